Context: an optimization exercise on an open-source flow, tuned for small area, a short achievable clock period and few clock cycles per item. The choices shown serve that exercise and are no tape-out recipe.
The RTL was checked by simulation tests, not by an equivalence proof against the original design.
The runs stand in the order in which they began. Some may have run side by side, so a run need not build on the results above it, and the first need not be the original design.
Some runs may be left out. An edit can pass the tests and still lose a function that they never use.

[flow/design.v]
module rl_gf_mul (
    input  wire [15:0] a,
    input  wire [15:0] b,
    output reg  [15:0] y
);
    integer i;
    reg [15:0] acc;
    reg [15:0] sh;
    always @* begin
        acc = 16'h0000;
        sh  = a;
        for (i = 0; i < 16; i = i + 1) begin
            if (b[i])
                acc = acc ^ sh;
            sh = {sh[14:0], 1'b0} ^ (sh[15] ? 16'h100B : 16'h0000);
        end
        y = acc;
    end
endmodule
module rs_locator (
    input  wire         clk,
    input  wire         rst,
    input  wire         in_valid,
    output wire         in_ready,
    input  wire [127:0] in_syn,       
    output reg          out_valid,
    input  wire         out_ready,
    output reg  [1:0]   out_status,   
    output reg  [1:0]   out_count,    
    output reg  [23:0]  out_pos,      
    output reg  [47:0]  out_val       
);
    localparam [1:0] ST_CLEAN = 2'd0, ST_CORR = 2'd1, ST_UNC = 2'd2, ST_TAG = 2'd3;
    localparam [2:0] S_IDLE   = 3'd0,
                     S_DISC   = 3'd1,
                     S_UPD    = 3'd2,
                     S_OMEGA  = 3'd3,
                     S_CHIEN  = 3'd4,
                     S_INV    = 3'd5,
                     S_VAL    = 3'd6,
                     S_DONE   = 3'd7;
    localparam [15:0] AINV1 = 16'h8805, AINV2 = 16'hCC07, AINV3 = 16'hEE06;
    reg  [2:0]  state;
    reg  [15:0] syn   [0:7];
    reg  [15:0] lam   [0:8];      
    reg  [15:0] bpol  [0:8];      
    reg  [15:0] gam;              
    reg  [15:0] delta;            
    reg  [3:0]  len;              
    reg  [2:0]  r;                
    reg  [3:0]  idx;              
    reg  [15:0] om    [0:2];      
    reg  [15:0] cl    [0:3];      
    reg  [15:0] co    [0:2];      
    reg  [7:0]  pos;              
    reg  [1:0]  nroots;
    reg         too_many;
    reg  [7:0]  rpos  [0:2];
    reg  [15:0] rnum  [0:2];      
    reg  [15:0] rden  [0:2];      
    reg  [15:0] rval  [0:2];
    reg  [1:0]  k;                
    reg  [15:0] acc;              
    reg  [1:0]  status;
    assign in_ready = (state == S_IDLE);
    reg  [15:0] ma_a, ma_b, mb_a, mb_b;
    wire [15:0] ma_y, mb_y;
    rl_gf_mul u_ma (.a(ma_a), .b(ma_b), .y(ma_y));
    rl_gf_mul u_mb (.a(mb_a), .b(mb_b), .y(mb_y));
    reg  [1:0]  om_k;
    reg  [1:0]  om_j;
    always @* begin
        case (idx)
            4'd0:    begin om_k = 2'd0; om_j = 2'd0; end
            4'd1:    begin om_k = 2'd1; om_j = 2'd0; end
            4'd2:    begin om_k = 2'd1; om_j = 2'd1; end
            4'd3:    begin om_k = 2'd2; om_j = 2'd0; end
            4'd4:    begin om_k = 2'd2; om_j = 2'd1; end
            default: begin om_k = 2'd2; om_j = 2'd2; end
        endcase
    end
    wire [2:0]  r_minus_i = r - idx[2:0];
    wire        disc_term = (idx <= {1'b0, r});
    wire [3:0]  idx_m1    = idx - 4'd1;
    always @* begin
        ma_a = 16'h0000; ma_b = 16'h0000;
        mb_a = 16'h0000; mb_b = 16'h0000;
        case (state)
            S_DISC: begin
                ma_a = lam[idx];
                ma_b = disc_term ? syn[r_minus_i] : 16'h0000;
            end
            S_UPD: begin
                ma_a = gam;
                ma_b = lam[idx];
                mb_a = delta;
                mb_b = (idx != 4'd0) ? bpol[idx_m1] : 16'h0000;
            end
            S_OMEGA: begin
                ma_a = syn[om_j];
                ma_b = lam[om_k - om_j];
            end
            S_INV: begin
                ma_a = acc;                
                ma_b = acc;
                mb_a = ma_y;               
                mb_b = rden[k];
            end
            S_VAL: begin
                ma_a = rnum[k];
                ma_b = acc;
            end
            default: ;
        endcase
    end
    wire [15:0] cl1_n, cl2_n, cl3_n, co1_n, co2_n;
    rl_gf_mul u_c1 (.a(cl[1]), .b(AINV1), .y(cl1_n));
    rl_gf_mul u_c2 (.a(cl[2]), .b(AINV2), .y(cl2_n));
    rl_gf_mul u_c3 (.a(cl[3]), .b(AINV3), .y(cl3_n));
    rl_gf_mul u_o1 (.a(co[1]), .b(AINV1), .y(co1_n));
    rl_gf_mul u_o2 (.a(co[2]), .b(AINV2), .y(co2_n));
    wire [15:0] lam_at  = cl[0] ^ cl[1] ^ cl[2] ^ cl[3];
    wire [15:0] odd_at  = cl[1] ^ cl[3];
    wire [15:0] om_at   = co[0] ^ co[1] ^ co[2];
    wire        syn_zero  = (in_syn == 128'd0);
    wire        upd_jump  = (delta != 16'h0000) && ({len, 1'b0} <= {2'b00, r});
    wire [3:0]  len_next  = upd_jump ? ({1'b0, r} + 4'd1 - len) : len;
    wire        tag_hit   = (nroots != 2'd0 && rpos[0] >= 8'd136) ||
                            (nroots >= 2'd2 && rpos[1] >= 8'd136) ||
                            (nroots == 2'd3 && rpos[2] >= 8'd136);
    integer n;
    always @(posedge clk) begin
        if (rst) begin
            state     <= S_IDLE;
            out_valid <= 1'b0;
        end else begin
            if (out_valid && out_ready)
                out_valid <= 1'b0;
            case (state)
                S_IDLE: begin
                    if (in_valid) begin
                        for (n = 0; n < 8; n = n + 1)
                            syn[n] <= in_syn[16*n +: 16];
                        lam[0]  <= 16'h0001;
                        bpol[0] <= 16'h0001;
                        for (n = 1; n < 9; n = n + 1) begin
                            lam[n]  <= 16'h0000;
                            bpol[n] <= 16'h0000;
                        end
                        gam    <= 16'h0001;
                        delta  <= 16'h0000;
                        len    <= 4'd0;
                        r      <= 3'd0;
                        idx    <= 4'd0;
                        nroots <= 2'd0;
                        too_many <= 1'b0;
                        for (n = 0; n < 3; n = n + 1) begin
                            rpos[n] <= 8'd0;
                            rval[n] <= 16'h0000;
                        end
                        if (syn_zero) begin
                            status <= ST_CLEAN;
                            state  <= S_DONE;
                        end else begin
                            state  <= S_DISC;
                        end
                    end
                end
                S_DISC: begin
                    delta <= ((idx == 4'd0) ? 16'h0000 : delta) ^ ma_y;
                    if (idx == 4'd8) begin
                        state <= S_UPD;
                    end else begin
                        idx <= idx + 4'd1;
                    end
                end
                S_UPD: begin
                    lam[idx]  <= ma_y ^ mb_y;
                    bpol[idx] <= upd_jump ? lam[idx]
                                          : ((idx != 4'd0) ? bpol[idx_m1] : 16'h0000);
                    if (idx == 4'd0) begin
                        len <= len_next;
                        if (upd_jump)
                            gam <= delta;
                        if (len_next > 4'd3) begin
                            status <= ST_UNC;
                            state  <= S_DONE;
                        end else if (r == 3'd7) begin
                            for (n = 0; n < 3; n = n + 1)
                                om[n] <= 16'h0000;
                            state <= S_OMEGA;
                        end else begin
                            r     <= r + 3'd1;
                            state <= S_DISC;
                        end
                    end else begin
                        idx <= idx - 4'd1;
                    end
                end
                S_OMEGA: begin
                    om[om_k] <= om[om_k] ^ ma_y;
                    if (idx == 4'd5) begin
                        state <= S_CHIEN;
                        pos   <= 8'd0;
                        for (n = 0; n < 4; n = n + 1)
                            cl[n] <= lam[n];
                    end else begin
                        idx <= idx + 4'd1;
                    end
                end
                S_CHIEN: begin
                    if (idx == 4'd5) begin
                        for (n = 0; n < 3; n = n + 1)
                            co[n] <= om[n];
                        idx <= 4'd0;
                    end else begin
                        if (lam_at == 16'h0000) begin
                            if (nroots == 2'd3) begin
                                too_many <= 1'b1;
                            end else begin
                                rpos[nroots] <= pos;
                                rnum[nroots] <= om_at;
                                rden[nroots] <= odd_at;
                                nroots       <= nroots + 2'd1;
                            end
                        end
                        cl[1] <= cl1_n;
                        cl[2] <= cl2_n;
                        cl[3] <= cl3_n;
                        co[1] <= co1_n;
                        co[2] <= co2_n;
                        pos   <= pos + 8'd1;
                        if (pos == 8'd139) begin
                            k   <= 2'd0;
                            acc <= 16'h0001;
                            idx <= 4'd15;
                            if (too_many || (lam_at == 16'h0000 && nroots == 2'd3) ||
                                ({2'b00, nroots} + ((lam_at == 16'h0000) ? 4'd1 : 4'd0)) != len) begin
                                status <= ST_UNC;
                                state  <= S_DONE;
                            end else begin
                                state  <= S_INV;
                            end
                        end
                    end
                end
                S_INV: begin
                    acc <= (idx != 4'd0) ? mb_y : ma_y;
                    if (idx == 4'd0)
                        state <= S_VAL;
                    else
                        idx <= idx - 4'd1;
                end
                S_VAL: begin
                    rval[k] <= ma_y;
                    if (k + 2'd1 == nroots) begin
                        status <= tag_hit ? ST_TAG : ST_CORR;
                        state  <= S_DONE;
                    end else begin
                        k     <= k + 2'd1;
                        acc   <= 16'h0001;
                        idx   <= 4'd15;
                        state <= S_INV;
                    end
                end
                S_DONE: begin
                    if (!out_valid || out_ready) begin
                        out_valid  <= 1'b1;
                        out_status <= status;
                        if (status == ST_CORR || status == ST_TAG) begin
                            out_count <= nroots;
                            out_pos   <= {rpos[2], rpos[1], rpos[0]};
                            out_val   <= {rval[2], rval[1], rval[0]};
                        end else begin
                            out_count <= 2'd0;
                            out_pos   <= 24'd0;
                            out_val   <= 48'd0;
                        end
                        state <= S_IDLE;
                    end
                end
                default: state <= S_IDLE;
            endcase
        end
    end
endmodule
[flow/run.sh]
#!/bin/bash
# synth_recipe.tcl (not shown) runs the flow's synth.tcl, then flattens the netlist and writes it again
# the make line also repeats each setting of config.mk as NAME=value (left out here)
make -C /OpenROAD-flow-scripts/flow DESIGN_CONFIG=/design/flow/config.mk WORK_HOME=/design/flow/orfs CLKGATE_MAP_FILE= SYNTH_SCRIPT=/design/flow/synth_recipe.tcl finish
[flow/config.mk]
export PLATFORM = sky130hd
export DESIGN_NAME = rs_locator
export DESIGN_NICKNAME = rs_locator
export VERILOG_FILES = /design/flow/design.v
export SDC_FILE = /design/flow/constraint.sdc
export NUM_CORES = 4
export LEC_CHECK = 0
export CAP_MARGIN = 20
export CORE_MARGIN = 2
export CORE_UTILIZATION = 40
export SLEW_MARGIN = 20
[flow/constraint.sdc]
create_clock -name core_clock -period 12.0 [get_ports {clk}]
set_input_delay 2.4000 -clock core_clock [delete_from_list [all_inputs] [get_ports {clk}]]
set_output_delay 2.4000 -clock core_clock [all_outputs]
set_load 0.01 [all_outputs]
==> results of run 1 <==
sequential cells by signal (all words and copies together) (netlist names), 24 cells and up, named ones only:
register  flops
co           48
rden         48
rnum         48
lam         256
syn         128
rpos         24
om           48
out_pos      24
cl           64
rval         48
out_val      48
bpol        256
synth_stat cells (all sizes together), types with 13 or more instances:
master	instances
nand2	508
o22ai	27
mux4	109
and3	55
edfxtp	1116
or3	15
nand2b	31
o211ai	13
a32oi	16
xor2	133
nand4	24
nand3	112
nor2b	44
xnor2	455
or2	13
a21oi	120
a22oi	39
o21ai	121
mux2i	137
nor4	44
and2	102
xnor3	68
a211oi	30
clkbuf	216
inv	82
mux2	39
a31oi	25
nor3	44
nor2	887
o32ai	14
ha	27
buf	85
a32o	15
routing by layer:
metal | GRT usage, % | vias to the layer above | wire [um]
met4 | 11.8 | 2 | 10100
li1 | - | 18178 | -
met1 | 37.3 | 21047 | 84700
met2 | 41.2 | 2255 | 93200
met3 | 5.10 | 416 | 18800
met5 | 0 | - | 10
worst max-delay path by stage:
stage               depth (start not counted)    endpoint  slack (ns)  startpoint
CTS                                        26  lam[12][7]        1.84      idx[0]
floorplan                                  37  lam[10][6]        1.04      idx[0]
global route                               27  lam[12][0]        1.16      idx[1]
detailed placement                         26  lam[14][7]        1.86      idx[0]
global placement                           28  lam[10][0]        1.82      idx[0]
finish                                     26  lam[12][0]        1.69      idx[1]
critical path, delay by kind of cell, from the launching register on:
kind / cells / cell delay (ns)
XOR/XNOR: 11 / 3.95
flip-flops: 1 / 0.53
multiplexers: 1 / 0.74
buffers and inverters: 3 / 0.52
AND/OR/NAND/NOR: 4 / 1.11
AO/OA/AOI/OAI: 5 / 2.57
adder cells (fa/ha/maj): 2 / 0.53
logic make-up (layout without fill, tap and decap cells):
family / after synthesis / in the layout / synth area share [%]
muxes: 285 / 285 / 7.17
and+or+nand+nor: 1924 / 1924 / 14.3
xor gates and xnor gates: 664 / 664 / 12.1
adders and majority gates: 29 / 29 / 0.635
buffers and inverters: 385 / 670 / 2.66
AOI/OAI and AO/OA: 551 / 551 / 6.40
DFF: 1128 / 1128 / 56.7
cell type report:
type	instances	area [sq um]	area share (%)
multi-input cells	3453	24500	36.0
clock buffers	139	3100	4.55
repair buffers	362	3250	4.78
clock inverters	85	732	1.08
inverters	84	320	0.471
well taps	1930	2410	3.55
flip-flops and latches	1128	33800	49.6
metrics by stage:
step,instance area (sq um),std cells,hold slack (ns),worst slack (ns)
final,68000,7181,0.445,1.69
after detailed placement,64200,6955,0.434,1.86
after CTS,68000,7179,0.431,1.84
after global routing,68000,7181,0.452,1.16
after floorplan,59500,4966,0.400,1.04
after global placement,64200,6955,0.408,1.82
==> results.yml, run 1 <==
outcome:
  outcome: "complete, no violations"
cts:
  cts_hold_buf: 0
  htreeDepth: 3
  cts_resized: 0
  post-cts-setup-buffers: 0
  clk-insertion-delay-late_ns: 0.78
  cts_tree: "built"
  cts_buffer_depth: 3
  cts_buffers: 121
  clk_pin_slew_ns: 0.06
  clkSinkCount: 1128
  cts_root_buf: "clkbuf_16"
logic_synthesis:
  syn_inst: 4966
  synth_cell_types: 109
  yosysWarnings: 8
  yosys.area.top_type: "edfxtp_1"
  yosys-top-cells-area: "edfxtp_1, xnor2_1, nor2_1"
  synth_edf_count: 1116
  synth.net_count: 5127
  synth.avg_cell_area_sq_um: 12.0
  syn-cell-area_sq_um: 59500
  synthFlopType: "edfxtp_1"
  synth-seq-cells: 1128
  async_flop_share_pct: 0
  synth_top_area_share_pct: 56.3
  ys_seq_area_share_pct: 56.7
worst_setup_path:
  cp_max_fo: 16
  critical_path_class: "reg -> reg"
  reg2reg_to: "lam[12][0]"
  timing.critical_path.arrival_ns: 10.73
  required_ns: 12.42
  worst_path_most_repeated_cell: "xnor2_1"
  r2r_start: "idx[1]"
  r2r_cells: 26
  crit_path_start_kind: "register"
  crit_path_max_incr_delay_ns: 0.76
  crit_slowest_cell: "a221oi_1"
  rrSetupSlack_ns: 1.69
  worst_setup_path_end_kind: "register"
die:
  die_area_sq_um: 152000
  die-width_um: 390
  fp.coreArea_sq_um: 148000
  rows: 141
  ios: 210
  start_util_pct: 40.3
  die_y_um: 390
sta:
  skew_ns: 0.0618
  slew_violations: 0
  grt_setup_unrepaired: "false"
  setup-tns-final_ns: 0
  hold_viol_final: 0
  setup_violations: 0
  tightest_slew_ns: 1.22
  max_freq_mhz: 97.0
  finalCriticalPeriod_ns: 10.31
  period_share_pct: 85.9
  slew_headroom_pct: 17.7
grt:
  gr-total-overflow: 0
  grt.total_usage_pct: 26.9
  antenna_found_initial: 5
  grt_pass1_vias: 40249
  grt_max_degree: 77
  grt_pass1_wl_mm: 295
layout:
  layout-drive-gt1-share_pct: 11.6
  syn2layout_area_growth_pct: 14.4
  layout_commonest_cell: "edfxtp_1"
  utilization_pct: 46.1
  fin_nets: 5311
  fill_cells: 13284
  final_cell_mix: "edfxtp_1, nor2_1, nand2_1, xnor2_1, clkdlybuf4s50_1"
  antennaDiodeCount: 0
min_path:
  hold_class: "reg -> reg"
  hp-start: "status[1]"
  min_path_cells: 0
  min_to: "out_status[1]"
placed_design:
  hpwl_mm: 144
  port-buffer-count: 209
  place.gp.congestion: 0.992
routing:
  drt-pass1-iter-count: 6
  drt_iter0_drc: 5358
  wire_per_inst_um: 28.8
  via_per_inst: 5.83
  num_vias: 41898
  drt_wl_total_mm: 207
  ant_nets: 0
  drc: 0
run:
  maxCapViolCount: 0
Testbench counts, summed over its fixed seeds: cycles 126,266, items 480.
Power of run 1 is left out: the tool's default activity adds up to more than one toggle a clock period on the data nets, which glitch-free logic cannot reach.
==> run 2: changes to the inputs <==
==> flow/design.v (replaced) <==
module rl_gf_mul (
    input  wire [15:0] a,
    input  wire [15:0] b,
    output wire [15:0] y
);
    function [14:0] pm8(input [7:0] x, input [7:0] z);
        integer i, j;
        begin
            pm8 = 15'd0;
            for (i = 0; i < 8; i = i + 1)
                for (j = 0; j < 8; j = j + 1)
                    pm8[i+j] = pm8[i+j] ^ (x[i] & z[j]);
        end
    endfunction
    wire [14:0] lo = pm8(a[7:0], b[7:0]);
    wire [14:0] hi = pm8(a[15:8], b[15:8]);
    wire [14:0] md = pm8(a[7:0] ^ a[15:8], b[7:0] ^ b[15:8]) ^ lo ^ hi;
    wire [30:0] p  = {hi, 16'd0} ^ {8'd0, md, 8'd0} ^ {16'd0, lo};
    assign y[0] = ^{p[0], p[16], p[20], p[24], p[28], p[29]};
    assign y[1] = ^{p[1], p[16], p[17], p[20], p[21], p[24], p[25], p[28], p[30]};
    assign y[2] = ^{p[2], p[17], p[18], p[21], p[22], p[25], p[26], p[29]};
    assign y[3] = ^{p[3], p[16], p[18], p[19], p[20], p[22], p[23], p[24], p[26], p[27], p[28], p[29], p[30]};
    assign y[4] = ^{p[4], p[17], p[19], p[20], p[21], p[23], p[24], p[25], p[27], p[28], p[29], p[30]};
    assign y[5] = ^{p[5], p[18], p[20], p[21], p[22], p[24], p[25], p[26], p[28], p[29], p[30]};
    assign y[6] = ^{p[6], p[19], p[21], p[22], p[23], p[25], p[26], p[27], p[29], p[30]};
    assign y[7] = ^{p[7], p[20], p[22], p[23], p[24], p[26], p[27], p[28], p[30]};
    assign y[8] = ^{p[8], p[21], p[23], p[24], p[25], p[27], p[28], p[29]};
    assign y[9] = ^{p[9], p[22], p[24], p[25], p[26], p[28], p[29], p[30]};
    assign y[10] = ^{p[10], p[23], p[25], p[26], p[27], p[29], p[30]};
    assign y[11] = ^{p[11], p[24], p[26], p[27], p[28], p[30]};
    assign y[12] = ^{p[12], p[16], p[20], p[24], p[25], p[27]};
    assign y[13] = ^{p[13], p[17], p[21], p[25], p[26], p[28]};
    assign y[14] = ^{p[14], p[18], p[22], p[26], p[27], p[29]};
    assign y[15] = ^{p[15], p[19], p[23], p[27], p[28], p[30]};
endmodule
module rl_gf_lin (input wire [15:0] a, output wire [15:0] sq, output wire [15:0] f8,
                  output wire [15:0] f9, output wire [15:0] f4);
    function [15:0] fsq(input [15:0] a);
        begin
            fsq[0] = ^(a & 16'h5501);
            fsq[1] = ^(a & 16'hd500);
            fsq[2] = ^(a & 16'h2a02);
            fsq[3] = ^(a & 16'hff00);
            fsq[4] = ^(a & 16'hd404);
            fsq[5] = ^(a & 16'hfe00);
            fsq[6] = ^(a & 16'ha808);
            fsq[7] = ^(a & 16'hfc00);
            fsq[8] = ^(a & 16'h5010);
            fsq[9] = ^(a & 16'hf800);
            fsq[10] = ^(a & 16'ha020);
            fsq[11] = ^(a & 16'hf000);
            fsq[12] = ^(a & 16'h1540);
            fsq[13] = ^(a & 16'h6000);
            fsq[14] = ^(a & 16'h2a80);
            fsq[15] = ^(a & 16'hc000);
        end
    endfunction
    function [15:0] ff8(input [15:0] a);
        begin
            ff8[0] = ^(a & 16'h080b);
            ff8[1] = ^(a & 16'h0646);
            ff8[2] = ^(a & 16'h7c0e);
            ff8[3] = ^(a & 16'he85e);
            ff8[4] = ^(a & 16'h0074);
            ff8[5] = ^(a & 16'hee32);
            ff8[6] = ^(a & 16'h9258);
            ff8[7] = ^(a & 16'h8504);
            ff8[8] = ^(a & 16'hdb2a);
            ff8[9] = ^(a & 16'hc796);
            ff8[10] = ^(a & 16'h2f84);
            ff8[11] = ^(a & 16'he612);
            ff8[12] = ^(a & 16'h3584);
            ff8[13] = ^(a & 16'h2820);
            ff8[14] = ^(a & 16'h4620);
            ff8[15] = ^(a & 16'h8820);
        end
    endfunction
    function [15:0] ff9(input [15:0] a);
        begin
            ff9[0] = ^(a & 16'h8f01);
            ff9[1] = ^(a & 16'h0f2a);
            ff9[2] = ^(a & 16'h0fe2);
            ff9[3] = ^(a & 16'h068e);
            ff9[4] = ^(a & 16'ha80e);
            ff9[5] = ^(a & 16'hdda4);
            ff9[6] = ^(a & 16'hae4c);
            ff9[7] = ^(a & 16'h1a32);
            ff9[8] = ^(a & 16'h73d0);
            ff9[9] = ^(a & 16'h35b6);
            ff9[10] = ^(a & 16'h4e32);
            ff9[11] = ^(a & 16'hd3a4);
            ff9[12] = ^(a & 16'h5372);
            ff9[13] = ^(a & 16'h6e00);
            ff9[14] = ^(a & 16'h8ca0);
            ff9[15] = ^(a & 16'hce00);
        end
    endfunction
    function [15:0] ff4(input [15:0] a);
        begin
            ff4[0] = ^(a & 16'hefeb);
            ff4[1] = ^(a & 16'h6726);
            ff4[2] = ^(a & 16'hc77c);
            ff4[3] = ^(a & 16'h2666);
            ff4[4] = ^(a & 16'h7ecc);
            ff4[5] = ^(a & 16'h8afc);
            ff4[6] = ^(a & 16'he5c4);
            ff4[7] = ^(a & 16'h6c44);
            ff4[8] = ^(a & 16'hf224);
            ff4[9] = ^(a & 16'hfba4);
            ff4[10] = ^(a & 16'h7778);
            ff4[11] = ^(a & 16'h82dc);
            ff4[12] = ^(a & 16'h34f6);
            ff4[13] = ^(a & 16'habe0);
            ff4[14] = ^(a & 16'hf9f8);
            ff4[15] = ^(a & 16'h0be0);
        end
    endfunction
    assign sq = fsq(a);
    assign f8 = ff8(a);
    assign f9 = ff9(a);
    assign f4 = ff4(a);
endmodule
module rl_gf_inv16 (input wire [15:0] a, output reg [15:0] y);
    always @* begin
        case (a[3:0])
            4'h0: y = 16'h0000;
            4'h1: y = 16'h0001;
            4'ha: y = 16'h1ce9;
            4'h4: y = 16'h1dad;
            4'h8: y = 16'h1db7;
            4'hb: y = 16'h1db6;
            4'he: y = 16'h015f;
            4'hc: y = 16'h1cf2;
            4'h3: y = 16'h0145;
            4'h5: y = 16'h1cf3;
            4'h2: y = 16'h1dac;
            4'hf: y = 16'h015e;
            4'h6: y = 16'h001b;
            4'h7: y = 16'h1ce8;
            4'hd: y = 16'h0144;
            4'h9: y = 16'h001a;
            default: y = 16'h0000;
        endcase
    end
endmodule
module rl_gf_log (input wire [15:0] x, output reg v, output reg [7:0] p);
    always @* begin
        v = 1'b1;
        case (x)
            16'h0001: p = 8'd0;
            16'h0002: p = 8'd1;
            16'h0004: p = 8'd2;
            16'h0008: p = 8'd3;
            16'h0010: p = 8'd4;
            16'h0020: p = 8'd5;
            16'h0040: p = 8'd6;
            16'h0080: p = 8'd7;
            16'h0100: p = 8'd8;
            16'h0200: p = 8'd9;
            16'h0400: p = 8'd10;
            16'h0800: p = 8'd11;
            16'h1000: p = 8'd12;
            16'h2000: p = 8'd13;
            16'h4000: p = 8'd14;
            16'h8000: p = 8'd15;
            16'h100b: p = 8'd16;
            16'h2016: p = 8'd17;
            16'h402c: p = 8'd18;
            16'h8058: p = 8'd19;
            16'h10bb: p = 8'd20;
            16'h2176: p = 8'd21;
            16'h42ec: p = 8'd22;
            16'h85d8: p = 8'd23;
            16'h1bbb: p = 8'd24;
            16'h3776: p = 8'd25;
            16'h6eec: p = 8'd26;
            16'hddd8: p = 8'd27;
            16'habbb: p = 8'd28;
            16'h477d: p = 8'd29;
            16'h8efa: p = 8'd30;
            16'h0dff: p = 8'd31;
            16'h1bfe: p = 8'd32;
            16'h37fc: p = 8'd33;
            16'h6ff8: p = 8'd34;
            16'hdff0: p = 8'd35;
            16'hafeb: p = 8'd36;
            16'h4fdd: p = 8'd37;
            16'h9fba: p = 8'd38;
            16'h2f7f: p = 8'd39;
            16'h5efe: p = 8'd40;
            16'hbdfc: p = 8'd41;
            16'h6bf3: p = 8'd42;
            16'hd7e6: p = 8'd43;
            16'hbfc7: p = 8'd44;
            16'h6f85: p = 8'd45;
            16'hdf0a: p = 8'd46;
            16'hae1f: p = 8'd47;
            16'h4c35: p = 8'd48;
            16'h986a: p = 8'd49;
            16'h20df: p = 8'd50;
            16'h41be: p = 8'd51;
            16'h837c: p = 8'd52;
            16'h16f3: p = 8'd53;
            16'h2de6: p = 8'd54;
            16'h5bcc: p = 8'd55;
            16'hb798: p = 8'd56;
            16'h7f3b: p = 8'd57;
            16'hfe76: p = 8'd58;
            16'hece7: p = 8'd59;
            16'hc9c5: p = 8'd60;
            16'h8381: p = 8'd61;
            16'h1709: p = 8'd62;
            16'h2e12: p = 8'd63;
            16'h5c24: p = 8'd64;
            16'hb848: p = 8'd65;
            16'h609b: p = 8'd66;
            16'hc136: p = 8'd67;
            16'h9267: p = 8'd68;
            16'h34c5: p = 8'd69;
            16'h698a: p = 8'd70;
            16'hd314: p = 8'd71;
            16'hb623: p = 8'd72;
            16'h7c4d: p = 8'd73;
            16'hf89a: p = 8'd74;
            16'he13f: p = 8'd75;
            16'hd275: p = 8'd76;
            16'hb4e1: p = 8'd77;
            16'h79c9: p = 8'd78;
            16'hf392: p = 8'd79;
            16'hf72f: p = 8'd80;
            16'hfe55: p = 8'd81;
            16'heca1: p = 8'd82;
            16'hc949: p = 8'd83;
            16'h8299: p = 8'd84;
            16'h1539: p = 8'd85;
            16'h2a72: p = 8'd86;
            16'h54e4: p = 8'd87;
            16'ha9c8: p = 8'd88;
            16'h439b: p = 8'd89;
            16'h8736: p = 8'd90;
            16'h1e67: p = 8'd91;
            16'h3cce: p = 8'd92;
            16'h799c: p = 8'd93;
            16'hf338: p = 8'd94;
            16'hf67b: p = 8'd95;
            16'hfcfd: p = 8'd96;
            16'he9f1: p = 8'd97;
            16'hc3e9: p = 8'd98;
            16'h97d9: p = 8'd99;
            16'h3fb9: p = 8'd100;
            16'h7f72: p = 8'd101;
            16'hfee4: p = 8'd102;
            16'hedc3: p = 8'd103;
            16'hcb8d: p = 8'd104;
            16'h8711: p = 8'd105;
            16'h1e29: p = 8'd106;
            16'h3c52: p = 8'd107;
            16'h78a4: p = 8'd108;
            16'hf148: p = 8'd109;
            16'hf29b: p = 8'd110;
            16'hf53d: p = 8'd111;
            16'hfa71: p = 8'd112;
            16'he4e9: p = 8'd113;
            16'hd9d9: p = 8'd114;
            16'ha3b9: p = 8'd115;
            16'h5779: p = 8'd116;
            16'haef2: p = 8'd117;
            16'h4def: p = 8'd118;
            16'h9bde: p = 8'd119;
            16'h27b7: p = 8'd120;
            16'h4f6e: p = 8'd121;
            16'h9edc: p = 8'd122;
            16'h2db3: p = 8'd123;
            16'h5b66: p = 8'd124;
            16'hb6cc: p = 8'd125;
            16'h7d93: p = 8'd126;
            16'hfb26: p = 8'd127;
            16'he647: p = 8'd128;
            16'hdc85: p = 8'd129;
            16'ha901: p = 8'd130;
            16'h4209: p = 8'd131;
            16'h8412: p = 8'd132;
            16'h182f: p = 8'd133;
            16'h305e: p = 8'd134;
            16'h60bc: p = 8'd135;
            16'hc178: p = 8'd136;
            16'h92fb: p = 8'd137;
            16'h35fd: p = 8'd138;
            16'h6bfa: p = 8'd139;
            default: begin v = 1'b0; p = 8'd0; end
        endcase
    end
endmodule
module rs_locator (
    input  wire         clk,
    input  wire         rst,
    input  wire         in_valid,
    output wire         in_ready,
    input  wire [127:0] in_syn,       
    output reg          out_valid,
    input  wire         out_ready,
    output reg  [1:0]   out_status,   
    output reg  [1:0]   out_count,    
    output reg  [23:0]  out_pos,      
    output reg  [47:0]  out_val       
);
    localparam [1:0] ST_CLEAN = 2'd0, ST_CORR = 2'd1, ST_UNC = 2'd2, ST_TAG = 2'd3;
    localparam integer P  = 8;
    localparam integer PW = 3;
    localparam integer IDLE = 0,
                       L1 = 1, L2 = 2, L3A = 3, L3B = 4, L4A = 5, L4B = 6, L5 = 7,
                       V1A = 8, V1B = 9, V1C = 10,
                       F31 = 11, F32 = 12, F33 = 13, F34 = 14, F35 = 15, F36 = 16, W3 = 17,
                       Q1 = 18, Q2 = 19, Q3 = 20, Q4 = 21,
                       P21 = 22, P22 = 23, P23 = 24, P24 = 25, W2 = 26, R21 = 27, R22 = 28;
    localparam integer NS = 29;
    function [15:0] gfm(input [15:0] a, input [15:0] b);
        integer i;
        reg [15:0] acc, sh;
        begin
            acc = 16'h0000;
            sh  = a;
            for (i = 0; i < 16; i = i + 1) begin
                if (b[i]) acc = acc ^ sh;
                sh = {sh[14:0], 1'b0} ^ (sh[15] ? 16'h100B : 16'h0000);
            end
            gfm = acc;
        end
    endfunction
    function [15:0] apow(input integer e);
        integer i;
        reg [15:0] r;
        begin
            r = 16'h0001;
            for (i = 0; i < e; i = i + 1)
                r = {r[14:0], 1'b0} ^ (r[15] ? 16'h100B : 16'h0000);
            apow = r;
        end
    endfunction
    function [15:0] sel(input c, input [15:0] v);
        sel = {16{c}} & v;
    endfunction
    reg  [NS-1:0] st;
    reg  [15:0] S0, S1, S2, S3, S4, S5, S6, S7;
    reg  [15:0] g0, g1, g2, g3, g4, g5;
    reg  [15:0] a0, a1, a2, a3;
    reg  [15:0] xa, xb;                      
    reg  [15:0] chk;                         
    reg         lval;                        
    reg         ridx;                        
    reg         fail, clean;
    reg         cact, need2;
    reg  [1:0]  nf;
    reg  [7:0]  base;
    reg  [P-1:0] mask;
    reg  [15:0] t1, t2, t3, xp;
    wire fin_flag = fail || clean || (chk != 16'h0000);
    wire fin_ok   = st[V1C] || st[R22] || (st[Q4] && ridx);
    assign in_ready = fin_flag || fin_ok;
    wire go  = in_valid && (!out_valid || out_ready);
    wire sL1 = st[IDLE] && go, sL2 = st[L2], sL3A = st[L3A], sL3B = st[L3B], sL4A = st[L4A], sL4B = st[L4B];
    wire sL5 = st[L5], sV1A = st[V1A], sV1B = st[V1B], sV1C = st[V1C];
    wire sF31 = st[F31], sF32 = st[F32], sF33 = st[F33], sF34 = st[F34], sF35 = st[F35], sF36 = st[F36];
    wire sQ1 = st[Q1], sQ2 = st[Q2], sQ3 = st[Q3], sQ4 = st[Q4];
    wire sP21 = st[P21], sP22 = st[P22], sP23 = st[P23], sP24 = st[P24], sR21 = st[R21], sR22 = st[R22];
    wire [15:0] sq_S1, sq_S4, sq_S5, sq_S6;
    wire [15:0] f8_a0, f4_g0, sq_g4, sq_g5, f8_g5, lut_g2, sq_x, f9_x;
    rl_gf_lin u_l1 (.a(S1), .sq(sq_S1), .f8(), .f9(), .f4());
    rl_gf_lin u_l4 (.a(S4), .sq(sq_S4), .f8(), .f9(), .f4());
    rl_gf_lin u_l5 (.a(S5), .sq(sq_S5), .f8(), .f9(), .f4());
    rl_gf_lin u_l6 (.a(S6), .sq(sq_S6), .f8(), .f9(), .f4());
    rl_gf_lin u_la (.a(a0), .sq(),      .f8(f8_a0), .f9(), .f4());
    rl_gf_lin u_lg (.a(g0), .sq(),      .f8(),      .f9(), .f4(f4_g0));
    rl_gf_lin u_g4 (.a(g4), .sq(sq_g4), .f8(),      .f9(), .f4());
    rl_gf_lin u_g5 (.a(g5), .sq(sq_g5), .f8(f8_g5), .f9(), .f4());
    rl_gf_inv16 u_i16 (.a(g2), .y(lut_g2));
    wire [15:0] I1 = in_syn[31:16], I2 = in_syn[47:32], I3 = in_syn[63:48], I4 = in_syn[79:64];
    wire [15:0] isq2, isq3;
    rl_gf_lin u_i2 (.a(I2), .sq(isq2), .f8(), .f9(), .f4());
    rl_gf_lin u_i3 (.a(I3), .sq(isq3), .f8(), .f9(), .f4());
    wire [15:0] xr = ridx ? xb : xa;         
    rl_gf_lin u_lr (.a(xr), .sq(sq_x), .f8(), .f9(f9_x), .f4());
    wire [15:0] dq   = sq_x ^ g5;            
    wire [15:0] f8dq = f9_x ^ f8_g5;         
    wire [15:0] m0y, m1y, m2y, m3y;
    wire [15:0] m0a = sel(sL1, I2) | sel(sL5, S2) | sel(sL2, S0) | sel(sL3A | sF32 | sP21, a0) |
                      sel(sL3B, S4) | sel(sL4A | sL4B, S3) | sel(sV1A | sV1B | sF34 | sQ3 | sP23, g1) |
                      sel(sF31, S6) | sel(sF33 | sQ2 | sP22, f8_a0) | sel(sQ1, dq);
    wire [15:0] m0b = sel(sL1, I4) | sel(sL2, S4) | sel(sL3A | sF32 | sP21, f8_a0) | sel(sL3B, g5) |
                      sel(sL4A | sL4B, g4) | sel(sL5, g0) | sel(sV1A | sF33 | sQ2 | sP22, f4_g0) |
                      sel(sV1B | sF34 | sQ3 | sP23, lut_g2) | sel(sF31, a0) | sel(sQ1, f8dq);
    wire [15:0] m1a = sel(sL1, I2) | sel(sL4A | sL4B, S2) | sel(sL2 | sL3A, S1) | sel(sL3B | sL5 | sF31, S5) |
                      sel(sV1A | sF33 | sF35 | sQ2 | sQ4 | sP22 | sP24, g0) | sel(sF32 | sP23, S7) |
                      sel(sF36 | sR21, S0) | sel(sQ1, xr) | sel(sP21, S4) | sel(sR22, S1 ^ a1);
    wire [15:0] m1b = sel(sL1, I3) | sel(sL2, S2) | sel(sL3A, f8_a0) | sel(sL3B | sL4A | sL4B | sQ4, g3) |
                      sel(sL5 | sP23 | sR22, g5) | sel(sV1A | sF33 | sQ2 | sP22, f4_g0) |
                      sel(sF31 | sF35, a1) | sel(sF32, a0) | sel(sF36 | sP21, g4) | sel(sQ1, a2) |
                      sel(sP24, sq_g4) | sel(sR21, g4 ^ xa);
    wire [15:0] m2a = sel(sL1, I1) | sel(sF36, S1) | sel(sL2 | sQ1, S0) | sel(sL3A | sL5 | sP21, S3) |
                      sel(sL3B | sF31 | sF33, S4) | sel(sL4A, g5) | sel(sL4B | sV1A | sP22, S5) |
                      sel(sF32 | sP23, S6) | sel(sF35 | sP24, g0);
    wire [15:0] m2b = sel(sL1, I4) | sel(sL2, S3) | sel(sL3A, S5) | sel(sL3B, g1) |
                      sel(sL4A | sL4B | sF36 | sP22 | sP23, g4) | sel(sL5, g2) | sel(sV1A, S7) |
                      sel(sF31 | sF35, a2) | sel(sF32, a1) | sel(sF33, a3) | sel(sQ1, sq_x) |
                      sel(sP21, g3) | sel(sP24, sq_g5);
    wire [15:0] m3a = sel(sL1, I1) | sel(sL2 | sF36, S0) | sel(sL3A | sL4B | sP22, S4) |
                      sel(sL3B | sF31, S3) | sel(sL4A | sF32 | sP23, S5) | sel(sL5, S2) | sel(sP21, S6);
    wire [15:0] m3b = sel(sL1, I3) | sel(sL2, S2) | sel(sL3A, S6) | sel(sL3B, g0) |
                      sel(sL4A | sF36 | sP21, g5) | sel(sL4B, g2) | sel(sL5, g1) | sel(sF31, a3) |
                      sel(sF32, a2) | sel(sP22 | sP23, g3);
    rl_gf_mul u_m0 (.a(m0a), .b(m0b), .y(m0y));
    rl_gf_mul u_m1 (.a(m1a), .b(m1b), .y(m1y));
    rl_gf_mul u_m2 (.a(m2a), .b(m2b), .y(m2y));
    rl_gf_mul u_m3 (.a(m3a), .b(m3b), .y(m3y));
    wire [15:0] m12  = m1y ^ m2y;
    wire [15:0] m23  = m2y ^ m3y;
    wire [15:0] m123 = m1y ^ m2y ^ m3y;
    wire [15:0] lx = sel(sR21, g4 ^ xa) | sel(sQ1, g4 ^ xa ^ xb) | sel(sV1C, a1);
    wire       lg_v;
    wire [7:0] lg_p;
    rl_gf_log u_log (.x(lx), .v(lg_v), .p(lg_p));
    wire [15:0] c0 = need2 ? a3 : g3;
    wire [P-1:0] hit;
    wire [15:0] lane_x [0:P-1];
    genvar gi;
    generate
        for (gi = 0; gi < P; gi = gi + 1) begin : lane
            localparam [15:0] K1 = apow(gi), K2 = apow(2 * gi), K3 = apow(3 * gi);
            wire [15:0] v = gfm(t1, K1) ^ gfm(t2, K2) ^ gfm(t3, K3) ^ c0;
            assign hit[gi] = (v == 16'h0000) && ({1'b0, base} + gi < 140) && !mask[gi];
            assign lane_x[gi] = gfm(xp, K1);
        end
    endgenerate
    localparam [15:0] KP1 = apow(P), KP2 = apow(2 * P), KP3 = apow(3 * P);
    reg  [PW-1:0] fi;
    integer n;
    always @* begin
        fi = {PW{1'b0}};
        for (n = P - 1; n >= 0; n = n - 1)
            if (hit[n]) fi = n;
    end
    wire [15:0]  fx     = lane_x[fi];
    wire [7:0]   fpos   = base + {{(8-PW){1'b0}}, fi};
    wire         anyhit = |hit;
    wire [P-1:0] fone   = {{(P-1){1'b0}}, 1'b1} << fi;
    wire         more   = |(hit & ~fone);
    wire         last_blk = ({1'b0, base} + P >= 140);
    wire         c_done = anyhit && (nf == 2'd1 || !need2);      
    wire         c_hold = anyhit && !c_done && more;             
    wire         c_step = cact && !c_done && !c_hold;
    wire bz_n  = (g3 == 16'h0000) && (m12 == 16'h0000) && ((sq_S1 ^ m3y) == 16'h0000);
    wire a3z_n = (m123 == 16'h0000);
    wire wq    = sF36 || st[W3] || (sQ4 && !ridx);                
    wire rdy3  = sF36 ? (nf != 2'd0) : st[W3] ? (nf > {1'b0, ridx}) : (nf == 2'd2);
    wire wr2   = sP24 || st[W2];
    reg  [NS-1:0] nx;
    always @* begin
        nx = {NS{1'b0}};
        nx[IDLE] = (st[IDLE] && !go) || fin_ok;
        nx[L2]   = sL1;
        nx[L3A]  = sL2 && bz_n;
        nx[L3B]  = sL2 && !bz_n;
        nx[V1A]  = sL3A;
        nx[V1B]  = sV1A;
        nx[V1C]  = sV1B;
        nx[L4A]  = sL3B && a3z_n;
        nx[L4B]  = sL3B && !a3z_n;
        nx[L5]   = sL4B;
        nx[F31]  = sL5;
        nx[F32]  = sF31;
        nx[F33]  = sF32;
        nx[F34]  = sF33;
        nx[F35]  = sF34;
        nx[F36]  = sF35;
        nx[Q1]   = wq && rdy3;
        nx[W3]   = wq && !rdy3;
        nx[Q2]   = sQ1;
        nx[Q3]   = sQ2;
        nx[Q4]   = sQ3;
        nx[P21]  = sL4A;
        nx[P22]  = sP21;
        nx[P23]  = sP22;
        nx[P24]  = sP23;
        nx[R21]  = wr2 && (nf != 2'd0);
        nx[W2]   = wr2 && (nf == 2'd0);
        nx[R22]  = sR21;
        if (fin_flag)
            nx = {{(NS-1){1'b0}}, 1'b1};
    end
    wire [15:0] e_last = m1y;                
    always @(posedge clk) begin
        {S7, S6, S5, S4, S3, S2, S1, S0} <= in_syn;
        if (sL1 | sL3A | sF32 | sF34 | sP21 | sP23 | sQ1 | sQ3)
            g0 <= m0y ^ sel(sL1, isq3);
        if (sL1 | sL3A | sV1A | sF33 | sQ2 | sP22)
            g1 <= sel(sL1, m12) | sel(sL3A, m1y) | sel(sV1A | sF33 | sQ2 | sP22, m0y);
        if (sL1 | sL2 | sV1A | sF33 | sQ2 | sP22)
            g2 <= sel(sL1, m3y) | sel(sL2, g2 ^ m0y) | sel(sV1A | sF33 | sQ2 | sP22, m1y);
        if (sL1 | sF32 | sQ1)
            g3 <= sel(sL1, isq2 ^ m3y) | sel(sF32, m123) | sel(sQ1, a1 ^ m12);
        if (sL2 | sF35 | sP24)
            g4 <= sel(sL2, m12) | sel(sF35 | sP24, m1y);
        if (sL2 | sF35 | sP24)
            g5 <= sel(sL2, sq_S1 ^ m3y) | sel(sF35 | sP24, m2y);
        if (sL2 | sL3B | sL4A | sL4B | sQ1)
            a0 <= sel(sL2, S0) | sel(sL3B, m0y) | sel(sL4A, m2y) | sel(sL4B, a0 ^ m0y ^ m1y) | sel(sQ1, dq);
        if (sV1B | sL4A | sL5 | sF36 | sR21)
            a1 <= sel(sV1B, m0y) | sel(sL4A, m3y) | sel(sL5, m123) | sel(sF36, S2 ^ m23) | sel(sR21, m1y);
        if (sL4B | sL5 | sF36 | sP21)
            a2 <= sel(sL4B, m23) | sel(sL5, a2 ^ m0y) | sel(sF36, S1 ^ m1y) | sel(sP21, m3y);
        if (sL3B)
            a3 <= m123;
        chk <= sel(sL3A, (m2y ^ sq_S4) | (m3y ^ sq_S5) | g0) | sel(sV1A, m2y ^ sq_S6) |
               sel(sL4A, a0 ^ m0y ^ m1y) | sel(sF31, m0y ^ m123) | sel(sF33, g3 ^ m2y) |
               sel(sP21, a1 ^ m12) | sel(sP22, a2 ^ m23) | sel(sP23, m123);
        if (sF36) ridx <= 1'b0;
        if (sQ4)  ridx <= 1'b1;
        if (cact && anyhit) begin
            if (nf == 2'd0) xa <= fx;
            else            xb <= fx;
            nf <= nf + 2'd1;
        end
        if (c_hold)
            mask <= mask | fone;
        if (c_step) begin
            t1   <= gfm(t1, KP1);
            t2   <= gfm(t2, KP2);
            t3   <= gfm(t3, KP3);
            xp   <= gfm(xp, KP1);
            base <= base + P;
            mask <= {P{1'b0}};
        end
        if (sL2) begin
            t1 <= m12; t2 <= sq_S1 ^ m3y; t3 <= 16'h0000;
            need2 <= 1'b0;
        end
        if (sL5) begin
            t1 <= a2 ^ m0y; t2 <= m123; t3 <= a0;
            need2 <= 1'b1;
        end
        if (sL2 | sL5) begin
            xp <= 16'h0001; base <= 8'd0; mask <= {P{1'b0}}; nf <= 2'd0;
        end
        if (sL1)
            out_pos <= 24'd0;
        if (cact && anyhit && nf == 2'd0)
            out_pos[7:0] <= fpos;
        if (cact && anyhit && nf != 2'd0)
            out_pos[15:8] <= fpos;
        if (sR21)
            out_pos[15:8] <= lg_p;
        if (sQ1 && ridx)
            out_pos[23:16] <= lg_p;
        if (sR21)
            lval <= lg_v && (lg_p > out_pos[7:0]);
        if (sQ1 && ridx)
            lval <= lg_v && (lg_p > out_pos[15:8]);
        if (sL1)
            out_val <= 48'd0;
        if (sQ4 && !ridx)
            out_val[15:0] <= e_last;
        if (rst) begin
            st        <= {{(NS-1){1'b0}}, 1'b1};
            out_valid <= 1'b0;
            cact      <= 1'b0;
            fail      <= 1'b0;
            clean     <= 1'b0;
            chk       <= 16'h0000;
        end else begin
            st <= nx;
            if (out_valid && out_ready)
                out_valid <= 1'b0;
            if (sL1 && in_syn == 128'd0)
                clean <= 1'b1;
            if ((sL3A && (S0 == 16'h0000 || S1 == 16'h0000)) ||
                (sL4A && (g5 == 16'h0000 || g4 == 16'h0000)) ||
                (sL5 && a0 == 16'h0000) ||
                (c_step && last_blk))                    
                fail <= 1'b1;
            if (sL2 | sL5)
                cact <= 1'b1;
            else if (c_done || (c_step && last_blk))
                cact <= 1'b0;
            if (sV1C) begin
                out_valid <= 1'b1;
                cact <= 1'b0;
                out_status <= lg_v ? ((lg_p >= 8'd136) ? ST_TAG : ST_CORR) : ST_UNC;
                out_count  <= lg_v ? 2'd1 : 2'd0;
                out_pos    <= lg_v ? {16'd0, lg_p} : 24'd0;
                out_val    <= lg_v ? {32'd0, S0} : 48'd0;
            end
            if (sR22) begin
                out_valid <= 1'b1;
                cact <= 1'b0;
                out_status <= lval ? ((out_pos[15:8] >= 8'd136) ? ST_TAG : ST_CORR) : ST_UNC;
                out_count  <= lval ? 2'd2 : 2'd0;
                if (!lval) out_pos <= 24'd0;
                out_val    <= lval ? {16'd0, S0 ^ e_last, e_last} : 48'd0;
            end
            if (sQ4 && ridx) begin
                out_valid <= 1'b1;
                cact <= 1'b0;
                out_status <= lval ? ((out_pos[23:16] >= 8'd136) ? ST_TAG : ST_CORR) : ST_UNC;
                out_count  <= lval ? 2'd3 : 2'd0;
                if (!lval) out_pos <= 24'd0;
                out_val    <= lval ? {S0 ^ out_val[15:0] ^ e_last, e_last, out_val[15:0]} : 48'd0;
            end
            if (fin_flag) begin
                out_valid  <= 1'b1;
                out_status <= clean ? ST_CLEAN : ST_UNC;
                out_count  <= 2'd0;
                out_pos    <= 24'd0;
                out_val    <= 48'd0;
                cact  <= 1'b0;
            end
            if (fin_flag || fin_ok) begin
                fail  <= 1'b0;
                clean <= 1'b0;
                chk   <= 16'h0000;
            end
        end
    end
endmodule
--- a/flow/config.mk
+++ b/flow/config.mk
@@ -7,5 +7,6 @@
 export LEC_CHECK = 0
 export CAP_MARGIN = 20
 export CORE_MARGIN = 2
-export CORE_UTILIZATION = 40
+export CORE_UTILIZATION = 30
+export SETUP_SLACK_MARGIN = 5
 export SLEW_MARGIN = 20
==> run 2 against run 1 <==
Against the previous run:
- maximum frequency increased by 36%
- setup slack improved by 2.8 ns
- synthesized cell count increased by 54%
- die area rose by 47%
- global-route usage is 15 points higher
- critical path depth decreased by 9
- wire length increased by 140%
- via count rose by 80%
- critical path type unchanged
==> results.yml, run 2 <==
grt:
  grt.total_usage_pct: 42.3
  gr-total-overflow: 0
  antenna_found_initial: 48
  grt_pass1_wl_mm: 643
  grt_pass1_vias: 69161
  grt_max_degree: 92
worst_setup_path:
  worst_setup_path_end_kind: "register"
  reg2reg_to: "g3[4]"
  timing.critical_path.arrival_ns: 7.97
  critical_path_class: "reg -> reg"
  rrSetupSlack_ns: 4.45
  r2r_start: "st[4]"
  required_ns: 12.42
  r2r_cells: 17
  cp_max_fo: 91
  crit_path_start_kind: "register"
logic_synthesis:
  yosysWarnings: 5
  synth.most_common_cell: "xnor2_1"
  synth_cell_types: 103
  synth_edf_count: 261
  synthFlopType: "dfxtp_1"
  synthTopCellsByCount: "xnor2_1, nor2_1, nand2_1"
  synth.avg_cell_area_sq_um: 8.61
  syn-cell-area_sq_um: 65900
  synth.net_count: 7847
  yosys.area.top_type: "xnor2_1"
  synth-seq-cells: 532
  synth_top_area_share_pct: 19.5
  async_flop_share_pct: 0
  syn_inst: 7656
  ys_seq_area_share_pct: 20.1
  yosys-top-cells-area: "xnor2_1, edfxtp_1, dfxtp_1"
sta:
  finalCriticalPeriod_ns: 7.55
  slew_violations: 0
  grt_setup_unrepaired: "true"
  tightest_slew_ns: 1.36
  slew_headroom_pct: 9.08
  setup-tns-final_ns: 0
  period_share_pct: 62.9
  hold_viol_final: 0
  setup_violations: 0
  skew_ns: 0.0558
  max_freq_mhz: 132
  hold_ws_ns: 0.441
  layout_setup_ws_ns: 4.45
cts:
  clk_pin_slew_ns: 0.08
  cts_tree: "built"
  cts_root_buf: "clkbuf_16"
  htreeDepth: 3
  cts_buffers: 73
  clk-insertion-delay-late_ns: 0.75
  cts_buffer_depth: 3
  clkSinkCount: 532
routing:
  wire_per_inst_um: 44.5
  drt_iter0_drc: 14826
  via_per_inst: 6.74
  ant_nets: 0
  drc: 0
  drt_wl_total_mm: 499
  num_vias: 75618
  drt-pass1-iter-count: 14
placed_design:
  pre_cts_ws_ns: 2.13
  place.gp.congestion: 1.17
  port-buffer-count: 209
  hpwl_mm: 362
die:
  fp.coreArea_sq_um: 219000
  rows: 172
  die-width_um: 473
  die_area_sq_um: 224000
  start_util_pct: 30.1
  die_y_um: 473
  ios: 210
layout:
  largest_registers: "out_val x48, st x28, out_pos x24"
  regMostFlops: "out_val"
  layout-drive-gt1-share_pct: 20.2
  fill_cells: 21624
  largest_reg_flops: 48
  fin_nets: 8434
  ff_latch_area_sq_um: 13300
  layout_commonest_cell: "xnor2_1"
  multi_input_area_sq_um: 53500
  syn2layout_area_growth_pct: 26.7
  final_cell_mix: "xnor2_1, nor2_1, buf_4, nand2_1, xor2_1"
min_path:
  min_path_cells: 2
  hp-start: "mask[7]"
  min_to: "mask[7]"
  hold_class: "reg -> reg"
outcome:
  outcome: "complete, no violations"
run:
  maxCapViolCount: 0
==> run 2: final cells by class <==
type	instances	area share, %
clock buffers	96	2.38
clock inverters	39	0.642
repair buffers	1102	11.9
diodes	38	0.114
multi-input cells	6379	64.0
flip-flops and latches	532	15.9
inverters	155	0.710
well taps	2871	4.30
==> run 2: cell families after synthesis <==
group / Yosys count / share of synthesized area [%]
multiplexers: 120 / 1.92
XOR/XNOR: 2393 / 38.8
adder cells (fa/ha/maj): 59 / 1.12
AND/OR/NAND/NOR: 2364 / 16.3
flip-flops: 532 / 20.1
buffers and inverters: 747 / 4.67
AO/OA/AOI/OAI: 1441 / 17.0
==> run 2: timing repair <==
| action | CTS | global route |
|---|---|---|
| setup buffers | 305 | 163 |
| hold buffers | 0 | 0 |
| resized for setup | 459 | 289 |
| gates cloned | 6 | 8 |
| pin swaps | 170 | 166 |
| endpoints found under the setup margin | 358 | 225 |
==> run 2: worst max-delay path, stage by stage, from the launching register on <==
cell,delay (ns)
dfxtp_4,0.51
buf_12,0.28
a221oi_1,1.01
nand4_1,0.70
a211oi_4,0.48
buf_6,0.18
buf_4,0.18
xnor2_2,0.12
nor2_1,0.21
xnor3_1,0.48
xnor2_1,0.37
xnor3_2,0.49
xnor3_4,0.60
buf_12,0.21
xnor2_4,0.41
xor2_1,0.18
a22oi_1,0.20
o21ai_0,0.13
==> run 2: through the flow <==
step | area, sq um | cells | util (%)
after detailed placement | 72800 | 10549 | 33.2
after global placement | 72600 | 10542 | 33.2
final | 83500 | 11212 | 38.1
after floorplan | 66100 | 7656 | -
after global routing | 83500 | 11179 | 38.1
after CTS | 80300 | 10995 | 36.6
==> run 2: worst max-delay path by stage <==
stage                     startpoint  endpoint  slack, ns  cells after the start
after floorplan             in_valid     st[6]       4.97                     19
after global placement      in_valid     st[6]       2.10                     19
after CTS                 in_syn[45]     st[6]       4.95                     20
after detailed placement    in_valid     st[6]       2.13                     19
final                          st[4]     g3[4]       4.45                     17
after global routing       out_ready    chk[3]       4.78                     23
==> run 2: layer usage <==
layer / vias to the layer above / wire, um / part of all wire [%] / GRT usage [%]
met5: - / 999 / 0.20 / 2.31
met4: 30 / 50200 / 10 / 33.1
met3: 2485 / 82500 / 17 / 22.8
met2: 7864 / 192000 / 38 / 57.5
met1: 37005 / 173000 / 35 / 48.7
li1: 28234 / - / - / -
Testbench counts for the RTL of run 2, summed over its fixed seeds: cycles 5,258, items 480.
Power of run 2 is left out for the same reason.
==> run 3: changes to the inputs <==
--- a/flow/design.v
+++ b/flow/design.v
@@ -3,13 +3,22 @@
     input  wire [15:0] b,
     output wire [15:0] y
 );
-    function [14:0] pm8(input [7:0] x, input [7:0] z);
+    function [6:0] pm4(input [3:0] x, input [3:0] z);
         integer i, j;
         begin
-            pm8 = 15'd0;
-            for (i = 0; i < 8; i = i + 1)
-                for (j = 0; j < 8; j = j + 1)
-                    pm8[i+j] = pm8[i+j] ^ (x[i] & z[j]);
+            pm4 = 7'd0;
+            for (i = 0; i < 4; i = i + 1)
+                for (j = 0; j < 4; j = j + 1)
+                    pm4[i+j] = pm4[i+j] ^ (x[i] & z[j]);
+        end
+    endfunction
+    function [14:0] pm8(input [7:0] x, input [7:0] z);
+        reg [6:0] l, h, m;
+        begin
+            l = pm4(x[3:0], z[3:0]);
+            h = pm4(x[7:4], z[7:4]);
+            m = pm4(x[3:0] ^ x[7:4], z[3:0] ^ z[7:4]) ^ l ^ h;
+            pm8 = {h, 8'd0} ^ {4'd0, m, 4'd0} ^ {8'd0, l};
         end
     endfunction
     wire [14:0] lo = pm8(a[7:0], b[7:0]);
@@ -120,28 +129,123 @@
     assign f9 = ff9(a);
     assign f4 = ff4(a);
 endmodule
-module rl_gf_inv16 (input wire [15:0] a, output reg [15:0] y);
-    always @* begin
-        case (a[3:0])
-            4'h0: y = 16'h0000;
-            4'h1: y = 16'h0001;
-            4'ha: y = 16'h1ce9;
-            4'h4: y = 16'h1dad;
-            4'h8: y = 16'h1db7;
-            4'hb: y = 16'h1db6;
-            4'he: y = 16'h015f;
-            4'hc: y = 16'h1cf2;
-            4'h3: y = 16'h0145;
-            4'h5: y = 16'h1cf3;
-            4'h2: y = 16'h1dac;
-            4'hf: y = 16'h015e;
-            4'h6: y = 16'h001b;
-            4'h7: y = 16'h1ce8;
-            4'hd: y = 16'h0144;
-            4'h9: y = 16'h001a;
-            default: y = 16'h0000;
-        endcase
-    end
+module rl_gf_inv256 (input wire [15:0] a, output wire [15:0] y);
+    function [7:0] phi(input [7:0] k);
+        begin
+            phi[0] = ^(k & 8'h57);
+            phi[1] = ^(k & 8'h02);
+            phi[2] = ^(k & 8'h04);
+            phi[3] = ^(k & 8'hdc);
+            phi[4] = ^(k & 8'h7c);
+            phi[5] = ^(k & 8'hb8);
+            phi[6] = ^(k & 8'haa);
+            phi[7] = ^(k & 8'h56);
+        end
+    endfunction
+    function [15:0] psi(input [7:0] c);    
+        begin
+            psi[0] = ^(c & 8'h81);
+            psi[1] = ^(c & 8'h02);
+            psi[2] = ^(c & 8'h04);
+            psi[3] = ^(c & 8'h5a);
+            psi[4] = ^(c & 8'h62);
+            psi[5] = ^(c & 8'h58);
+            psi[6] = ^(c & 8'h5c);
+            psi[7] = ^(c & 8'hc8);
+            psi[8] = ^(c & 8'he4);
+            psi[9] = ^(c & 8'hd0);
+            psi[10] = ^(c & 8'h88);
+            psi[11] = ^(c & 8'h58);
+            psi[12] = ^(c & 8'h48);
+            psi[13] = ^(c & 8'ha0);
+            psi[14] = ^(c & 8'h60);
+            psi[15] = ^(c & 8'ha0);
+        end
+    endfunction
+    function [3:0] mul16(input [3:0] x, input [3:0] z);
+        reg [6:0] p;
+        integer i, j;
+        begin
+            p = 7'd0;
+            for (i = 0; i < 4; i = i + 1)
+                for (j = 0; j < 4; j = j + 1)
+                    p[i+j] = p[i+j] ^ (x[i] & z[j]);
+            mul16 = p[3:0] ^ ({4{p[4]}} & 4'h3) ^ ({4{p[5]}} & 4'h6) ^ ({4{p[6]}} & 4'hc);
+        end
+    endfunction
+    function [3:0] inv16(input [3:0] x);
+        begin
+            case (x)
+                4'h0: inv16 = 4'h0;
+                4'h1: inv16 = 4'h1;
+                4'h2: inv16 = 4'h9;
+                4'h3: inv16 = 4'he;
+                4'h4: inv16 = 4'hd;
+                4'h5: inv16 = 4'hb;
+                4'h6: inv16 = 4'h7;
+                4'h7: inv16 = 4'h6;
+                4'h8: inv16 = 4'hf;
+                4'h9: inv16 = 4'h2;
+                4'ha: inv16 = 4'hc;
+                4'hb: inv16 = 4'h5;
+                4'hc: inv16 = 4'ha;
+                4'hd: inv16 = 4'h4;
+                4'he: inv16 = 4'h3;
+                4'hf: inv16 = 4'h8;
+                default: inv16 = 4'h0;
+            endcase
+        end
+    endfunction
+    function [3:0] lsq16(input [3:0] x);
+        begin
+            case (x)
+                4'h0: lsq16 = 4'h0;
+                4'h1: lsq16 = 4'h8;
+                4'h2: lsq16 = 4'h6;
+                4'h3: lsq16 = 4'he;
+                4'h4: lsq16 = 4'hb;
+                4'h5: lsq16 = 4'h3;
+                4'h6: lsq16 = 4'hd;
+                4'h7: lsq16 = 4'h5;
+                4'h8: lsq16 = 4'ha;
+                4'h9: lsq16 = 4'h2;
+                4'ha: lsq16 = 4'hc;
+                4'hb: lsq16 = 4'h4;
+                4'hc: lsq16 = 4'h1;
+                4'hd: lsq16 = 4'h9;
+                4'he: lsq16 = 4'h7;
+                4'hf: lsq16 = 4'hf;
+                default: lsq16 = 4'h0;
+            endcase
+        end
+    endfunction
+    function [3:0] sq16(input [3:0] x);
+        begin
+            case (x)
+                4'h0: sq16 = 4'h0;
+                4'h1: sq16 = 4'h1;
+                4'h2: sq16 = 4'h4;
+                4'h3: sq16 = 4'h5;
+                4'h4: sq16 = 4'h3;
+                4'h5: sq16 = 4'h2;
+                4'h6: sq16 = 4'h7;
+                4'h7: sq16 = 4'h6;
+                4'h8: sq16 = 4'hc;
+                4'h9: sq16 = 4'hd;
+                4'ha: sq16 = 4'h8;
+                4'hb: sq16 = 4'h9;
+                4'hc: sq16 = 4'hf;
+                4'hd: sq16 = 4'he;
+                4'he: sq16 = 4'hb;
+                4'hf: sq16 = 4'ha;
+                default: sq16 = 4'h0;
+            endcase
+        end
+    endfunction
+    wire [7:0] hl = phi({a[9], a[8], a[7], a[4], a[3], a[2], a[1], a[0]});
+    wire [3:0] h = hl[7:4], l = hl[3:0];
+    wire [3:0] di = inv16(lsq16(h) ^ mul16(h, l) ^ sq16(l));
+    assign y = psi({mul16(h, di), mul16(h ^ l, di)});
 endmodule
 module rl_gf_log (input wire [15:0] x, output reg v, output reg [7:0] p);
     always @* begin
@@ -308,40 +412,18 @@
     localparam integer P  = 8;
     localparam integer PW = 3;
     localparam integer IDLE = 0,
-                       L1 = 1, L2 = 2, L3A = 3, L3B = 4, L4A = 5, L4B = 6, L5 = 7,
-                       V1A = 8, V1B = 9, V1C = 10,
-                       F31 = 11, F32 = 12, F33 = 13, F34 = 14, F35 = 15, F36 = 16, W3 = 17,
-                       Q1 = 18, Q2 = 19, Q3 = 20, Q4 = 21,
-                       P21 = 22, P22 = 23, P23 = 24, P24 = 25, W2 = 26, R21 = 27, R22 = 28;
-    localparam integer NS = 29;
-    function [15:0] gfm(input [15:0] a, input [15:0] b);
-        integer i;
-        reg [15:0] acc, sh;
-        begin
-            acc = 16'h0000;
-            sh  = a;
-            for (i = 0; i < 16; i = i + 1) begin
-                if (b[i]) acc = acc ^ sh;
-                sh = {sh[14:0], 1'b0} ^ (sh[15] ? 16'h100B : 16'h0000);
-            end
-            gfm = acc;
-        end
-    endfunction
-    function [15:0] apow(input integer e);
-        integer i;
-        reg [15:0] r;
-        begin
-            r = 16'h0001;
-            for (i = 0; i < e; i = i + 1)
-                r = {r[14:0], 1'b0} ^ (r[15] ? 16'h100B : 16'h0000);
-            apow = r;
-        end
-    endfunction
+                       L2 = 1, L3A = 2, L3B = 3, L4A = 4, L4B = 5, L5 = 6,
+                       V1A = 7,
+                       F31 = 8, F32 = 9, F33 = 10, F34 = 11, F35 = 12, W3 = 13,
+                       Q1 = 14, Q2 = 15, Q3 = 16,
+                       P21 = 17, P22 = 18, P23 = 19, W2 = 20, R21 = 21, R22 = 22, V1B = 23;
+    localparam integer NS = 24;
     function [15:0] sel(input c, input [15:0] v);
         sel = {16{c}} & v;
     endfunction
     reg  [NS-1:0] st;
     reg  [15:0] S0, S1, S2, S3, S4, S5, S6, S7;
+    wire [15:0] I1 = in_syn[31:16], I2 = in_syn[47:32], I3 = in_syn[63:48], I4 = in_syn[79:64];
     reg  [15:0] g0, g1, g2, g3, g4, g5;
     reg  [15:0] a0, a1, a2, a3;
     reg  [15:0] xa, xb;                      
@@ -352,61 +434,57 @@
     reg         cact, need2;
     reg  [1:0]  nf;
     reg  [7:0]  base;
-    reg  [P-1:0] mask;
     reg  [15:0] t1, t2, t3, xp;
+    wire go       = in_valid && (!out_valid || out_ready);
     wire fin_flag = fail || clean || (chk != 16'h0000);
-    wire fin_ok   = st[V1C] || st[R22] || (st[Q4] && ridx);
+    wire fin_ok   = st[V1B] || st[R22] || (st[Q3] && ridx);
     assign in_ready = fin_flag || fin_ok;
-    wire go  = in_valid && (!out_valid || out_ready);
-    wire sL1 = st[IDLE] && go, sL2 = st[L2], sL3A = st[L3A], sL3B = st[L3B], sL4A = st[L4A], sL4B = st[L4B];
-    wire sL5 = st[L5], sV1A = st[V1A], sV1B = st[V1B], sV1C = st[V1C];
-    wire sF31 = st[F31], sF32 = st[F32], sF33 = st[F33], sF34 = st[F34], sF35 = st[F35], sF36 = st[F36];
-    wire sQ1 = st[Q1], sQ2 = st[Q2], sQ3 = st[Q3], sQ4 = st[Q4];
-    wire sP21 = st[P21], sP22 = st[P22], sP23 = st[P23], sP24 = st[P24], sR21 = st[R21], sR22 = st[R22];
-    wire [15:0] sq_S1, sq_S4, sq_S5, sq_S6;
-    wire [15:0] f8_a0, f4_g0, sq_g4, sq_g5, f8_g5, lut_g2, sq_x, f9_x;
+    wire sI  = st[IDLE];                      
+    wire sL1 = sI && go, sL2 = st[L2], sL3A = st[L3A], sL3B = st[L3B], sL4A = st[L4A], sL4B = st[L4B];
+    wire sL5 = st[L5], sV1A = st[V1A], sV1B = st[V1B];
+    wire sF31 = st[F31], sF32 = st[F32], sF33 = st[F33], sF34 = st[F34], sF35 = st[F35];
+    wire sQ1 = st[Q1], sQ2 = st[Q2], sQ3 = st[Q3];
+    wire sP21 = st[P21], sP22 = st[P22], sP23 = st[P23], sR21 = st[R21], sR22 = st[R22];
+    wire [15:0] sq_S1, sq_S2, sq_S3, sq_S4, sq_S5, sq_S6;
+    wire [15:0] f8_a0, t_g0, sq_g4, sq_g5, f8_g5, sq_x, f9_x;
     rl_gf_lin u_l1 (.a(S1), .sq(sq_S1), .f8(), .f9(), .f4());
+    rl_gf_lin u_l2 (.a(I2), .sq(sq_S2), .f8(), .f9(), .f4());
+    rl_gf_lin u_l3 (.a(I3), .sq(sq_S3), .f8(), .f9(), .f4());
     rl_gf_lin u_l4 (.a(S4), .sq(sq_S4), .f8(), .f9(), .f4());
     rl_gf_lin u_l5 (.a(S5), .sq(sq_S5), .f8(), .f9(), .f4());
     rl_gf_lin u_l6 (.a(S6), .sq(sq_S6), .f8(), .f9(), .f4());
     rl_gf_lin u_la (.a(a0), .sq(),      .f8(f8_a0), .f9(), .f4());
-    rl_gf_lin u_lg (.a(g0), .sq(),      .f8(),      .f9(), .f4(f4_g0));
     rl_gf_lin u_g4 (.a(g4), .sq(sq_g4), .f8(),      .f9(), .f4());
     rl_gf_lin u_g5 (.a(g5), .sq(sq_g5), .f8(f8_g5), .f9(), .f4());
-    rl_gf_inv16 u_i16 (.a(g2), .y(lut_g2));
-    wire [15:0] I1 = in_syn[31:16], I2 = in_syn[47:32], I3 = in_syn[63:48], I4 = in_syn[79:64];
-    wire [15:0] isq2, isq3;
-    rl_gf_lin u_i2 (.a(I2), .sq(isq2), .f8(), .f9(), .f4());
-    rl_gf_lin u_i3 (.a(I3), .sq(isq3), .f8(), .f9(), .f4());
+    rl_gf_inv256 u_t (.a(g0), .y(t_g0));      
     wire [15:0] xr = ridx ? xb : xa;         
     rl_gf_lin u_lr (.a(xr), .sq(sq_x), .f8(), .f9(f9_x), .f4());
     wire [15:0] dq   = sq_x ^ g5;            
     wire [15:0] f8dq = f9_x ^ f8_g5;         
     wire [15:0] m0y, m1y, m2y, m3y;
-    wire [15:0] m0a = sel(sL1, I2) | sel(sL5, S2) | sel(sL2, S0) | sel(sL3A | sF32 | sP21, a0) |
-                      sel(sL3B, S4) | sel(sL4A | sL4B, S3) | sel(sV1A | sV1B | sF34 | sQ3 | sP23, g1) |
-                      sel(sF31, S6) | sel(sF33 | sQ2 | sP22, f8_a0) | sel(sQ1, dq);
-    wire [15:0] m0b = sel(sL1, I4) | sel(sL2, S4) | sel(sL3A | sF32 | sP21, f8_a0) | sel(sL3B, g5) |
-                      sel(sL4A | sL4B, g4) | sel(sL5, g0) | sel(sV1A | sF33 | sQ2 | sP22, f4_g0) |
-                      sel(sV1B | sF34 | sQ3 | sP23, lut_g2) | sel(sF31, a0) | sel(sQ1, f8dq);
-    wire [15:0] m1a = sel(sL1, I2) | sel(sL4A | sL4B, S2) | sel(sL2 | sL3A, S1) | sel(sL3B | sL5 | sF31, S5) |
-                      sel(sV1A | sF33 | sF35 | sQ2 | sQ4 | sP22 | sP24, g0) | sel(sF32 | sP23, S7) |
-                      sel(sF36 | sR21, S0) | sel(sQ1, xr) | sel(sP21, S4) | sel(sR22, S1 ^ a1);
-    wire [15:0] m1b = sel(sL1, I3) | sel(sL2, S2) | sel(sL3A, f8_a0) | sel(sL3B | sL4A | sL4B | sQ4, g3) |
-                      sel(sL5 | sP23 | sR22, g5) | sel(sV1A | sF33 | sQ2 | sP22, f4_g0) |
-                      sel(sF31 | sF35, a1) | sel(sF32, a0) | sel(sF36 | sP21, g4) | sel(sQ1, a2) |
-                      sel(sP24, sq_g4) | sel(sR21, g4 ^ xa);
-    wire [15:0] m2a = sel(sL1, I1) | sel(sF36, S1) | sel(sL2 | sQ1, S0) | sel(sL3A | sL5 | sP21, S3) |
+    wire [15:0] m0a = sel(sI, I2) | sel(sL5, S2) | sel(sL2, S0) | sel(sL3A | sF32 | sP21, a0) | sel(sL3B, S4) |
+                      sel(sL4A | sL4B, S3) | sel(sV1A, g1) | sel(sF31 | sP23, S6) |
+                      sel(sF33 | sP22 | sQ2, f8_a0) | sel(sQ1, dq);
+    wire [15:0] m0b = sel(sI, I4) | sel(sL2, S4) | sel(sL3A | sF32 | sP21, f8_a0) | sel(sL3B, g5) |
+                      sel(sL4A | sL4B | sP23, g4) | sel(sL5, g0) | sel(sV1A | sF33 | sP22 | sQ2, t_g0) |
+                      sel(sF31, a0) | sel(sQ1, f8dq);
+    wire [15:0] m1a = sel(sI, I2) | sel(sL4A | sL4B, S2) | sel(sL2 | sL3A, S1) | sel(sL3B | sL5 | sF31, S5) |
+                      sel(sF32 | sP22, S7) | sel(sF34 | sQ3 | sP23, g0) | sel(sF35 | sR21, S0) |
+                      sel(sQ1, xr) | sel(sP21, S4) | sel(sR22, S1 ^ a1);
+    wire [15:0] m1b = sel(sI, I3) | sel(sL2, S2) | sel(sL3A, f8_a0) | sel(sL3B | sL4A | sL4B | sQ3, g3) |
+                      sel(sL5 | sP22 | sR22, g5) | sel(sF31 | sF34, a1) | sel(sF32, a0) |
+                      sel(sF35 | sP21, g4) | sel(sQ1, a2) | sel(sP23, sq_g4) | sel(sR21, g4 ^ xa);
+    wire [15:0] m2a = sel(sI, I1) | sel(sF35, S1) | sel(sL2 | sQ1, S0) | sel(sL3A | sL5 | sP21, S3) |
                       sel(sL3B | sF31 | sF33, S4) | sel(sL4A, g5) | sel(sL4B | sV1A | sP22, S5) |
-                      sel(sF32 | sP23, S6) | sel(sF35 | sP24, g0);
-    wire [15:0] m2b = sel(sL1, I4) | sel(sL2, S3) | sel(sL3A, S5) | sel(sL3B, g1) |
-                      sel(sL4A | sL4B | sF36 | sP22 | sP23, g4) | sel(sL5, g2) | sel(sV1A, S7) |
-                      sel(sF31 | sF35, a2) | sel(sF32, a1) | sel(sF33, a3) | sel(sQ1, sq_x) |
-                      sel(sP21, g3) | sel(sP24, sq_g5);
-    wire [15:0] m3a = sel(sL1, I1) | sel(sL2 | sF36, S0) | sel(sL3A | sL4B | sP22, S4) |
+                      sel(sF32, S6) | sel(sF34 | sP23, g0);
+    wire [15:0] m2b = sel(sI, I4) | sel(sL2, S3) | sel(sL3A, S5) | sel(sL3B, g1) |
+                      sel(sL4A | sL4B | sF35 | sP22, g4) | sel(sL5, g2) | sel(sV1A, S7) |
+                      sel(sF31 | sF34, a2) | sel(sF32, a1) | sel(sF33, a3) | sel(sQ1, sq_x) |
+                      sel(sP21, g3) | sel(sP23, sq_g5);
+    wire [15:0] m3a = sel(sI, I1) | sel(sL2 | sF35, S0) | sel(sL3A | sL4B | sP22, S4) |
                       sel(sL3B | sF31, S3) | sel(sL4A | sF32 | sP23, S5) | sel(sL5, S2) | sel(sP21, S6);
-    wire [15:0] m3b = sel(sL1, I3) | sel(sL2, S2) | sel(sL3A, S6) | sel(sL3B, g0) |
-                      sel(sL4A | sF36 | sP21, g5) | sel(sL4B, g2) | sel(sL5, g1) | sel(sF31, a3) |
+    wire [15:0] m3b = sel(sI, I3) | sel(sL2, S2) | sel(sL3A, S6) | sel(sL3B, g0) |
+                      sel(sL4A | sF35 | sP21, g5) | sel(sL4B, g2) | sel(sL5, g1) | sel(sF31, a3) |
                       sel(sF32, a2) | sel(sP22 | sP23, g3);
     rl_gf_mul u_m0 (.a(m0a), .b(m0b), .y(m0y));
     rl_gf_mul u_m1 (.a(m1a), .b(m1b), .y(m1y));
@@ -415,44 +493,66 @@
     wire [15:0] m12  = m1y ^ m2y;
     wire [15:0] m23  = m2y ^ m3y;
     wire [15:0] m123 = m1y ^ m2y ^ m3y;
-    wire [15:0] lx = sel(sR21, g4 ^ xa) | sel(sQ1, g4 ^ xa ^ xb) | sel(sV1C, a1);
+    wire [15:0] lx = sel(sR21, g4 ^ xa) | sel(sQ1, g4 ^ xa ^ xb) | sel(sV1B, a1);
     wire       lg_v;
     wire [7:0] lg_p;
     rl_gf_log u_log (.x(lx), .v(lg_v), .p(lg_p));
     wire [15:0] c0 = need2 ? a3 : g3;
+    function [15:0] mula(input [15:0] a);      
+        mula = {a[14:0], 1'b0} ^ (a[15] ? 16'h100B : 16'h0000);
+    endfunction
     wire [P-1:0] hit;
-    wire [15:0] lane_x [0:P-1];
+    wire [15:0] c1 [0:P], c2 [0:P], c3 [0:P], lane_x [0:P];
+    assign c1[0] = t1; assign c2[0] = t2; assign c3[0] = t3; assign lane_x[0] = xp;
     genvar gi;
     generate
         for (gi = 0; gi < P; gi = gi + 1) begin : lane
-            localparam [15:0] K1 = apow(gi), K2 = apow(2 * gi), K3 = apow(3 * gi);
-            wire [15:0] v = gfm(t1, K1) ^ gfm(t2, K2) ^ gfm(t3, K3) ^ c0;
-            assign hit[gi] = (v == 16'h0000) && ({1'b0, base} + gi < 140) && !mask[gi];
-            assign lane_x[gi] = gfm(xp, K1);
+            wire [15:0] v = c1[gi] ^ c2[gi] ^ c3[gi] ^ c0;
+            assign hit[gi] = (v == 16'h0000) && ({1'b0, base} + gi < 140);
+            assign c1[gi+1] = mula(c1[gi]);
+            assign c2[gi+1] = mula(mula(c2[gi]));
+            assign c3[gi+1] = mula(mula(mula(c3[gi])));
+            assign lane_x[gi+1] = mula(lane_x[gi]);
         end
     endgenerate
-    localparam [15:0] KP1 = apow(P), KP2 = apow(2 * P), KP3 = apow(3 * P);
-    reg  [PW-1:0] fi;
+    reg  [P-1:0] h1, h2;
+    reg          seen1, seen2;
+    reg  [15:0]  fx1, fx2;
+    reg  [PW-1:0] fi1, fi2;
     integer n;
     always @* begin
-        fi = {PW{1'b0}};
-        for (n = P - 1; n >= 0; n = n - 1)
-            if (hit[n]) fi = n;
+        seen1 = 1'b0; seen2 = 1'b0;
+        h1 = {P{1'b0}}; h2 = {P{1'b0}};
+        for (n = 0; n < P; n = n + 1) begin
+            h1[n] = hit[n] && !seen1;
+            h2[n] = hit[n] && seen1 && !seen2;
+            seen2 = seen2 || (hit[n] && seen1);
+            seen1 = seen1 || hit[n];
+        end
+        fx1 = 16'h0000; fx2 = 16'h0000;
+        fi1 = {PW{1'b0}}; fi2 = {PW{1'b0}};
+        for (n = 0; n < P; n = n + 1) begin
+            fx1 = fx1 | sel(h1[n], lane_x[n]);
+            fx2 = fx2 | sel(h2[n], lane_x[n]);
+            fi1 = fi1 | ({PW{h1[n]}} & n[PW-1:0]);
+            fi2 = fi2 | ({PW{h2[n]}} & n[PW-1:0]);
+        end
     end
-    wire [15:0]  fx     = lane_x[fi];
-    wire [7:0]   fpos   = base + {{(8-PW){1'b0}}, fi};
-    wire         anyhit = |hit;
-    wire [P-1:0] fone   = {{(P-1){1'b0}}, 1'b1} << fi;
-    wire         more   = |(hit & ~fone);
+    wire [7:0]   fp1    = base + {{(8-PW){1'b0}}, fi1};
+    wire [7:0]   fp2    = base + {{(8-PW){1'b0}}, fi2};
+    wire         any1   = |hit;
+    wire         any2   = |h2;
     wire         last_blk = ({1'b0, base} + P >= 140);
-    wire         c_done = anyhit && (nf == 2'd1 || !need2);      
-    wire         c_hold = anyhit && !c_done && more;             
-    wire         c_step = cact && !c_done && !c_hold;
+    wire         cap_a  = cact && any1 && nf == 2'd0;                  
+    wire         cap_b1 = cact && any1 && nf == 2'd1;                  
+    wire         cap_b2 = cact && any2 && nf == 2'd0 && need2;         
+    wire [1:0]   nf_n   = nf + {1'b0, cap_a | cap_b1} + {1'b0, cap_b2};
+    wire         c_done = cact && (need2 ? nf_n[1] : (nf_n != 2'd0));   
     wire bz_n  = (g3 == 16'h0000) && (m12 == 16'h0000) && ((sq_S1 ^ m3y) == 16'h0000);
     wire a3z_n = (m123 == 16'h0000);
-    wire wq    = sF36 || st[W3] || (sQ4 && !ridx);                
-    wire rdy3  = sF36 ? (nf != 2'd0) : st[W3] ? (nf > {1'b0, ridx}) : (nf == 2'd2);
-    wire wr2   = sP24 || st[W2];
+    wire wq    = sF35 || st[W3] || (sQ3 && !ridx);                
+    wire rdy3  = sF35 ? (nf != 2'd0) : st[W3] ? (nf > {1'b0, ridx}) : (nf == 2'd2);
+    wire wr2   = sP23 || st[W2];
     reg  [NS-1:0] nx;
     always @* begin
         nx = {NS{1'b0}};
@@ -462,7 +562,6 @@
         nx[L3B]  = sL2 && !bz_n;
         nx[V1A]  = sL3A;
         nx[V1B]  = sV1A;
-        nx[V1C]  = sV1B;
         nx[L4A]  = sL3B && a3z_n;
         nx[L4B]  = sL3B && !a3z_n;
         nx[L5]   = sL4B;
@@ -471,16 +570,13 @@
         nx[F33]  = sF32;
         nx[F34]  = sF33;
         nx[F35]  = sF34;
-        nx[F36]  = sF35;
         nx[Q1]   = wq && rdy3;
         nx[W3]   = wq && !rdy3;
         nx[Q2]   = sQ1;
         nx[Q3]   = sQ2;
-        nx[Q4]   = sQ3;
         nx[P21]  = sL4A;
         nx[P22]  = sP21;
         nx[P23]  = sP22;
-        nx[P24]  = sP23;
         nx[R21]  = wr2 && (nf != 2'd0);
         nx[W2]   = wr2 && (nf == 2'd0);
         nx[R22]  = sR21;
@@ -488,47 +584,44 @@
             nx = {{(NS-1){1'b0}}, 1'b1};
     end
     wire [15:0] e_last = m1y;                
+    wire        v1_ok  = lg_v;                      
     always @(posedge clk) begin
         {S7, S6, S5, S4, S3, S2, S1, S0} <= in_syn;
-        if (sL1 | sL3A | sF32 | sF34 | sP21 | sP23 | sQ1 | sQ3)
-            g0 <= m0y ^ sel(sL1, isq3);
-        if (sL1 | sL3A | sV1A | sF33 | sQ2 | sP22)
-            g1 <= sel(sL1, m12) | sel(sL3A, m1y) | sel(sV1A | sF33 | sQ2 | sP22, m0y);
-        if (sL1 | sL2 | sV1A | sF33 | sQ2 | sP22)
-            g2 <= sel(sL1, m3y) | sel(sL2, g2 ^ m0y) | sel(sV1A | sF33 | sQ2 | sP22, m1y);
+        if (sL1 | sL3A | sF32 | sF33 | sP21 | sP22 | sQ1 | sQ2)
+            g0 <= m0y ^ sel(sI, sq_S3);
+        if (sL1 | sL3A)
+            g1 <= sel(sI, m12) | sel(sL3A, m1y);
+        if (sL1 | sL2)
+            g2 <= sel(sI, m3y) | sel(sL2, g2 ^ m0y);
         if (sL1 | sF32 | sQ1)
-            g3 <= sel(sL1, isq2 ^ m3y) | sel(sF32, m123) | sel(sQ1, a1 ^ m12);
-        if (sL2 | sF35 | sP24)
-            g4 <= sel(sL2, m12) | sel(sF35 | sP24, m1y);
-        if (sL2 | sF35 | sP24)
-            g5 <= sel(sL2, sq_S1 ^ m3y) | sel(sF35 | sP24, m2y);
+            g3 <= sel(sI, sq_S2 ^ m3y) | sel(sF32, m123) | sel(sQ1, a1 ^ m12);
+        if (sL2 | sF34 | sP23)
+            g4 <= sel(sL2, m12) | sel(sF34 | sP23, m1y);
+        if (sL2 | sF34 | sP23)
+            g5 <= sel(sL2, sq_S1 ^ m3y) | sel(sF34 | sP23, m2y);
         if (sL2 | sL3B | sL4A | sL4B | sQ1)
             a0 <= sel(sL2, S0) | sel(sL3B, m0y) | sel(sL4A, m2y) | sel(sL4B, a0 ^ m0y ^ m1y) | sel(sQ1, dq);
-        if (sV1B | sL4A | sL5 | sF36 | sR21)
-            a1 <= sel(sV1B, m0y) | sel(sL4A, m3y) | sel(sL5, m123) | sel(sF36, S2 ^ m23) | sel(sR21, m1y);
-        if (sL4B | sL5 | sF36 | sP21)
-            a2 <= sel(sL4B, m23) | sel(sL5, a2 ^ m0y) | sel(sF36, S1 ^ m1y) | sel(sP21, m3y);
+        if (sV1A | sL4A | sL5 | sF35 | sP22 | sR21)
+            a1 <= sel(sV1A, m0y) | sel(sL4A, m3y) | sel(sP22 | sR21, m1y) | sel(sL5, m123) | sel(sF35, S2 ^ m23);
+        if (sL4B | sL5 | sF35 | sP21)
+            a2 <= sel(sL4B, m23) | sel(sL5, a2 ^ m0y) | sel(sF35, S1 ^ m1y) | sel(sP21, m3y);
         if (sL3B)
             a3 <= m123;
         chk <= sel(sL3A, (m2y ^ sq_S4) | (m3y ^ sq_S5) | g0) | sel(sV1A, m2y ^ sq_S6) |
                sel(sL4A, a0 ^ m0y ^ m1y) | sel(sF31, m0y ^ m123) | sel(sF33, g3 ^ m2y) |
-               sel(sP21, a1 ^ m12) | sel(sP22, a2 ^ m23) | sel(sP23, m123);
-        if (sF36) ridx <= 1'b0;
-        if (sQ4)  ridx <= 1'b1;
-        if (cact && anyhit) begin
-            if (nf == 2'd0) xa <= fx;
-            else            xb <= fx;
-            nf <= nf + 2'd1;
-        end
-        if (c_hold)
-            mask <= mask | fone;
-        if (c_step) begin
-            t1   <= gfm(t1, KP1);
-            t2   <= gfm(t2, KP2);
-            t3   <= gfm(t3, KP3);
-            xp   <= gfm(xp, KP1);
+               sel(sP21, a1 ^ m12) | sel(sP22, a2 ^ m23) | sel(sP23, a1 ^ m0y ^ m3y);
+        if (sF35) ridx <= 1'b0;
+        if (sQ3)  ridx <= 1'b1;
+        if (cap_a)  xa <= fx1;
+        if (cap_b1) xb <= fx1;
+        if (cap_b2) xb <= fx2;
+        if (cact) begin
+            nf   <= nf_n;
+            t1   <= c1[P];
+            t2   <= c2[P];
+            t3   <= c3[P];
+            xp   <= lane_x[P];
             base <= base + P;
-            mask <= {P{1'b0}};
         end
         if (sL2) begin
             t1 <= m12; t2 <= sq_S1 ^ m3y; t3 <= 16'h0000;
@@ -539,14 +632,16 @@
             need2 <= 1'b1;
         end
         if (sL2 | sL5) begin
-            xp <= 16'h0001; base <= 8'd0; mask <= {P{1'b0}}; nf <= 2'd0;
+            xp <= 16'h0001; base <= 8'd0; nf <= 2'd0;
         end
         if (sL1)
             out_pos <= 24'd0;
-        if (cact && anyhit && nf == 2'd0)
-            out_pos[7:0] <= fpos;
-        if (cact && anyhit && nf != 2'd0)
-            out_pos[15:8] <= fpos;
+        if (cap_a)
+            out_pos[7:0] <= fp1;
+        if (cap_b1)
+            out_pos[15:8] <= fp1;
+        if (cap_b2)
+            out_pos[15:8] <= fp2;
         if (sR21)
             out_pos[15:8] <= lg_p;
         if (sQ1 && ridx)
@@ -557,7 +652,7 @@
             lval <= lg_v && (lg_p > out_pos[15:8]);
         if (sL1)
             out_val <= 48'd0;
-        if (sQ4 && !ridx)
+        if (sQ3 && !ridx)
             out_val[15:0] <= e_last;
         if (rst) begin
             st        <= {{(NS-1){1'b0}}, 1'b1};
@@ -575,19 +670,19 @@
             if ((sL3A && (S0 == 16'h0000 || S1 == 16'h0000)) ||
                 (sL4A && (g5 == 16'h0000 || g4 == 16'h0000)) ||
                 (sL5 && a0 == 16'h0000) ||
-                (c_step && last_blk))                    
+                (cact && last_blk && !c_done))           
                 fail <= 1'b1;
             if (sL2 | sL5)
                 cact <= 1'b1;
-            else if (c_done || (c_step && last_blk))
+            else if (c_done || last_blk)
                 cact <= 1'b0;
-            if (sV1C) begin
+            if (sV1B) begin
                 out_valid <= 1'b1;
                 cact <= 1'b0;
-                out_status <= lg_v ? ((lg_p >= 8'd136) ? ST_TAG : ST_CORR) : ST_UNC;
-                out_count  <= lg_v ? 2'd1 : 2'd0;
-                out_pos    <= lg_v ? {16'd0, lg_p} : 24'd0;
-                out_val    <= lg_v ? {32'd0, S0} : 48'd0;
+                out_status <= v1_ok ? ((lg_p >= 8'd136) ? ST_TAG : ST_CORR) : ST_UNC;
+                out_count  <= v1_ok ? 2'd1 : 2'd0;
+                out_pos    <= v1_ok ? {16'd0, lg_p} : 24'd0;
+                out_val    <= v1_ok ? {32'd0, S0} : 48'd0;
             end
             if (sR22) begin
                 out_valid <= 1'b1;
@@ -597,7 +692,7 @@
                 if (!lval) out_pos <= 24'd0;
                 out_val    <= lval ? {16'd0, S0 ^ e_last, e_last} : 48'd0;
             end
-            if (sQ4 && ridx) begin
+            if (sQ3 && ridx) begin
                 out_valid <= 1'b1;
                 cact <= 1'b0;
                 out_status <= lval ? ((out_pos[23:16] >= 8'd136) ? ST_TAG : ST_CORR) : ST_UNC;
--- a/flow/config.mk
+++ b/flow/config.mk
@@ -8,5 +8,6 @@
 export CAP_MARGIN = 20
 export CORE_MARGIN = 2
 export CORE_UTILIZATION = 30
+export PLACE_DENSITY = 0.45
 export SETUP_SLACK_MARGIN = 5
 export SLEW_MARGIN = 20
==> run 3 against run 2 <==
Against the previous run:
- clock-buffer cell count is the same
- maximum frequency shrank 4.6%
- final area decreased by 0.89%
- critical path type unchanged
- largest cell class unchanged
==> results.yml, run 3 <==
placed_design:
  place.gp.congestion: 1.13
  port-buffer-count: 209
  post_dp_cell_area_sq_um: 69100
  hpwl_mm: 360
logic_synthesis:
  async_flop_share_pct: 0
  synthFlopType: "edfxtp_1"
  yosysWarnings: 5
  synth.net_count: 7811
  syn_inst: 7617
  synth_cell_types: 106
  yosys.area.top_type: "xnor2_1"
  synth-seq-cells: 514
  synth.avg_cell_area_sq_um: 8.11
  syn-cell-area_sq_um: 61800
  synthTopCellsByCount: "xnor2_1, nand2_1, nor2_1"
  synth_top_area_share_pct: 24.4
  synth.most_common_cell: "xnor2_1"
  yosys-top-cells-area: "xnor2_1, edfxtp_1, xor2_1"
  synth_edf_count: 261
  ys_seq_area_share_pct: 20.9
cts:
  cts_hold_buf: 0
  htreeDepth: 3
  clkSinkCount: 514
  cts_buffer_depth: 3
  clk_pin_slew_ns: 0.06
  clk-insertion-delay-late_ns: 0.79
  cts_tree: "built"
  cts_buffers: 75
  cts_root_buf: "clkbuf_16"
worst_setup_path:
  crit_path_max_incr_delay_ns: 0.49
  r2r_start: "g0[8]"
  required_ns: 12.70
  crit_path_start_kind: "register"
  crit_slowest_cell: "xnor3_2"
  critical_path_class: "reg -> reg"
  cp_max_fo: 5
  worst_setup_path_end_kind: "register"
  timing.critical_path.arrival_ns: 8.62
  critPathLaunch: "g0[8]"
routing:
  drt_iter0_drc: 12085
  drt_wl_total_mm: 481
  drc: 0
  num_vias: 70968
  ant_nets: 0
  via_per_inst: 6.42
  wire_per_inst_um: 43.6
  drt-pass1-iter-count: 10
sta:
  period_share_pct: 66.0
  slew_violations: 0
  hold_ws_ns: 0.457
  slew_headroom_pct: 10.7
  skew_ns: 0.0554
  setup-tns-final_ns: 0
  max_freq_mhz: 126
  grt_setup_unrepaired: "true"
  tightest_slew_ns: 1.33
  hold_viol_final: 0
  setup_violations: 0
  finalCriticalPeriod_ns: 7.92
layout:
  layout_commonest_cell: "xnor2_1"
  syn2layout_area_growth_pct: 34.0
  fin_nets: 8454
  design_area_sq_um: 82800
  final_cell_mix: "xnor2_1, nand2_1, buf_4, nor2_1, xor2_1"
  utilization_pct: 40.4
  largest_registers: "out_val x48, out_pos x24, st x24"
  layout-drive-gt1-share_pct: 23.8
  regMostFlops: "out_val"
  largest_reg_flops: 48
die:
  rows: 166
  start_util_pct: 30.2
  die_area_sq_um: 210000
  fp.coreArea_sq_um: 205000
  die_y_um: 458
  die-width_um: 458
  ios: 210
grt:
  antenna_found_initial: 54
  grt_pass1_wl_mm: 625
  grt.total_usage_pct: 44.0
  grt_max_degree: 75
  grt_pass1_vias: 65250
  gr-total-overflow: 0
min_path:
  hold_class: "reg -> reg"
  hp-start: "out_val[35]"
run:
  maxCapViolCount: 0
outcome:
  outcome: "complete, no violations"
run 3: cell types whose count changed after synthesis, sizes merged, moves of 30 or more:
cell and delta:
clkbuf +72, xor2 +63, xnor2 +253, a222oi +49, nor2 -154, o21ai -57
xor3 -47, xnor3 -187, nor3 +39, nand4 -30, nor2b -40, nand2 +91
a221oi +74, buf -102
run 3: final timing paths:
| check | cells after the start | endpoint | slack [ns] |
|---|---|---|---|
| worst max-delay path | 34 | chk[5] | 4.08 |
| worst min-delay path | 2 | out_val[35] | 0.46 |
| worst max register to register | 34 | chk[5] | 4.08 |
| worst min register to register | 2 | out_val[35] | 0.46 |
run 3: through the flow:
stage                     setup WS, ns  cells
after global routing              3.89  11015
after floorplan                   4.53   7617
after global placement            1.92  10350
after detailed placement          1.96  10351
final                             4.08  11046
after CTS                         3.96  10798
run 3: metal layers:
| metal | track usage, % | vias up | share of wire, % |
|---|---|---|---|
| li1 | - | 28115 | - |
| met1 | 53.1 | 35203 | 37 |
| met2 | 62.4 | 5869 | 40 |
| met3 | 18.2 | 1746 | 13 |
| met4 | 31.7 | 35 | 9.5 |
| met5 | 0.804 | - | 0.19 |
run 3: repair_timing:
| item | CTS | global route |
|---|---|---|
| gates cloned | 0 | 1 |
| pin swaps | 250 | 254 |
| endpoints found under the setup margin | 287 | 188 |
| setup buffers | 307 | 207 |
| gates resized for setup | 732 | 445 |
run 3: final cells by class:
class / instances / area, sq um
fill: 20590 / 122000
timing repair buffer: 1127 / 10300
tap: 2688 / 3360
timing repair inverter: 1 / 5.00
clock buffer: 96 / 2030
multi-input combinational: 6362 / 52900
clock inverter: 44 / 483
sequential: 514 / 12900
inverter: 179 / 709
antenna: 35 / 87.6
run 3: kinds of logic (layout without fill, tap and decap cells):
group | after synthesis | in the layout | synth area share [%]
AND/OR/NAND/NOR | 2253 | 2253 | 16.4
other | 0 | 35 | 0
AO/OA/AOI/OAI | 1465 | 1465 | 17.8
flip-flops | 514 | 514 | 20.9
buffers and inverters | 741 | 1447 | 4.57
adder cells (fa/ha/maj) | 63 | 63 | 1.28
XOR/XNOR | 2475 | 2475 | 37.3
multiplexers | 106 | 106 | 1.80
run 3: worst max-delay path, delay by kind of cell, from the launching register on:
kind	cells	cell delay (ns)
xor gates and xnor gates	12	3.45
AOI/OAI and AO/OA	7	1.61
buffers and inverters	9	1.25
muxes	2	0.56
DFF	1	0.40
adders and majority gates	2	0.34
and+or+nand+nor	2	0.21
Testbench counts for the RTL of run 3, summed over its fixed seeds: cycles 4,921, items 480.
Power of run 3 is left out for the same reason.

-- afterwards: timing with drivers on the ports --
The flow's constraints put no driver on any port. The routed layouts listed below were extracted and timed again, unchanged, in two steps.
Step 1 assumes that a clkbuf_16 drives the clock port and a buf_2 every other input.
Step 2 times the ports against the registers' clock, not the clock port: input delays grow and output delays shrink by t, the midpoint of the rising clock arrivals with the driver on.
Three values: no drivers, after step 1, after step 2; two values: the first two.
| run | t (ns) | slack for setup (ns) | worst hold slack (ns) | worst setup path at the end | worst slew at a driven data input, ns |
|---|---|---|---|---|---|
| run 1 | 0.829 | 1.692 / 1.692 / 1.692 | 0.445 / 0.445 / 0.445 | register to register | 0.07 |
| run 2 | 0.828 | 4.448 / 4.448 / 3.859 | 0.441 / 0.441 / 0.441 | input to register | 0.06 |
| run 3 | 0.857 | 4.082 / 4.082 / 3.357 | 0.457 / 0.457 / 0.457 | input to register | 0.16 |
After both steps every run listed still meets setup and hold. For run 3, which loses most, drivers alone change the setup slack by 0.000 ns; drivers and shift together by -0.725 ns.
